This design comes from an exercise in tuning for small area, a short achievable clock period and few clock cycles per item on the open sky130 flow, not from production work. Function was checked by simulation only, so behaviour that the tests miss may differ from the original. The runs stand in the order in which they began. Some may have run side by side, so a run need not build on the results above it, and the first need not be the original design. Some runs may be left out. An edit can pass the tests and still lose a function that they never use.

`design.v`:
```
module loop_slot (
    input  wire          clk,
    input  wire          rst,           
    input  wire          start,         
    output wire          ready,
    output reg           done,          
    input  wire [31:0]   rt,            
    input  wire [31:0]   fb,            
    input  wire [31:0]   ff,            
    input  wire [31:0]   inj,           
    input  wire [1:0]    inj_point,     
    input  wire [31:0]   rise,          
    input  wire [31:0]   fall,
    input  wire [1:0]    nsec,          
    input  wire          s0_biquad,     
    input  wire          bank,          
    input  wire          bumpless,
    input  wire          freeze,
    input  wire [703:0]  bank0,
    input  wire [703:0]  bank1,
    output reg  [31:0]   y,
    output reg           st_slew,
    output reg           st_ihi,
    output reg           st_ilo,
    output reg           st_ohi,
    output reg           st_olo
);
    localparam [2:0] S_IDLE = 3'd0,
                     S_PREP = 3'd1,
                     S_TERM = 3'd2,
                     S_FIN  = 3'd3,
                     S_OUT  = 3'd4;
    localparam signed [63:0] MAX32 = 64'sd2147483647;
    localparam signed [63:0] MIN32 = -64'sd2147483648;
    function [31:0] sat32;
        input signed [63:0] v;
        begin
            if (v > MAX32)      sat32 = 32'h7fffffff;
            else if (v < MIN32) sat32 = 32'h80000000;
            else                sat32 = v[31:0];
        end
    endfunction
    function [31:0] word_of;
        input [703:0] b;
        input [4:0]   k;
        begin
            word_of = b[k*32 +: 32];
        end
    endfunction
    reg [2:0]          state;
    reg [1:0]          sec;           
    reg [2:0]          tix;           
    reg                bump;          
    reg                old_bank;      
    reg                from_bank;     
    reg                have_bank;     
    reg                first;         
    reg                old_ohi, old_olo;
    reg signed [31:0]  r;             
    reg signed [31:0]  integ;         
    reg signed [31:0]  e1;            
    reg signed [33:0]  v_prev;        
    reg signed [31:0]  e_r;           
    reg signed [31:0]  dd_r;          
    reg signed [31:0]  xin;           
    reg signed [63:0]  acc;
    reg signed [63:0]  p_r;
    reg signed [63:0]  d_r;
    reg signed [31:0]  x1 [0:3];
    reg signed [31:0]  x2 [0:3];
    reg signed [31:0]  y1 [0:3];
    reg signed [31:0]  y2 [0:3];
    assign ready = (state == S_IDLE);
    wire is_pid = ~s0_biquad & (sec == 2'd0);
    reg        c_bank;
    reg [2:0]  c_word;                
    reg signed [31:0] opnd;
    always @(*) begin
        c_bank = bank;
        c_word = tix;
        opnd   = xin;
        if (is_pid) begin
            case (tix)
                3'd0: begin c_word = 3'd0; opnd = e_r;  end
                3'd1: begin c_word = 3'd2; opnd = dd_r; end
                3'd2: begin c_word = 3'd1; opnd = e_r;  end
                3'd3: begin c_word = 3'd0; opnd = e_r;  end
                default: begin c_word = 3'd2; opnd = dd_r; end
            endcase
            if (bump && tix < 3'd3) c_bank = from_bank;
        end else begin
            case (tix)
                3'd0: opnd = xin;
                3'd1: opnd = x1[sec];
                3'd2: opnd = x2[sec];
                3'd3: opnd = y1[sec];
                default: opnd = y2[sec];
            endcase
        end
    end
    wire [4:0]  c_idx  = sec * 5 + c_word;
    wire [31:0] c_word_val = c_bank ? word_of(bank1, c_idx) : word_of(bank0, c_idx);
    wire signed [23:0] t_m = c_word_val[23:0];
    wire [4:0]         t_s = c_word_val[28:24];
    wire signed [55:0] t_p = t_m * opnd;
    wire signed [63:0] t_p64 = t_p;
    wire signed [63:0] t_rnd = (t_s == 5'd0) ? t_p64 : (t_p64 + (64'sd1 <<< (t_s - 5'd1)));
    wire signed [63:0] term = t_rnd >>> t_s;
    wire [703:0] bk_new = bank ? bank1 : bank0;
    wire [703:0] bk_old = from_bank ? bank1 : bank0;
    wire signed [31:0] imin_new = word_of(bk_new, 5'd3);
    wire signed [31:0] imax_new = word_of(bk_new, 5'd4);
    wire signed [31:0] imin_old = word_of(bk_old, 5'd3);
    wire signed [31:0] imax_old = word_of(bk_old, 5'd4);
    wire signed [31:0] omin     = word_of(bk_new, 5'd20);
    wire signed [31:0] omax     = word_of(bk_new, 5'd21);
    wire swap = have_bank & (bank != old_bank);
    wire bump_now = swap & ~s0_biquad & bumpless & ~freeze;
    wire signed [31:0] r_base = first ? $signed(fb) : r;
    wire signed [33:0] slew_d = $signed(rt) - r_base;
    wire signed [33:0] rise_s = {2'b00, rise};
    wire signed [33:0] fall_s = {2'b00, fall};
    reg  signed [31:0] r_next;
    reg                slew_next;
    always @(*) begin
        if (rise != 32'd0 && slew_d > rise_s) begin
            r_next = r_base + rise;
            slew_next = 1'b1;
        end else if (fall != 32'd0 && slew_d < -fall_s) begin
            r_next = r_base - fall;
            slew_next = 1'b1;
        end else begin
            r_next = rt;
            slew_next = 1'b0;
        end
    end
    wire signed [31:0] inj_s  = inj;
    wire signed [31:0] inj_sp  = (inj_point == 2'd1) ? inj_s : 32'sd0;
    wire signed [31:0] inj_err = (inj_point == 2'd2) ? inj_s : 32'sd0;
    wire signed [31:0] inj_out = (inj_point == 2'd3) ? inj_s : 32'sd0;
    wire signed [63:0] rs_sum = r_next + inj_sp;
    wire signed [31:0] rs     = sat32(rs_sum);
    wire signed [63:0] er_sum = rs - $signed(fb);
    wire signed [31:0] e_raw  = sat32(er_sum);
    wire signed [63:0] e_sum  = e_raw + inj_err;
    wire signed [31:0] e_now  = sat32(e_sum);
    wire signed [63:0] dd_sum = e_now - e1;
    wire signed [31:0] dd_now = first ? 32'sd0 : sat32(dd_sum);
    wire signed [31:0] i_rc = (integ < imin_new) ? imin_new :
                              (integ > imax_new) ? imax_new : integ;
    wire signed [63:0] g_gate = ((old_ohi && term > 0) || (old_olo && term < 0)) ? 64'sd0 : term;
    wire signed [63:0] io_sum = integ + g_gate;
    wire signed [63:0] io_clamp = (io_sum < imin_old) ? imin_old :
                                  (io_sum > imax_old) ? imax_old : io_sum;
    wire signed [63:0] g_new  = ((st_ohi && acc > 0) || (st_olo && acc < 0)) ? 64'sd0 : acc;
    wire signed [63:0] i_sum  = bump ? (acc - p_r - d_r) : (integ + g_new);
    wire signed [31:0] i_next = (i_sum < imin_new) ? imin_new :
                                (i_sum > imax_new) ? imax_new : i_sum[31:0];
    wire signed [63:0] pid_sum = p_r + i_next + d_r;
    wire signed [33:0] v_now = xin + $signed(ff) + inj_out;
    wire signed [31:0] y_now = (v_now < omin) ? omin :
                               (v_now > omax) ? omax : v_now[31:0];
    wire [2:0] last_tix = (is_pid && !bump) ? 3'd2 : 3'd4;
    integer k;
    always @(posedge clk) begin
        if (rst) begin
            state     <= S_IDLE;
            done      <= 1'b0;
            sec       <= 2'd0;
            tix       <= 3'd0;
            bump      <= 1'b0;
            old_bank  <= 1'b0;
            from_bank <= 1'b0;
            have_bank <= 1'b0;
            first     <= 1'b1;
            old_ohi   <= 1'b0;
            old_olo   <= 1'b0;
            r         <= 32'sd0;
            integ     <= 32'sd0;
            e1        <= 32'sd0;
            v_prev    <= 34'sd0;
            e_r       <= 32'sd0;
            dd_r      <= 32'sd0;
            xin       <= 32'sd0;
            acc       <= 64'sd0;
            p_r       <= 64'sd0;
            d_r       <= 64'sd0;
            y         <= 32'd0;
            st_slew   <= 1'b0;
            st_ihi    <= 1'b0;
            st_ilo    <= 1'b0;
            st_ohi    <= 1'b0;
            st_olo    <= 1'b0;
            for (k = 0; k < 4; k = k + 1) begin
                x1[k] <= 32'sd0;
                x2[k] <= 32'sd0;
                y1[k] <= 32'sd0;
                y2[k] <= 32'sd0;
            end
        end else begin
            done <= 1'b0;
            case (state)
                S_IDLE: begin
                    if (start) state <= S_PREP;
                end
                S_PREP: begin
                    old_ohi <= st_ohi;
                    old_olo <= st_olo;
                    if (swap) begin
                        st_ohi <= (v_prev > omax);
                        st_olo <= (v_prev < omin);
                        if (!s0_biquad && !bump_now) begin
                            integ  <= i_rc;
                            st_ihi <= (i_rc == imax_new);
                            st_ilo <= (i_rc == imin_new);
                        end
                    end
                    old_bank  <= bank;
                    from_bank <= old_bank;
                    have_bank <= 1'b1;
                    bump      <= bump_now;
                    if (freeze) begin
                        state <= S_IDLE;
                        done  <= 1'b1;
                    end else begin
                        r       <= r_next;
                        st_slew <= slew_next;
                        e_r     <= e_now;
                        dd_r    <= dd_now;
                        xin     <= e_now;
                        sec     <= 2'd0;
                        tix     <= 3'd0;
                        state   <= S_TERM;
                    end
                end
                S_TERM: begin
                    if (is_pid) begin
                        case (tix)
                            3'd0: begin
                                if (bump) acc <= term;
                                else      p_r <= term;
                            end
                            3'd1: begin
                                if (bump) acc <= acc + term;
                                else      d_r <= term;
                            end
                            3'd2: begin
                                if (bump) acc <= acc + io_clamp;
                                else      acc <= term;
                            end
                            3'd3: p_r <= term;
                            default: d_r <= term;
                        endcase
                    end else begin
                        if (tix == 3'd0) acc <= term;
                        else             acc <= acc + term;
                    end
                    if (tix == last_tix) begin
                        tix   <= 3'd0;
                        state <= S_FIN;
                    end else begin
                        tix <= tix + 3'd1;
                    end
                end
                S_FIN: begin
                    if (is_pid) begin
                        integ  <= i_next;
                        st_ihi <= (i_next == imax_new);
                        st_ilo <= (i_next == imin_new);
                        e1     <= e_r;
                        xin    <= sat32(pid_sum);
                    end else begin
                        x2[sec] <= x1[sec];
                        x1[sec] <= xin;
                        y2[sec] <= y1[sec];
                        y1[sec] <= sat32(acc);
                        xin     <= sat32(acc);
                    end
                    if (sec == nsec) begin
                        state <= S_OUT;
                    end else begin
                        sec   <= sec + 2'd1;
                        state <= S_TERM;
                    end
                end
                S_OUT: begin
                    y      <= y_now;
                    st_ohi <= (v_now > omax);
                    st_olo <= (v_now < omin);
                    v_prev <= v_now;
                    first  <= 1'b0;
                    done   <= 1'b1;
                    state  <= S_IDLE;
                end
                default: state <= S_IDLE;
            endcase
        end
    end
endmodule
```
`constraint.sdc`:
```
create_clock -name core_clock -period 32.0 [get_ports {clk}]
set_input_delay 6.4000 -clock core_clock [delete_from_list [all_inputs] [get_ports {clk}]]
set_output_delay 6.4000 -clock core_clock [all_outputs]
set_load 0.01 [all_outputs]
```
`config.mk`:
```
export PLATFORM = sky130hd
export DESIGN_NAME = loop_slot
export DESIGN_NICKNAME = loop_slot
export VERILOG_FILES = /design/flow/design.v
export SDC_FILE = /design/flow/constraint.sdc
export NUM_CORES = 4
export LEC_CHECK = 0
export CAP_MARGIN = 20
export CORE_MARGIN = 2
export CORE_UTILIZATION = 25
export GPL_ROUTABILITY_DRIVEN = 1
export PLACE_DENSITY = 0.45
export SLEW_MARGIN = 20
```
`run.sh`:
```
#!/bin/bash
# synth_recipe.tcl (not shown) runs the flow's synth.tcl, then flattens the netlist and writes it again
# the make line also repeats each setting of config.mk as NAME=value (left out here)
make -C /OpenROAD-flow-scripts/flow DESIGN_CONFIG=/design/flow/config.mk WORK_HOME=/design/flow/orfs CLKGATE_MAP_FILE= SYNTH_SCRIPT=/design/flow/synth_recipe.tcl finish
```
==> summary.txt, run 1 <==
CTS Buf Count=between 100 and 150; # hold bufs at CTS=0; number of global-route vias before repair=146000; cell area after synthesis=approximately 0.15 sq mm; largest net degree at the start of global routing=119; nets=24300; Yosys warning total=1; total gr overflow=0; most common cell after layout, fill and taps aside=buf_4; GRT Resource Usage Total=33.8%; Final setup viols=0; die area=0.590 sq mm; WL/cell=36.0 microns; DR vias=~160k; hold path startpoint=p_r[46]$_SDFFE_PP0P_; Fin. Hold Viols=0; Inst Count DP=27900; Die Ht=about 770 microns; Site Rows=280; max incr delay on CP=approximately 580 ps; vias per cell=between 5 and 6; Setup WS post-layout=776 ps; number of DRC markers in iteration 0=20200; Crit path top cell by count=buf_4; Place WS=-1680 ps; Total Wirelength=between 1000 and 1500 mm; Worst Setup SP=s0_biquad; Finished Cell Area=0.195 sq mm; area grow syn2layout=33.6%; Unique masters post-synth=between 100 and 150; Antenna Violating Nets Remaining=0; commonest register cell after synthesis=edfxtp_1; hold crit path type=reg -> reg; Synth Register Bits=985; critical path class=in -> reg; CP startpoint kind=input pin; Worst setup EP type=flop; Root Buffer=clkbuf_16; Fmax=32.0 MHz; commonest non-fill, non-tap cells in the layout=buf_4, clkdlybuf4s50_1, nand2_1; port bufs=roughly 1500; latest clock arrival within the worst-skew pair=890 ps; Critical Path RT=32750 ps; worst-case clock buffer depth=4; Slew @ Worst Pin=roughly 1200 ps; Seq/Total Area, Yosys=about 17%; I/O pin total=1650; share of cells above drive strength 1=roughly 18%; period utilisation layout=97.6%; Cells after Synth=17200; CP max-delay cell=fa_1; DRC=0; CP max FO=8; Post-Route Setup TNS=0 ps; area post-placement=between 0.15 and 0.2 sq mm; Starting Density=25.1%; Slew headroom=roughly 18%; Layout Cells excl Fill=roughly 29000; status=timing/DRC/antenna clean; Post-DP HPWL=888 mm; post-synthesis net count=21100; Worst Skew=62.8 ps; worst reg2reg startpoint=tix[1]$_SDFFE_PP0P_; max-cap viol count=0; CTS Sinks=985; final slew viol count=0; Final min period=31220 ps; Placeable Area=0.582 sq mm; H-tree depth=4; clk slew on worst S/H paths=60 ps; Post-synth EDFFs=512; Async SR Flop Fraction=0%; DRT Pass-1 Iters=8; first-pass GRT wire length=1350 mm; chip width=768 microns; Avg Inst Size Synth=8.51 sq um; Placer Congestion=1.05; TritonCTS clock tree=built; initial antenna violation count=between 500 and 600; crit path DAT=31970 ps
==> worst paths after layout <==
kind / endpoint / slack, ps / cells after the start
setup reg to reg: acc[62]$_SDFFE_PP0P_ / 4720 / 124
hold reg to reg: p_r[46]$_SDFFE_PP0P_ / 450 / 2
setup / recovery: acc[62]$_SDFFE_PP0P_ / 780 / 124
hold / removal: p_r[46]$_SDFFE_PP0P_ / 450 / 2
==> cell type report <==
cell class                 count  area [sq um]
antenna                      633          1580
inverter                    1485          5580
sequential                   985         24900
multi-input combinational  13800        114000
clock buffer                 178          3780
timing repair buffer        3967         35100
tap                         7755          9700
fill                       61600        387000
clock inverter                65           815
==> layer usage <==
metal	global-route usage, %	vias up	routed length, microns
met5	0	-	1520
met4	22.1	194	78500
li1	-	68400	-
met2	48.3	8497	423000
met3	10.4	1702	113000
met1	43.8	78500	422000
==> synth_stat cells (61+ instances only) <==
master	n	share of area (%)
clkbuf_1	732	1.9
nand2b_1	280	1.2
nor2_1	1481	3.8
mux2_2	100	0.77
and3_1	250	1.1
inv_1	1482	3.8
mux2i_1	440	3.0
o21bai_1	98	0.50
buf_1	130	0.33
a211oi_1	199	1.0
a311oi_1	62	0.37
and2_1	541	2.3
edfxtp_1	512	11
ha_1	1359	12
nor4_1	77	0.33
a211o_1	85	0.51
o21ai_0	700	2.4
xor2_1	255	1.5
o211ai_1	136	0.70
mux4_2	432	6.7
xnor2_1	429	2.6
nand3_1	311	1.1
dfxtp_1	473	6.5
fa_1	956	13
nor2b_1	275	1.2
or3_1	88	0.38
o21a_1	173	0.89
a31oi_1	153	0.66
nand4_1	209	0.90
a222oi_1	61	0.42
nand2_1	1537	4.0
o31ai_1	70	0.36
a21oi_1	1288	4.4
a21o_1	433	2.2
nor3_1	339	1.2
or2_2	81	0.35
==> worst max-delay path: cells and delay by family <==
family	cells	cell delay (ps)
fa+ha+maj	15	5990
buf+inv	35	5580
xor+xnor	5	960
compound gates	43	8420
simple gates	21	2960
mux	5	1500
==> through the flow <==
| step | hold WS (ps) | util, % |
|---|---|---|
| 4_1_cts | 453 | 33.1 |
| 6_report | 452 | 33.5 |
| 3_5_place_dp | 445 | 32.3 |
| 2_1_floorplan | 432 | - |
| 5_1_grt | 466 | 33.4 |
| 3_3_place_gp | 441 | 32.3 |
==> cells by family after synthesis <==
logic type,Yosys count,synth area share (%)
and+or+nand+nor,5610,18.6
adders and majority gates,2330,24.9
DFF,985,17.0
xor gates and xnor gates,687,4.15
AOI/OAI and AO/OA,4161,18.7
muxes,974,10.5
buffers and inverters,2405,6.26
==> timing repair <==
item	CTS	global route
pin swaps	1	39
gates resized for setup	12	185
gates cloned	0	2
endpoints found under the setup margin	18	61
setup buffers	1	20
==> flip-flops by register name, summed over array words and instances (netlist names), 32 cells and up, named ones only <==
signal  cells
x2        128
r          32
x1        128
acc        64
p_r        64
e_r        32
d_r        64
dd_r       32
v_prev     34
xin        32
y          32
e1         32
integ      32
y2        128
y1        128
Testbench counts, summed over its fixed seeds: cycles 46,426, items 3,200.
Power of run 1 is left out: the tool's default activity adds up to more than one toggle a clock period on the data nets, which glitch-free logic cannot reach.
==> run 2: changes to the inputs <==
==> design.v (replaced) <==
module loop_slot (
    input  wire          clk,
    input  wire          rst,           
    input  wire          start,         
    output wire          ready,
    output reg           done,          
    input  wire [31:0]   rt,            
    input  wire [31:0]   fb,            
    input  wire [31:0]   ff,            
    input  wire [31:0]   inj,           
    input  wire [1:0]    inj_point,     
    input  wire [31:0]   rise,          
    input  wire [31:0]   fall,
    input  wire [1:0]    nsec,          
    input  wire          s0_biquad,     
    input  wire          bank,          
    input  wire          bumpless,
    input  wire          freeze,
    input  wire [703:0]  bank0,
    input  wire [703:0]  bank1,
    output reg  [31:0]   y,
    output reg           st_slew,
    output reg           st_ihi,
    output reg           st_ilo,
    output reg           st_ohi,
    output reg           st_olo
);
    localparam [3:0] OP_KNEW  = 4'd0,    
                     OP_KADD  = 4'd1,    
                     OP_BFIN  = 4'd2,    
                     OP_IUPD  = 4'd3,    
                     OP_MNEW  = 4'd4,    
                     OP_PFIN  = 4'd5,    
                     OP_MADDI = 4'd6,    
                     OP_MSUB  = 4'd7,    
                     OP_MSUBC = 4'd8;    
    localparam [1:0] OS_STATE = 2'd0, OS_U = 2'd2, OS_DD = 2'd3;
    localparam [1:0] ST_IDLE = 2'd0, ST_RUN = 2'd1, ST_FRZ = 2'd2, ST_DRAIN = 2'd3;
    function [31:0] sat32;
        input signed [57:0] v;
        begin
            if (v > 58'sd2147483647)       sat32 = 32'h7fffffff;
            else if (v < -58'sd2147483648) sat32 = 32'h80000000;
            else                           sat32 = v[31:0];
        end
    endfunction
    function [31:0] sat34;
        input signed [33:0] v;
        begin
            if (v > 34'sd2147483647)       sat34 = 32'h7fffffff;
            else if (v < -34'sd2147483648) sat34 = 32'h80000000;
            else                           sat34 = v[31:0];
        end
    endfunction
    reg                first;
    reg                have_bank;
    reg                prev_bank;
    reg                old_ohi, old_olo;      
    reg signed [31:0]  r;
    reg signed [31:0]  integ;
    reg signed [31:0]  e1;
    reg signed [33:0]  v_prev;
    reg signed [31:0]  x1 [0:3];
    reg signed [31:0]  x2 [0:3];
    reg signed [31:0]  y1 [0:3];
    reg signed [31:0]  y2 [0:3];
    reg        [1:0]   lvl [0:3];             
    reg signed [31:0]  u;                     
    reg signed [32:0]  w;                     
    reg signed [57:0]  K;
    reg signed [57:0]  M;
    reg [1:0]  st;
    reg [1:0]  pc;                            
    reg        bump;
    reg        slow;                          
    reg        inj_sp, inj_err, inj_out;
    reg        pid_pend;                      
    reg [2:0]  pstep;
    reg [1:0]  sec;
    reg [2:0]  wd;
    reg        swap_r;                        
    assign ready = (st == ST_IDLE);
    reg signed [31:0] lim_imin, lim_imax, omin, omax;
    wire is_pid = ~s0_biquad;
    reg  pid_r;                               
    reg  [1:0] nsec_r;
    wire swap     = have_bank & (bank != prev_bank);
    wire bump_now = swap & is_pid & bumpless & ~freeze;
    reg  [31:0] rt_r, fb_r, rise_r, fall_r, ff_r, inj_r;
    wire signed [31:0] r_base = first ? $signed(fb_r) : r;
    wire [34:0] sl_a = {{3{rt_r[31]}}, rt_r};
    wire [34:0] sl_b = ~{{3{r_base[31]}}, r_base};
    wire [34:0] sl_u = ~{3'b000, rise_r};
    wire [34:0] sl_d = {3'b000, fall_r};
    wire [34:0] up_s = sl_a ^ sl_b ^ sl_u;
    wire [34:0] up_c = (sl_a & sl_b) | (sl_a & sl_u) | (sl_b & sl_u);
    wire [34:0] dn_s = sl_a ^ sl_b ^ sl_d;
    wire [34:0] dn_c = (sl_a & sl_b) | (sl_a & sl_d) | (sl_b & sl_d);
    wire [34:0] up_d = up_s + {up_c[33:0], 1'b1};
    wire [34:0] dn_d = dn_s + {dn_c[33:0], 1'b1};
    wire go_up = (rise_r != 32'd0) & ~up_d[34];
    wire go_dn = (fall_r != 32'd0) & dn_d[34];
    wire signed [31:0] r_up = r_base + rise_r;
    wire signed [31:0] r_dn = r_base - fall_r;
    wire signed [31:0] r_next = go_up ? r_up : go_dn ? r_dn : $signed(rt_r);
    wire               slew_next = go_up | go_dn;
    wire use_inj = (pc == 2'd1) ? inj_sp : inj_err;
    wire signed [31:0] pa = (pc == 2'd1) ? r_next : u;
    wire [33:0] pb = use_inj ? {{2{inj_r[31]}}, inj_r} : ~{{2{fb_r[31]}}, fb_r};
    wire [34:0] p_add = {pa[31], pa[31], pa, 1'b1} + {pb, ~use_inj};
    wire signed [33:0] p_sum = p_add[34:1];
    wire signed [31:0] e_now = sat34(p_sum);
    wire e_avail = (pc == 2'd3) | ((pc == 2'd2) & ~slow);
    reg        i_valid;
    reg [3:0]  i_op;
    reg [1:0]  i_sec;
    reg        i_last;
    reg        i_old;           
    reg signed [23:0] i_m;
    reg [4:0]  i_s;
    reg signed [31:0] i_x;
    reg        n_valid;
    reg [3:0]  n_op;
    reg [1:0]  n_sec;
    reg [2:0]  n_word;          
    reg        n_old;
    reg [1:0]  n_os;
    reg        n_last;
    reg [2:0]  n_state;         
    wire pid_end = bump ? (pstep == 3'd6) : (pstep == 3'd2);
    wire pid_go  = pid_pend & e_avail;
    wire u_hazard = (i_valid & ((i_op == OP_PFIN) | (i_op == OP_BFIN))) |
                    (m_valid & ((m_op == OP_PFIN) | (m_op == OP_BFIN)));
    always @(*) begin
        n_valid = 1'b0;
        n_op    = OP_KADD;
        n_sec   = sec;
        n_word  = wd;
        n_old   = 1'b0;
        n_os    = OS_STATE;
        n_last  = 1'b0;
        n_state = wd;
        if (st == ST_IDLE) begin
            n_sec   = is_pid ? 2'd1 : 2'd0;
            n_word  = 3'd1;
            n_state = 3'd1;
            n_op    = OP_KNEW;
            n_valid = start & ~freeze & (~is_pid | (nsec != 2'd0));
        end else if (st == ST_RUN) begin
            if (pid_go) begin
                n_sec   = 2'd0;
                n_valid = 1'b1;
                n_last  = pid_end & (nsec_r == 2'd0);
                case (pstep)
                    3'd0: begin n_word = 3'd1; n_os = OS_U;  n_op = OP_IUPD; n_old = bump; end
                    3'd1: begin n_word = 3'd0; n_os = OS_U;  n_op = OP_MNEW; n_old = bump; end
                    3'd2: begin n_word = 3'd2; n_os = OS_DD; n_op = bump ? OP_MADDI : OP_PFIN; n_old = bump; end
                    3'd3: begin n_word = 3'd0; n_os = OS_U;  n_op = OP_MSUB; end
                    3'd4: begin n_word = 3'd2; n_os = OS_DD; n_op = OP_MSUBC; end
                    3'd5: begin n_word = 3'd0; n_os = OS_U;  n_op = OP_MNEW; end
                    default: begin n_word = 3'd2; n_os = OS_DD; n_op = OP_PFIN; end
                endcase
            end else begin
                n_valid = (~pid_pend | ((nsec_r != 2'd0) & (wd != 3'd0))) &
                          ~((wd == 3'd0) & u_hazard);
                n_os    = (wd == 3'd0) ? OS_U : OS_STATE;
                n_op    = (wd == 3'd0) ? OP_BFIN : (wd == 3'd1) ? OP_KNEW : OP_KADD;
                n_last  = (wd == 3'd0) & (sec == nsec_r);
            end
        end
    end
    function [28:0] cw_sel;
        input [703:0] b;
        input [1:0]   sc;
        input [2:0]   wo;
        begin
            case ({sc, wo})
                5'd0:  cw_sel = b[ 0*32 +: 29];  5'd1:  cw_sel = b[ 1*32 +: 29];
                5'd2:  cw_sel = b[ 2*32 +: 29];  5'd3:  cw_sel = b[ 3*32 +: 29];
                5'd4:  cw_sel = b[ 4*32 +: 29];
                5'd8:  cw_sel = b[ 5*32 +: 29];  5'd9:  cw_sel = b[ 6*32 +: 29];
                5'd10: cw_sel = b[ 7*32 +: 29];  5'd11: cw_sel = b[ 8*32 +: 29];
                5'd12: cw_sel = b[ 9*32 +: 29];
                5'd16: cw_sel = b[10*32 +: 29];  5'd17: cw_sel = b[11*32 +: 29];
                5'd18: cw_sel = b[12*32 +: 29];  5'd19: cw_sel = b[13*32 +: 29];
                5'd20: cw_sel = b[14*32 +: 29];
                5'd24: cw_sel = b[15*32 +: 29];  5'd25: cw_sel = b[16*32 +: 29];
                5'd26: cw_sel = b[17*32 +: 29];  5'd27: cw_sel = b[18*32 +: 29];
                5'd28: cw_sel = b[19*32 +: 29];
                default: cw_sel = 29'd0;
            endcase
        end
    endfunction
    wire        c_bank  = n_old ? ~prev_bank : prev_bank;
    wire [28:0] cw_run  = c_bank ? cw_sel(bank1, n_sec, n_word) : cw_sel(bank0, n_sec, n_word);
    wire [28:0] cw_b0   = s0_biquad ? bank0[1*32 +: 29] : bank0[6*32 +: 29];
    wire [28:0] cw_b1   = s0_biquad ? bank1[1*32 +: 29] : bank1[6*32 +: 29];
    wire [28:0] cw_idle = bank ? cw_b1 : cw_b0;
    wire [28:0] c_word  = (st == ST_IDLE) ? cw_idle : cw_run;
    reg signed [31:0] st_word;
    always @(*) begin
        case (n_state[1:0])
            2'd1: st_word = (lvl[n_sec] != 2'd0) ? x1[n_sec] : 32'sd0;
            2'd2: st_word = (lvl[n_sec] == 2'd2) ? x2[n_sec] : 32'sd0;
            2'd3: st_word = (lvl[n_sec] != 2'd0) ? y1[n_sec] : 32'sd0;
            default: st_word = (lvl[n_sec] == 2'd2) ? y2[n_sec] : 32'sd0;
        endcase
    end
    wire signed [32:0] dd_sum = u - e1;
    wire signed [31:0] dd_now = first ? 32'sd0 :
                                (dd_sum > 33'sd2147483647)  ? 32'sh7fffffff :
                                (dd_sum < -33'sd2147483648) ? 32'sh80000000 : dd_sum[31:0];
    reg signed [31:0] opnd;
    always @(*) begin
        case (n_os)
            OS_STATE: opnd = st_word;
            OS_U:     opnd = u;
            default:  opnd = dd_now;
        endcase
    end
    reg        m_valid;
    reg [3:0]  m_op;
    reg        m_last;
    reg        m_old;
    reg signed [55:0] m_sh;             
    reg        m_bK, m_bM, m_bI, m_addI, m_neg, m_wK, m_wM, m_wU, m_iupd, m_cl;
    reg [3:0]  m_bfin;                 
    reg        m_rb;                    
    wire [55:0] prod;
    bmul u_mul (.m(i_m), .x(i_x), .p(prod));
    wire signed [55:0] prod_s = prod;
    wire signed [55:0] sh_now = prod_s >>> i_s;
    wire        rb_now = (i_s != 5'd0) & prod[i_s - 5'd1];
    wire sh_zero = (m_sh == 56'sd0);
    wire sh_m1   = (m_sh == -56'sd1);
    wire t_neg   = m_sh[55] & ~(sh_m1 & m_rb);
    wire t_pos   = ~m_sh[55] & ~(sh_zero & ~m_rb);
    wire g_ohi = m_old ? old_ohi : st_ohi;
    wire g_olo = m_old ? old_olo : st_olo;
    wire gate  = (g_ohi & t_pos) | (g_olo & t_neg);
    wire signed [57:0] ix  = integ;
    wire signed [57:0] shx = m_sh;
    wire [57:0] a_base = ({58{m_bK}} & K) | ({58{m_bM}} & M) | ({58{m_bI}} & ix);
    wire [57:0] a_t    = m_neg ? ~shx : shx;
    wire        a_c    = m_neg ? ~m_rb : m_rb;
    wire [57:0] a_i    = {58{m_addI}} & ix;
    wire [57:0] cs_s = a_base ^ a_t ^ a_i;
    wire [57:0] cs_c = (a_base & a_t) | (a_base & a_i) | (a_t & a_i);
    wire [57:0] cs_cc = {cs_c[56:0], a_c};
    wire signed [57:0] a_sum = cs_s + cs_cc;
    wire a_ovf_hi = ~a_sum[57] & (a_sum[56:31] != 26'd0);
    wire a_ovf_lo =  a_sum[57] & (a_sum[56:31] != {26{1'b1}});
    wire signed [31:0] a_sat = a_ovf_hi ? 32'sh7fffffff : a_ovf_lo ? 32'sh80000000 : a_sum[31:0];
    wire signed [57:0] m_in = (m_iupd & gate) ? ix : a_sum;
    reg                cl_go;
    wire cap_old = m_valid & m_cl & m_old;
    wire lim_bank = bank ^ cap_old;
    wire signed [31:0] lo_i = lim_imin;
    wire signed [31:0] hi_i = lim_imax;
    wire signed [31:0] i_clamp = (M < lo_i) ? lo_i :
                                 (M > hi_i) ? hi_i : M[31:0];
    wire o_go = m_valid & m_last;
    wire [35:0] w_x  = {{3{w[32]}}, w};
    wire [35:0] v_s2 = cs_s[35:0] ^ cs_cc[35:0] ^ w_x;
    wire [35:0] v_c2 = (cs_s[35:0] & cs_cc[35:0]) | (cs_s[35:0] & w_x) | (cs_cc[35:0] & w_x);
    wire [35:0] v_b  = {v_c2[34:0], 1'b0};
    wire [33:0] v_in = v_s2[33:0] + v_b[33:0];
    wire [35:0] mx_x = {{4{omax[31]}}, omax};
    wire [35:0] mn_x = ~{{4{omin[31]}}, omin};
    wire [35:0] g_s  = mx_x ^ ~v_s2 ^ ~v_b;
    wire [35:0] g_c  = (mx_x & ~v_s2) | (mx_x & ~v_b) | (~v_s2 & ~v_b);
    wire [36:0] g_d  = {g_s, 1'b1} + {g_c[34:0], 1'b1, 1'b1};
    wire [35:0] l_s  = mn_x ^ v_s2 ^ v_b;
    wire [35:0] l_c  = (mn_x & v_s2) | (mn_x & v_b) | (v_s2 & v_b);
    wire [36:0] l_d  = {l_s, 1'b1} + {l_c[34:0], 1'b0, 1'b1};
    wire gt_in = g_d[36];           
    wire lt_in = l_d[36];           
    wire signed [31:0] y_now = lt_in ? omin : gt_in ? omax : v_in[31:0];
    wire o_ovf = a_ovf_hi | a_ovf_lo;
    reg  o_slow;
    wire signed [33:0] v_slow = u + w;
    wire signed [33:0] v_cmp  = o_slow ? v_slow : v_prev;
    wire c_gt = (v_cmp > omax);
    wire c_lt = (v_cmp < omin);
    integer j;
    always @(posedge clk) begin
        lim_imin <= lim_bank ? bank1[3*32 +: 32] : bank0[3*32 +: 32];
        lim_imax <= lim_bank ? bank1[4*32 +: 32] : bank0[4*32 +: 32];
        omin     <= bank ? bank1[20*32 +: 32] : bank0[20*32 +: 32];
        omax     <= bank ? bank1[21*32 +: 32] : bank0[21*32 +: 32];
        rt_r   <= rt;
        fb_r   <= fb;
        rise_r <= rise;
        fall_r <= fall;
        ff_r   <= ff;
        inj_r  <= inj;
        i_valid <= n_valid & ~rst;
        i_op    <= n_op;
        i_sec   <= n_sec;
        i_last  <= n_last;
        i_old   <= n_old;
        i_m     <= c_word[23:0];
        i_s     <= c_word[28:24];
        i_x     <= opnd;
        m_valid <= i_valid & ~rst;
        m_op    <= i_op;
        m_last  <= i_last;
        m_old   <= i_old;
        m_sh    <= sh_now;
        m_bK    <= (i_op == OP_KADD) | (i_op == OP_BFIN);
        m_bM    <= (i_op == OP_PFIN) | (i_op == OP_MADDI) | (i_op == OP_MSUB) | (i_op == OP_MSUBC);
        m_bI    <= (i_op == OP_IUPD);
        m_addI  <= (i_op == OP_PFIN) | (i_op == OP_MADDI);
        m_neg   <= (i_op == OP_MSUB) | (i_op == OP_MSUBC);
        m_wK    <= (i_op == OP_KNEW) | (i_op == OP_KADD);
        m_wM    <= (i_op == OP_MNEW) | (i_op == OP_MADDI) | (i_op == OP_MSUB) | (i_op == OP_MSUBC) | (i_op == OP_IUPD);
        m_wU    <= (i_op == OP_PFIN) | (i_op == OP_BFIN);
        m_iupd  <= (i_op == OP_IUPD);
        m_cl    <= (i_op == OP_IUPD) | (i_op == OP_MSUBC);
        for (j = 0; j < 4; j = j + 1)
            m_bfin[j] <= i_valid & ~rst & (i_op == OP_BFIN) & (i_sec == j);
        m_rb    <= rb_now;
        cl_go  <= m_valid & m_cl;
        if (cl_go) integ <= i_clamp;
        if (m_valid) begin
            if (m_wK) K <= a_sum;
            if (m_wM) M <= m_in;
            if (m_wU) u <= a_sat;
            begin
                    for (j = 0; j < 4; j = j + 1) begin
                        if (m_bfin[j]) begin
                            x2[j] <= x1[j];
                            x1[j] <= u;
                            y2[j] <= y1[j];
                            y1[j] <= a_sat;
                            lvl[j] <= (lvl[j] == 2'd0) ? 2'd1 : 2'd2;
                        end
                    end
            end
        end
        done <= 1'b0;
        if (pc != 2'd3 && st != ST_IDLE) pc <= pc + 2'd1;
        case (st)
            ST_IDLE: begin
                if (start) begin
                    pc        <= 2'd1;
                    old_ohi   <= st_ohi;
                    old_olo   <= st_olo;
                    prev_bank <= bank;
                    have_bank <= 1'b1;
                    bump      <= bump_now;
                    slow      <= (inj_point == 2'd1) | (inj_point == 2'd2);
                    inj_sp    <= (inj_point == 2'd1);
                    inj_err   <= (inj_point == 2'd2);
                    inj_out   <= (inj_point == 2'd3);
                    swap_r    <= swap;
                    M         <= integ;
                    cl_go     <= swap & is_pid & ~bump_now;
                    pid_r     <= is_pid;
                    nsec_r    <= nsec;
                    if (freeze) begin
                        st <= ST_FRZ;
                    end else begin
                        st      <= ST_RUN;
                        pid_pend <= is_pid;
                        pstep   <= 3'd0;
                        sec     <= is_pid ? 2'd1 : 2'd0;
                        wd      <= is_pid ? 3'd2 : 3'd2;
                    end
                end
            end
            ST_FRZ: begin
                if (pc == 2'd2) begin
                    if (swap_r & pid_r) begin
                        st_ihi <= (integ == lim_imax);
                        st_ilo <= (integ == lim_imin);
                    end
                    done <= 1'b1;
                    st   <= ST_IDLE;
                end
            end
            ST_RUN: begin
                if (pc == 2'd1 || (pc == 2'd2 && slow)) u <= e_now;
                if (pc == 2'd1) begin
                    r       <= r_next;
                    st_slew <= slew_next;
                    w       <= $signed(ff_r) + (inj_out ? $signed(inj_r) : 33'sd0);
                end
                if (n_valid) begin
                    if (pid_go) begin
                        if (pstep == 3'd2 && !bump) e1 <= u;
                        if (pstep == 3'd6) e1 <= u;
                        if (pid_end) begin
                            pid_pend <= 1'b0;
                            if (nsec_r == 2'd0) st <= ST_DRAIN;
                        end
                        pstep <= pstep + 3'd1;
                    end else begin
                        if (wd == 3'd0) begin
                            if (sec == nsec_r) st <= ST_DRAIN;
                            sec <= sec + 2'd1;
                            wd  <= 3'd1;
                        end else if (wd == 3'd4) begin
                            wd <= 3'd0;
                        end else begin
                            wd <= wd + 3'd1;
                        end
                    end
                end
            end
            default: ;    
        endcase
        if (pc == 2'd1 && swap_r) begin
            st_ohi <= c_gt;
            st_olo <= c_lt;
        end
        o_slow <= o_go & o_ovf;
        if ((o_go & ~o_ovf) | o_slow) begin    
            if (o_slow) begin
                y      <= c_lt ? omin : c_gt ? omax : v_slow[31:0];
                st_ohi <= c_gt;
                st_olo <= c_lt;
                v_prev <= v_slow;
            end else begin
                y      <= y_now;
                st_ohi <= gt_in;
                st_olo <= lt_in;
                v_prev <= $signed(v_in);
            end
            first   <= 1'b0;
            if (pid_r) begin
                st_ihi <= (integ == lim_imax);
                st_ilo <= (integ == lim_imin);
            end
            done    <= 1'b1;
            st      <= ST_IDLE;
        end
        if (rst) begin
            st        <= ST_IDLE;
            done      <= 1'b0;
            cl_go     <= 1'b0;
            o_slow    <= 1'b0;
            pc        <= 2'd0;
            first     <= 1'b1;
            have_bank <= 1'b0;
            prev_bank <= 1'b0;
            integ     <= 32'sd0;
            e1        <= 32'sd0;
            v_prev    <= 34'sd0;
            y         <= 32'd0;
            st_slew   <= 1'b0;
            st_ihi    <= 1'b0;
            st_ilo    <= 1'b0;
            st_ohi    <= 1'b0;
            st_olo    <= 1'b0;
            for (j = 0; j < 4; j = j + 1) lvl[j] <= 2'd0;
        end
    end
endmodule
module bmul (
    input  wire [23:0] m,
    input  wire [31:0] x,
    output wire [55:0] p
);
    wire [33:0] xe = {{2{x[31]}}, x};
    wire [11:0] neg;
    wire one0 = 1'b0 ^ m[0];
    wire two0 = (m[1] & ~m[0] & ~1'b0) | (~m[1] & m[0] & 1'b0);
    assign neg[0] = m[1];
    wire [33:0] pp0 = (({34{one0}} & xe) | ({34{two0}} & {xe[32:0], 1'b0})) ^ {34{neg[0]}};
    wire [33:0] u0 = {~pp0[33], pp0[32:0]};
    wire one1 = m[1] ^ m[2];
    wire two1 = (m[3] & ~m[2] & ~m[1]) | (~m[3] & m[2] & m[1]);
    assign neg[1] = m[3];
    wire [33:0] pp1 = (({34{one1}} & xe) | ({34{two1}} & {xe[32:0], 1'b0})) ^ {34{neg[1]}};
    wire [33:0] u1 = {~pp1[33], pp1[32:0]};
    wire one2 = m[3] ^ m[4];
    wire two2 = (m[5] & ~m[4] & ~m[3]) | (~m[5] & m[4] & m[3]);
    assign neg[2] = m[5];
    wire [33:0] pp2 = (({34{one2}} & xe) | ({34{two2}} & {xe[32:0], 1'b0})) ^ {34{neg[2]}};
    wire [33:0] u2 = {~pp2[33], pp2[32:0]};
    wire one3 = m[5] ^ m[6];
    wire two3 = (m[7] & ~m[6] & ~m[5]) | (~m[7] & m[6] & m[5]);
    assign neg[3] = m[7];
    wire [33:0] pp3 = (({34{one3}} & xe) | ({34{two3}} & {xe[32:0], 1'b0})) ^ {34{neg[3]}};
    wire [33:0] u3 = {~pp3[33], pp3[32:0]};
    wire one4 = m[7] ^ m[8];
    wire two4 = (m[9] & ~m[8] & ~m[7]) | (~m[9] & m[8] & m[7]);
    assign neg[4] = m[9];
    wire [33:0] pp4 = (({34{one4}} & xe) | ({34{two4}} & {xe[32:0], 1'b0})) ^ {34{neg[4]}};
    wire [33:0] u4 = {~pp4[33], pp4[32:0]};
    wire one5 = m[9] ^ m[10];
    wire two5 = (m[11] & ~m[10] & ~m[9]) | (~m[11] & m[10] & m[9]);
    assign neg[5] = m[11];
    wire [33:0] pp5 = (({34{one5}} & xe) | ({34{two5}} & {xe[32:0], 1'b0})) ^ {34{neg[5]}};
    wire [33:0] u5 = {~pp5[33], pp5[32:0]};
    wire one6 = m[11] ^ m[12];
    wire two6 = (m[13] & ~m[12] & ~m[11]) | (~m[13] & m[12] & m[11]);
    assign neg[6] = m[13];
    wire [33:0] pp6 = (({34{one6}} & xe) | ({34{two6}} & {xe[32:0], 1'b0})) ^ {34{neg[6]}};
    wire [33:0] u6 = {~pp6[33], pp6[32:0]};
    wire one7 = m[13] ^ m[14];
    wire two7 = (m[15] & ~m[14] & ~m[13]) | (~m[15] & m[14] & m[13]);
    assign neg[7] = m[15];
    wire [33:0] pp7 = (({34{one7}} & xe) | ({34{two7}} & {xe[32:0], 1'b0})) ^ {34{neg[7]}};
    wire [33:0] u7 = {~pp7[33], pp7[32:0]};
    wire one8 = m[15] ^ m[16];
    wire two8 = (m[17] & ~m[16] & ~m[15]) | (~m[17] & m[16] & m[15]);
    assign neg[8] = m[17];
    wire [33:0] pp8 = (({34{one8}} & xe) | ({34{two8}} & {xe[32:0], 1'b0})) ^ {34{neg[8]}};
    wire [33:0] u8 = {~pp8[33], pp8[32:0]};
    wire one9 = m[17] ^ m[18];
    wire two9 = (m[19] & ~m[18] & ~m[17]) | (~m[19] & m[18] & m[17]);
    assign neg[9] = m[19];
    wire [33:0] pp9 = (({34{one9}} & xe) | ({34{two9}} & {xe[32:0], 1'b0})) ^ {34{neg[9]}};
    wire [33:0] u9 = {~pp9[33], pp9[32:0]};
    wire one10 = m[19] ^ m[20];
    wire two10 = (m[21] & ~m[20] & ~m[19]) | (~m[21] & m[20] & m[19]);
    assign neg[10] = m[21];
    wire [33:0] pp10 = (({34{one10}} & xe) | ({34{two10}} & {xe[32:0], 1'b0})) ^ {34{neg[10]}};
    wire [33:0] u10 = {~pp10[33], pp10[32:0]};
    wire one11 = m[21] ^ m[22];
    wire two11 = (m[23] & ~m[22] & ~m[21]) | (~m[23] & m[22] & m[21]);
    assign neg[11] = m[23];
    wire [33:0] pp11 = (({34{one11}} & xe) | ({34{two11}} & {xe[32:0], 1'b0})) ^ {34{neg[11]}};
    wire [33:0] u11 = {~pp11[33], pp11[32:0]};
    wire fs0 = u0[16] ^ u1[14];
    wire fc0 = u0[16] & u1[14];
    wire fs1 = u0[17] ^ u1[15];
    wire fc1 = u0[17] & u1[15];
    wire fs2 = u0[18] ^ u1[16] ^ u2[14];
    wire fc2 = (u0[18] & u1[16]) | (u0[18] & u2[14]) | (u1[16] & u2[14]);
    wire fs3 = u3[12] ^ u4[10];
    wire fc3 = u3[12] & u4[10];
    wire fs4 = u0[19] ^ u1[17] ^ u2[15];
    wire fc4 = (u0[19] & u1[17]) | (u0[19] & u2[15]) | (u1[17] & u2[15]);
    wire fs5 = u3[13] ^ u4[11];
    wire fc5 = u3[13] & u4[11];
    wire fs6 = u0[20] ^ u1[18] ^ u2[16];
    wire fc6 = (u0[20] & u1[18]) | (u0[20] & u2[16]) | (u1[18] & u2[16]);
    wire fs7 = u3[14] ^ u4[12] ^ u5[10];
    wire fc7 = (u3[14] & u4[12]) | (u3[14] & u5[10]) | (u4[12] & u5[10]);
    wire fs8 = u6[8] ^ u7[6];
    wire fc8 = u6[8] & u7[6];
    wire fs9 = u0[21] ^ u1[19] ^ u2[17];
    wire fc9 = (u0[21] & u1[19]) | (u0[21] & u2[17]) | (u1[19] & u2[17]);
    wire fs10 = u3[15] ^ u4[13] ^ u5[11];
    wire fc10 = (u3[15] & u4[13]) | (u3[15] & u5[11]) | (u4[13] & u5[11]);
    wire fs11 = u6[9] ^ u7[7];
    wire fc11 = u6[9] & u7[7];
    wire fs12 = u0[22] ^ u1[20] ^ u2[18];
    wire fc12 = (u0[22] & u1[20]) | (u0[22] & u2[18]) | (u1[20] & u2[18]);
    wire fs13 = u3[16] ^ u4[14] ^ u5[12];
    wire fc13 = (u3[16] & u4[14]) | (u3[16] & u5[12]) | (u4[14] & u5[12]);
    wire fs14 = u6[10] ^ u7[8] ^ u8[6];
    wire fc14 = (u6[10] & u7[8]) | (u6[10] & u8[6]) | (u7[8] & u8[6]);
    wire fs15 = u9[4] ^ u10[2];
    wire fc15 = u9[4] & u10[2];
    wire fs16 = u0[23] ^ u1[21] ^ u2[19];
    wire fc16 = (u0[23] & u1[21]) | (u0[23] & u2[19]) | (u1[21] & u2[19]);
    wire fs17 = u3[17] ^ u4[15] ^ u5[13];
    wire fc17 = (u3[17] & u4[15]) | (u3[17] & u5[13]) | (u4[15] & u5[13]);
    wire fs18 = u6[11] ^ u7[9] ^ u8[7];
    wire fc18 = (u6[11] & u7[9]) | (u6[11] & u8[7]) | (u7[9] & u8[7]);
    wire fs19 = u9[5] ^ u10[3];
    wire fc19 = u9[5] & u10[3];
    wire fs20 = u0[24] ^ u1[22] ^ u2[20];
    wire fc20 = (u0[24] & u1[22]) | (u0[24] & u2[20]) | (u1[22] & u2[20]);
    wire fs21 = u3[18] ^ u4[16] ^ u5[14];
    wire fc21 = (u3[18] & u4[16]) | (u3[18] & u5[14]) | (u4[16] & u5[14]);
    wire fs22 = u6[12] ^ u7[10] ^ u8[8];
    wire fc22 = (u6[12] & u7[10]) | (u6[12] & u8[8]) | (u7[10] & u8[8]);
    wire fs23 = u9[6] ^ u10[4];
    wire fc23 = u9[6] & u10[4];
    wire fs24 = u0[25] ^ u1[23] ^ u2[21];
    wire fc24 = (u0[25] & u1[23]) | (u0[25] & u2[21]) | (u1[23] & u2[21]);
    wire fs25 = u3[19] ^ u4[17] ^ u5[15];
    wire fc25 = (u3[19] & u4[17]) | (u3[19] & u5[15]) | (u4[17] & u5[15]);
    wire fs26 = u6[13] ^ u7[11] ^ u8[9];
    wire fc26 = (u6[13] & u7[11]) | (u6[13] & u8[9]) | (u7[11] & u8[9]);
    wire fs27 = u9[7] ^ u10[5];
    wire fc27 = u9[7] & u10[5];
    wire fs28 = u0[26] ^ u1[24] ^ u2[22];
    wire fc28 = (u0[26] & u1[24]) | (u0[26] & u2[22]) | (u1[24] & u2[22]);
    wire fs29 = u3[20] ^ u4[18] ^ u5[16];
    wire fc29 = (u3[20] & u4[18]) | (u3[20] & u5[16]) | (u4[18] & u5[16]);
    wire fs30 = u6[14] ^ u7[12] ^ u8[10];
    wire fc30 = (u6[14] & u7[12]) | (u6[14] & u8[10]) | (u7[12] & u8[10]);
    wire fs31 = u9[8] ^ u10[6];
    wire fc31 = u9[8] & u10[6];
    wire fs32 = u0[27] ^ u1[25] ^ u2[23];
    wire fc32 = (u0[27] & u1[25]) | (u0[27] & u2[23]) | (u1[25] & u2[23]);
    wire fs33 = u3[21] ^ u4[19] ^ u5[17];
    wire fc33 = (u3[21] & u4[19]) | (u3[21] & u5[17]) | (u4[19] & u5[17]);
    wire fs34 = u6[15] ^ u7[13] ^ u8[11];
    wire fc34 = (u6[15] & u7[13]) | (u6[15] & u8[11]) | (u7[13] & u8[11]);
    wire fs35 = u9[9] ^ u10[7];
    wire fc35 = u9[9] & u10[7];
    wire fs36 = u0[28] ^ u1[26] ^ u2[24];
    wire fc36 = (u0[28] & u1[26]) | (u0[28] & u2[24]) | (u1[26] & u2[24]);
    wire fs37 = u3[22] ^ u4[20] ^ u5[18];
    wire fc37 = (u3[22] & u4[20]) | (u3[22] & u5[18]) | (u4[20] & u5[18]);
    wire fs38 = u6[16] ^ u7[14] ^ u8[12];
    wire fc38 = (u6[16] & u7[14]) | (u6[16] & u8[12]) | (u7[14] & u8[12]);
    wire fs39 = u9[10] ^ u10[8];
    wire fc39 = u9[10] & u10[8];
    wire fs40 = u0[29] ^ u1[27] ^ u2[25];
    wire fc40 = (u0[29] & u1[27]) | (u0[29] & u2[25]) | (u1[27] & u2[25]);
    wire fs41 = u3[23] ^ u4[21] ^ u5[19];
    wire fc41 = (u3[23] & u4[21]) | (u3[23] & u5[19]) | (u4[21] & u5[19]);
    wire fs42 = u6[17] ^ u7[15] ^ u8[13];
    wire fc42 = (u6[17] & u7[15]) | (u6[17] & u8[13]) | (u7[15] & u8[13]);
    wire fs43 = u9[11] ^ u10[9];
    wire fc43 = u9[11] & u10[9];
    wire fs44 = u0[30] ^ u1[28] ^ u2[26];
    wire fc44 = (u0[30] & u1[28]) | (u0[30] & u2[26]) | (u1[28] & u2[26]);
    wire fs45 = u3[24] ^ u4[22] ^ u5[20];
    wire fc45 = (u3[24] & u4[22]) | (u3[24] & u5[20]) | (u4[22] & u5[20]);
    wire fs46 = u6[18] ^ u7[16] ^ u8[14];
    wire fc46 = (u6[18] & u7[16]) | (u6[18] & u8[14]) | (u7[16] & u8[14]);
    wire fs47 = u9[12] ^ u10[10];
    wire fc47 = u9[12] & u10[10];
    wire fs48 = u0[31] ^ u1[29] ^ u2[27];
    wire fc48 = (u0[31] & u1[29]) | (u0[31] & u2[27]) | (u1[29] & u2[27]);
    wire fs49 = u3[25] ^ u4[23] ^ u5[21];
    wire fc49 = (u3[25] & u4[23]) | (u3[25] & u5[21]) | (u4[23] & u5[21]);
    wire fs50 = u6[19] ^ u7[17] ^ u8[15];
    wire fc50 = (u6[19] & u7[17]) | (u6[19] & u8[15]) | (u7[17] & u8[15]);
    wire fs51 = u9[13] ^ u10[11];
    wire fc51 = u9[13] & u10[11];
    wire fs52 = u0[32] ^ u1[30] ^ u2[28];
    wire fc52 = (u0[32] & u1[30]) | (u0[32] & u2[28]) | (u1[30] & u2[28]);
    wire fs53 = u3[26] ^ u4[24] ^ u5[22];
    wire fc53 = (u3[26] & u4[24]) | (u3[26] & u5[22]) | (u4[24] & u5[22]);
    wire fs54 = u6[20] ^ u7[18] ^ u8[16];
    wire fc54 = (u6[20] & u7[18]) | (u6[20] & u8[16]) | (u7[18] & u8[16]);
    wire fs55 = u9[14] ^ u10[12];
    wire fc55 = u9[14] & u10[12];
    wire fs56 = u0[33] ^ u1[31] ^ u2[29];
    wire fc56 = (u0[33] & u1[31]) | (u0[33] & u2[29]) | (u1[31] & u2[29]);
    wire fs57 = u3[27] ^ u4[25] ^ u5[23];
    wire fc57 = (u3[27] & u4[25]) | (u3[27] & u5[23]) | (u4[25] & u5[23]);
    wire fs58 = u6[21] ^ u7[19] ^ u8[17];
    wire fc58 = (u6[21] & u7[19]) | (u6[21] & u8[17]) | (u7[19] & u8[17]);
    wire fs59 = u9[15] ^ u10[13] ^ u11[11];
    wire fc59 = (u9[15] & u10[13]) | (u9[15] & u11[11]) | (u10[13] & u11[11]);
    wire fs60 = u1[32] ^ u2[30] ^ u3[28];
    wire fc60 = (u1[32] & u2[30]) | (u1[32] & u3[28]) | (u2[30] & u3[28]);
    wire fs61 = u4[26] ^ u5[24] ^ u6[22];
    wire fc61 = (u4[26] & u5[24]) | (u4[26] & u6[22]) | (u5[24] & u6[22]);
    wire fs62 = u7[20] ^ u8[18] ^ u9[16];
    wire fc62 = (u7[20] & u8[18]) | (u7[20] & u9[16]) | (u8[18] & u9[16]);
    wire fs63 = u10[14] ^ u11[12];
    wire fc63 = u10[14] & u11[12];
    wire fs64 = u1[33] ^ u2[31] ^ u3[29];
    wire fc64 = (u1[33] & u2[31]) | (u1[33] & u3[29]) | (u2[31] & u3[29]);
    wire fs65 = u4[27] ^ u5[25] ^ u6[23];
    wire fc65 = (u4[27] & u5[25]) | (u4[27] & u6[23]) | (u5[25] & u6[23]);
    wire fs66 = u7[21] ^ u8[19] ^ u9[17];
    wire fc66 = (u7[21] & u8[19]) | (u7[21] & u9[17]) | (u8[19] & u9[17]);
    wire fs67 = u2[32] ^ u3[30] ^ u4[28];
    wire fc67 = (u2[32] & u3[30]) | (u2[32] & u4[28]) | (u3[30] & u4[28]);
    wire fs68 = u5[26] ^ u6[24] ^ u7[22];
    wire fc68 = (u5[26] & u6[24]) | (u5[26] & u7[22]) | (u6[24] & u7[22]);
    wire fs69 = u8[20] ^ u9[18];
    wire fc69 = u8[20] & u9[18];
    wire fs70 = u2[33] ^ u3[31] ^ u4[29];
    wire fc70 = (u2[33] & u3[31]) | (u2[33] & u4[29]) | (u3[31] & u4[29]);
    wire fs71 = u5[27] ^ u6[25] ^ u7[23];
    wire fc71 = (u5[27] & u6[25]) | (u5[27] & u7[23]) | (u6[25] & u7[23]);
    wire fs72 = u3[32] ^ u4[30] ^ u5[28];
    wire fc72 = (u3[32] & u4[30]) | (u3[32] & u5[28]) | (u4[30] & u5[28]);
    wire fs73 = u6[26] ^ u7[24];
    wire fc73 = u6[26] & u7[24];
    wire fs74 = u3[33] ^ u4[31] ^ u5[29];
    wire fc74 = (u3[33] & u4[31]) | (u3[33] & u5[29]) | (u4[31] & u5[29]);
    wire fs75 = u4[32] ^ u5[30];
    wire fc75 = u4[32] & u5[30];
    wire fs76 = u0[10] ^ u1[8];
    wire fc76 = u0[10] & u1[8];
    wire fs77 = u0[11] ^ u1[9];
    wire fc77 = u0[11] & u1[9];
    wire fs78 = u0[12] ^ u1[10] ^ u2[8];
    wire fc78 = (u0[12] & u1[10]) | (u0[12] & u2[8]) | (u1[10] & u2[8]);
    wire fs79 = u3[6] ^ u4[4];
    wire fc79 = u3[6] & u4[4];
    wire fs80 = u0[13] ^ u1[11] ^ u2[9];
    wire fc80 = (u0[13] & u1[11]) | (u0[13] & u2[9]) | (u1[11] & u2[9]);
    wire fs81 = u3[7] ^ u4[5];
    wire fc81 = u3[7] & u4[5];
    wire fs82 = u0[14] ^ u1[12] ^ u2[10];
    wire fc82 = (u0[14] & u1[12]) | (u0[14] & u2[10]) | (u1[12] & u2[10]);
    wire fs83 = u3[8] ^ u4[6] ^ u5[4];
    wire fc83 = (u3[8] & u4[6]) | (u3[8] & u5[4]) | (u4[6] & u5[4]);
    wire fs84 = u6[2] ^ u7[0];
    wire fc84 = u6[2] & u7[0];
    wire fs85 = u0[15] ^ u1[13] ^ u2[11];
    wire fc85 = (u0[15] & u1[13]) | (u0[15] & u2[11]) | (u1[13] & u2[11]);
    wire fs86 = u3[9] ^ u4[7] ^ u5[5];
    wire fc86 = (u3[9] & u4[7]) | (u3[9] & u5[5]) | (u4[7] & u5[5]);
    wire fs87 = u6[3] ^ u7[1];
    wire fc87 = u6[3] & u7[1];
    wire fs88 = fs0 ^ u2[12] ^ u3[10];
    wire fc88 = (fs0 & u2[12]) | (fs0 & u3[10]) | (u2[12] & u3[10]);
    wire fs89 = u4[8] ^ u5[6] ^ u6[4];
    wire fc89 = (u4[8] & u5[6]) | (u4[8] & u6[4]) | (u5[6] & u6[4]);
    wire fs90 = u7[2] ^ u8[0] ^ neg[8];
    wire fc90 = (u7[2] & u8[0]) | (u7[2] & neg[8]) | (u8[0] & neg[8]);
    wire fs91 = fc0 ^ fs1 ^ u2[13];
    wire fc91 = (fc0 & fs1) | (fc0 & u2[13]) | (fs1 & u2[13]);
    wire fs92 = u3[11] ^ u4[9] ^ u5[7];
    wire fc92 = (u3[11] & u4[9]) | (u3[11] & u5[7]) | (u4[9] & u5[7]);
    wire fs93 = u6[5] ^ u7[3] ^ u8[1];
    wire fc93 = (u6[5] & u7[3]) | (u6[5] & u8[1]) | (u7[3] & u8[1]);
    wire fs94 = fc1 ^ fs2 ^ fs3;
    wire fc94 = (fc1 & fs2) | (fc1 & fs3) | (fs2 & fs3);
    wire fs95 = u5[8] ^ u6[6] ^ u7[4];
    wire fc95 = (u5[8] & u6[6]) | (u5[8] & u7[4]) | (u6[6] & u7[4]);
    wire fs96 = u8[2] ^ u9[0] ^ neg[9];
    wire fc96 = (u8[2] & u9[0]) | (u8[2] & neg[9]) | (u9[0] & neg[9]);
    wire fs97 = fc2 ^ fc3 ^ fs4;
    wire fc97 = (fc2 & fc3) | (fc2 & fs4) | (fc3 & fs4);
    wire fs98 = fs5 ^ u5[9] ^ u6[7];
    wire fc98 = (fs5 & u5[9]) | (fs5 & u6[7]) | (u5[9] & u6[7]);
    wire fs99 = u7[5] ^ u8[3] ^ u9[1];
    wire fc99 = (u7[5] & u8[3]) | (u7[5] & u9[1]) | (u8[3] & u9[1]);
    wire fs100 = fc4 ^ fc5 ^ fs6;
    wire fc100 = (fc4 & fc5) | (fc4 & fs6) | (fc5 & fs6);
    wire fs101 = fs7 ^ fs8 ^ u8[4];
    wire fc101 = (fs7 & fs8) | (fs7 & u8[4]) | (fs8 & u8[4]);
    wire fs102 = u9[2] ^ u10[0] ^ neg[10];
    wire fc102 = (u9[2] & u10[0]) | (u9[2] & neg[10]) | (u10[0] & neg[10]);
    wire fs103 = fc6 ^ fc7 ^ fc8;
    wire fc103 = (fc6 & fc7) | (fc6 & fc8) | (fc7 & fc8);
    wire fs104 = fs9 ^ fs10 ^ fs11;
    wire fc104 = (fs9 & fs10) | (fs9 & fs11) | (fs10 & fs11);
    wire fs105 = u8[5] ^ u9[3] ^ u10[1];
    wire fc105 = (u8[5] & u9[3]) | (u8[5] & u10[1]) | (u9[3] & u10[1]);
    wire fs106 = fc9 ^ fc10 ^ fc11;
    wire fc106 = (fc9 & fc10) | (fc9 & fc11) | (fc10 & fc11);
    wire fs107 = fs12 ^ fs13 ^ fs14;
    wire fc107 = (fs12 & fs13) | (fs12 & fs14) | (fs13 & fs14);
    wire fs108 = fs15 ^ u11[0] ^ neg[11];
    wire fc108 = (fs15 & u11[0]) | (fs15 & neg[11]) | (u11[0] & neg[11]);
    wire fs109 = fc12 ^ fc13 ^ fc14;
    wire fc109 = (fc12 & fc13) | (fc12 & fc14) | (fc13 & fc14);
    wire fs110 = fc15 ^ fs16 ^ fs17;
    wire fc110 = (fc15 & fs16) | (fc15 & fs17) | (fs16 & fs17);
    wire fs111 = fs18 ^ fs19 ^ u11[1];
    wire fc111 = (fs18 & fs19) | (fs18 & u11[1]) | (fs19 & u11[1]);
    wire fs112 = fc16 ^ fc17 ^ fc18;
    wire fc112 = (fc16 & fc17) | (fc16 & fc18) | (fc17 & fc18);
    wire fs113 = fc19 ^ fs20 ^ fs21;
    wire fc113 = (fc19 & fs20) | (fc19 & fs21) | (fs20 & fs21);
    wire fs114 = fs22 ^ fs23 ^ u11[2];
    wire fc114 = (fs22 & fs23) | (fs22 & u11[2]) | (fs23 & u11[2]);
    wire fs115 = fc20 ^ fc21 ^ fc22;
    wire fc115 = (fc20 & fc21) | (fc20 & fc22) | (fc21 & fc22);
    wire fs116 = fc23 ^ fs24 ^ fs25;
    wire fc116 = (fc23 & fs24) | (fc23 & fs25) | (fs24 & fs25);
    wire fs117 = fs26 ^ fs27 ^ u11[3];
    wire fc117 = (fs26 & fs27) | (fs26 & u11[3]) | (fs27 & u11[3]);
    wire fs118 = fc24 ^ fc25 ^ fc26;
    wire fc118 = (fc24 & fc25) | (fc24 & fc26) | (fc25 & fc26);
    wire fs119 = fc27 ^ fs28 ^ fs29;
    wire fc119 = (fc27 & fs28) | (fc27 & fs29) | (fs28 & fs29);
    wire fs120 = fs30 ^ fs31 ^ u11[4];
    wire fc120 = (fs30 & fs31) | (fs30 & u11[4]) | (fs31 & u11[4]);
    wire fs121 = fc28 ^ fc29 ^ fc30;
    wire fc121 = (fc28 & fc29) | (fc28 & fc30) | (fc29 & fc30);
    wire fs122 = fc31 ^ fs32 ^ fs33;
    wire fc122 = (fc31 & fs32) | (fc31 & fs33) | (fs32 & fs33);
    wire fs123 = fs34 ^ fs35 ^ u11[5];
    wire fc123 = (fs34 & fs35) | (fs34 & u11[5]) | (fs35 & u11[5]);
    wire fs124 = fc32 ^ fc33 ^ fc34;
    wire fc124 = (fc32 & fc33) | (fc32 & fc34) | (fc33 & fc34);
    wire fs125 = fc35 ^ fs36 ^ fs37;
    wire fc125 = (fc35 & fs36) | (fc35 & fs37) | (fs36 & fs37);
    wire fs126 = fs38 ^ fs39 ^ u11[6];
    wire fc126 = (fs38 & fs39) | (fs38 & u11[6]) | (fs39 & u11[6]);
    wire fs127 = fc36 ^ fc37 ^ fc38;
    wire fc127 = (fc36 & fc37) | (fc36 & fc38) | (fc37 & fc38);
    wire fs128 = fc39 ^ fs40 ^ fs41;
    wire fc128 = (fc39 & fs40) | (fc39 & fs41) | (fs40 & fs41);
    wire fs129 = fs42 ^ fs43 ^ u11[7];
    wire fc129 = (fs42 & fs43) | (fs42 & u11[7]) | (fs43 & u11[7]);
    wire fs130 = fc40 ^ fc41 ^ fc42;
    wire fc130 = (fc40 & fc41) | (fc40 & fc42) | (fc41 & fc42);
    wire fs131 = fc43 ^ fs44 ^ fs45;
    wire fc131 = (fc43 & fs44) | (fc43 & fs45) | (fs44 & fs45);
    wire fs132 = fs46 ^ fs47 ^ u11[8];
    wire fc132 = (fs46 & fs47) | (fs46 & u11[8]) | (fs47 & u11[8]);
    wire fs133 = fc44 ^ fc45 ^ fc46;
    wire fc133 = (fc44 & fc45) | (fc44 & fc46) | (fc45 & fc46);
    wire fs134 = fc47 ^ fs48 ^ fs49;
    wire fc134 = (fc47 & fs48) | (fc47 & fs49) | (fs48 & fs49);
    wire fs135 = fs50 ^ fs51 ^ u11[9];
    wire fc135 = (fs50 & fs51) | (fs50 & u11[9]) | (fs51 & u11[9]);
    wire fs136 = fc48 ^ fc49 ^ fc50;
    wire fc136 = (fc48 & fc49) | (fc48 & fc50) | (fc49 & fc50);
    wire fs137 = fc51 ^ fs52 ^ fs53;
    wire fc137 = (fc51 & fs52) | (fc51 & fs53) | (fs52 & fs53);
    wire fs138 = fs54 ^ fs55 ^ u11[10];
    wire fc138 = (fs54 & fs55) | (fs54 & u11[10]) | (fs55 & u11[10]);
    wire fs139 = fc52 ^ fc53 ^ fc54;
    wire fc139 = (fc52 & fc53) | (fc52 & fc54) | (fc53 & fc54);
    wire fs140 = fc55 ^ fs56 ^ fs57;
    wire fc140 = (fc55 & fs56) | (fc55 & fs57) | (fs56 & fs57);
    wire fs141 = fs58 ^ fs59 ^ 1'b1;
    wire fc141 = (fs58 & fs59) | (fs58 & 1'b1) | (fs59 & 1'b1);
    wire fs142 = fc56 ^ fc57 ^ fc58;
    wire fc142 = (fc56 & fc57) | (fc56 & fc58) | (fc57 & fc58);
    wire fs143 = fc59 ^ fs60 ^ fs61;
    wire fc143 = (fc59 & fs60) | (fc59 & fs61) | (fs60 & fs61);
    wire fs144 = fs62 ^ fs63 ^ 1'b1;
    wire fc144 = (fs62 & fs63) | (fs62 & 1'b1) | (fs63 & 1'b1);
    wire fs145 = fc60 ^ fc61 ^ fc62;
    wire fc145 = (fc60 & fc61) | (fc60 & fc62) | (fc61 & fc62);
    wire fs146 = fc63 ^ fs64 ^ fs65;
    wire fc146 = (fc63 & fs64) | (fc63 & fs65) | (fs64 & fs65);
    wire fs147 = fs66 ^ u10[15] ^ u11[13];
    wire fc147 = (fs66 & u10[15]) | (fs66 & u11[13]) | (u10[15] & u11[13]);
    wire fs148 = fc64 ^ fc65 ^ fc66;
    wire fc148 = (fc64 & fc65) | (fc64 & fc66) | (fc65 & fc66);
    wire fs149 = fs67 ^ fs68 ^ fs69;
    wire fc149 = (fs67 & fs68) | (fs67 & fs69) | (fs68 & fs69);
    wire fs150 = u10[16] ^ u11[14] ^ 1'b1;
    wire fc150 = (u10[16] & u11[14]) | (u10[16] & 1'b1) | (u11[14] & 1'b1);
    wire fs151 = fc67 ^ fc68 ^ fc69;
    wire fc151 = (fc67 & fc68) | (fc67 & fc69) | (fc68 & fc69);
    wire fs152 = fs70 ^ fs71 ^ u8[21];
    wire fc152 = (fs70 & fs71) | (fs70 & u8[21]) | (fs71 & u8[21]);
    wire fs153 = u9[19] ^ u10[17] ^ u11[15];
    wire fc153 = (u9[19] & u10[17]) | (u9[19] & u11[15]) | (u10[17] & u11[15]);
    wire fs154 = fc70 ^ fc71 ^ fs72;
    wire fc154 = (fc70 & fc71) | (fc70 & fs72) | (fc71 & fs72);
    wire fs155 = fs73 ^ u8[22] ^ u9[20];
    wire fc155 = (fs73 & u8[22]) | (fs73 & u9[20]) | (u8[22] & u9[20]);
    wire fs156 = u10[18] ^ u11[16] ^ 1'b1;
    wire fc156 = (u10[18] & u11[16]) | (u10[18] & 1'b1) | (u11[16] & 1'b1);
    wire fs157 = fc72 ^ fc73 ^ fs74;
    wire fc157 = (fc72 & fc73) | (fc72 & fs74) | (fc73 & fs74);
    wire fs158 = u6[27] ^ u7[25] ^ u8[23];
    wire fc158 = (u6[27] & u7[25]) | (u6[27] & u8[23]) | (u7[25] & u8[23]);
    wire fs159 = u9[21] ^ u10[19] ^ u11[17];
    wire fc159 = (u9[21] & u10[19]) | (u9[21] & u11[17]) | (u10[19] & u11[17]);
    wire fs160 = fc74 ^ fs75 ^ u6[28];
    wire fc160 = (fc74 & fs75) | (fc74 & u6[28]) | (fs75 & u6[28]);
    wire fs161 = u7[26] ^ u8[24] ^ u9[22];
    wire fc161 = (u7[26] & u8[24]) | (u7[26] & u9[22]) | (u8[24] & u9[22]);
    wire fs162 = u10[20] ^ u11[18] ^ 1'b1;
    wire fc162 = (u10[20] & u11[18]) | (u10[20] & 1'b1) | (u11[18] & 1'b1);
    wire fs163 = fc75 ^ u4[33] ^ u5[31];
    wire fc163 = (fc75 & u4[33]) | (fc75 & u5[31]) | (u4[33] & u5[31]);
    wire fs164 = u6[29] ^ u7[27] ^ u8[25];
    wire fc164 = (u6[29] & u7[27]) | (u6[29] & u8[25]) | (u7[27] & u8[25]);
    wire fs165 = u9[23] ^ u10[21] ^ u11[19];
    wire fc165 = (u9[23] & u10[21]) | (u9[23] & u11[19]) | (u10[21] & u11[19]);
    wire fs166 = u5[32] ^ u6[30] ^ u7[28];
    wire fc166 = (u5[32] & u6[30]) | (u5[32] & u7[28]) | (u6[30] & u7[28]);
    wire fs167 = u8[26] ^ u9[24] ^ u10[22];
    wire fc167 = (u8[26] & u9[24]) | (u8[26] & u10[22]) | (u9[24] & u10[22]);
    wire fs168 = u11[20] ^ 1'b1;
    wire fc168 = u11[20] & 1'b1;
    wire fs169 = u5[33] ^ u6[31] ^ u7[29];
    wire fc169 = (u5[33] & u6[31]) | (u5[33] & u7[29]) | (u6[31] & u7[29]);
    wire fs170 = u8[27] ^ u9[25] ^ u10[23];
    wire fc170 = (u8[27] & u9[25]) | (u8[27] & u10[23]) | (u9[25] & u10[23]);
    wire fs171 = u6[32] ^ u7[30] ^ u8[28];
    wire fc171 = (u6[32] & u7[30]) | (u6[32] & u8[28]) | (u7[30] & u8[28]);
    wire fs172 = u9[26] ^ u10[24];
    wire fc172 = u9[26] & u10[24];
    wire fs173 = u6[33] ^ u7[31] ^ u8[29];
    wire fc173 = (u6[33] & u7[31]) | (u6[33] & u8[29]) | (u7[31] & u8[29]);
    wire fs174 = u7[32] ^ u8[30];
    wire fc174 = u7[32] & u8[30];
    wire fs175 = u0[6] ^ u1[4];
    wire fc175 = u0[6] & u1[4];
    wire fs176 = u0[7] ^ u1[5];
    wire fc176 = u0[7] & u1[5];
    wire fs177 = u0[8] ^ u1[6] ^ u2[4];
    wire fc177 = (u0[8] & u1[6]) | (u0[8] & u2[4]) | (u1[6] & u2[4]);
    wire fs178 = u3[2] ^ u4[0];
    wire fc178 = u3[2] & u4[0];
    wire fs179 = u0[9] ^ u1[7] ^ u2[5];
    wire fc179 = (u0[9] & u1[7]) | (u0[9] & u2[5]) | (u1[7] & u2[5]);
    wire fs180 = u3[3] ^ u4[1];
    wire fc180 = u3[3] & u4[1];
    wire fs181 = fs76 ^ u2[6] ^ u3[4];
    wire fc181 = (fs76 & u2[6]) | (fs76 & u3[4]) | (u2[6] & u3[4]);
    wire fs182 = u4[2] ^ u5[0] ^ neg[5];
    wire fc182 = (u4[2] & u5[0]) | (u4[2] & neg[5]) | (u5[0] & neg[5]);
    wire fs183 = fc76 ^ fs77 ^ u2[7];
    wire fc183 = (fc76 & fs77) | (fc76 & u2[7]) | (fs77 & u2[7]);
    wire fs184 = u3[5] ^ u4[3] ^ u5[1];
    wire fc184 = (u3[5] & u4[3]) | (u3[5] & u5[1]) | (u4[3] & u5[1]);
    wire fs185 = fc77 ^ fs78 ^ fs79;
    wire fc185 = (fc77 & fs78) | (fc77 & fs79) | (fs78 & fs79);
    wire fs186 = u5[2] ^ u6[0] ^ neg[6];
    wire fc186 = (u5[2] & u6[0]) | (u5[2] & neg[6]) | (u6[0] & neg[6]);
    wire fs187 = fc78 ^ fc79 ^ fs80;
    wire fc187 = (fc78 & fc79) | (fc78 & fs80) | (fc79 & fs80);
    wire fs188 = fs81 ^ u5[3] ^ u6[1];
    wire fc188 = (fs81 & u5[3]) | (fs81 & u6[1]) | (u5[3] & u6[1]);
    wire fs189 = fc80 ^ fc81 ^ fs82;
    wire fc189 = (fc80 & fc81) | (fc80 & fs82) | (fc81 & fs82);
    wire fs190 = fs83 ^ fs84 ^ neg[7];
    wire fc190 = (fs83 & fs84) | (fs83 & neg[7]) | (fs84 & neg[7]);
    wire fs191 = fc82 ^ fc83 ^ fc84;
    wire fc191 = (fc82 & fc83) | (fc82 & fc84) | (fc83 & fc84);
    wire fs192 = fs85 ^ fs86 ^ fs87;
    wire fc192 = (fs85 & fs86) | (fs85 & fs87) | (fs86 & fs87);
    wire fs193 = fc85 ^ fc86 ^ fc87;
    wire fc193 = (fc85 & fc86) | (fc85 & fc87) | (fc86 & fc87);
    wire fs194 = fs88 ^ fs89 ^ fs90;
    wire fc194 = (fs88 & fs89) | (fs88 & fs90) | (fs89 & fs90);
    wire fs195 = fc88 ^ fc89 ^ fc90;
    wire fc195 = (fc88 & fc89) | (fc88 & fc90) | (fc89 & fc90);
    wire fs196 = fs91 ^ fs92 ^ fs93;
    wire fc196 = (fs91 & fs92) | (fs91 & fs93) | (fs92 & fs93);
    wire fs197 = fc91 ^ fc92 ^ fc93;
    wire fc197 = (fc91 & fc92) | (fc91 & fc93) | (fc92 & fc93);
    wire fs198 = fs94 ^ fs95 ^ fs96;
    wire fc198 = (fs94 & fs95) | (fs94 & fs96) | (fs95 & fs96);
    wire fs199 = fc94 ^ fc95 ^ fc96;
    wire fc199 = (fc94 & fc95) | (fc94 & fc96) | (fc95 & fc96);
    wire fs200 = fs97 ^ fs98 ^ fs99;
    wire fc200 = (fs97 & fs98) | (fs97 & fs99) | (fs98 & fs99);
    wire fs201 = fc97 ^ fc98 ^ fc99;
    wire fc201 = (fc97 & fc98) | (fc97 & fc99) | (fc98 & fc99);
    wire fs202 = fs100 ^ fs101 ^ fs102;
    wire fc202 = (fs100 & fs101) | (fs100 & fs102) | (fs101 & fs102);
    wire fs203 = fc100 ^ fc101 ^ fc102;
    wire fc203 = (fc100 & fc101) | (fc100 & fc102) | (fc101 & fc102);
    wire fs204 = fs103 ^ fs104 ^ fs105;
    wire fc204 = (fs103 & fs104) | (fs103 & fs105) | (fs104 & fs105);
    wire fs205 = fc103 ^ fc104 ^ fc105;
    wire fc205 = (fc103 & fc104) | (fc103 & fc105) | (fc104 & fc105);
    wire fs206 = fs106 ^ fs107 ^ fs108;
    wire fc206 = (fs106 & fs107) | (fs106 & fs108) | (fs107 & fs108);
    wire fs207 = fc106 ^ fc107 ^ fc108;
    wire fc207 = (fc106 & fc107) | (fc106 & fc108) | (fc107 & fc108);
    wire fs208 = fs109 ^ fs110 ^ fs111;
    wire fc208 = (fs109 & fs110) | (fs109 & fs111) | (fs110 & fs111);
    wire fs209 = fc109 ^ fc110 ^ fc111;
    wire fc209 = (fc109 & fc110) | (fc109 & fc111) | (fc110 & fc111);
    wire fs210 = fs112 ^ fs113 ^ fs114;
    wire fc210 = (fs112 & fs113) | (fs112 & fs114) | (fs113 & fs114);
    wire fs211 = fc112 ^ fc113 ^ fc114;
    wire fc211 = (fc112 & fc113) | (fc112 & fc114) | (fc113 & fc114);
    wire fs212 = fs115 ^ fs116 ^ fs117;
    wire fc212 = (fs115 & fs116) | (fs115 & fs117) | (fs116 & fs117);
    wire fs213 = fc115 ^ fc116 ^ fc117;
    wire fc213 = (fc115 & fc116) | (fc115 & fc117) | (fc116 & fc117);
    wire fs214 = fs118 ^ fs119 ^ fs120;
    wire fc214 = (fs118 & fs119) | (fs118 & fs120) | (fs119 & fs120);
    wire fs215 = fc118 ^ fc119 ^ fc120;
    wire fc215 = (fc118 & fc119) | (fc118 & fc120) | (fc119 & fc120);
    wire fs216 = fs121 ^ fs122 ^ fs123;
    wire fc216 = (fs121 & fs122) | (fs121 & fs123) | (fs122 & fs123);
    wire fs217 = fc121 ^ fc122 ^ fc123;
    wire fc217 = (fc121 & fc122) | (fc121 & fc123) | (fc122 & fc123);
    wire fs218 = fs124 ^ fs125 ^ fs126;
    wire fc218 = (fs124 & fs125) | (fs124 & fs126) | (fs125 & fs126);
    wire fs219 = fc124 ^ fc125 ^ fc126;
    wire fc219 = (fc124 & fc125) | (fc124 & fc126) | (fc125 & fc126);
    wire fs220 = fs127 ^ fs128 ^ fs129;
    wire fc220 = (fs127 & fs128) | (fs127 & fs129) | (fs128 & fs129);
    wire fs221 = fc127 ^ fc128 ^ fc129;
    wire fc221 = (fc127 & fc128) | (fc127 & fc129) | (fc128 & fc129);
    wire fs222 = fs130 ^ fs131 ^ fs132;
    wire fc222 = (fs130 & fs131) | (fs130 & fs132) | (fs131 & fs132);
    wire fs223 = fc130 ^ fc131 ^ fc132;
    wire fc223 = (fc130 & fc131) | (fc130 & fc132) | (fc131 & fc132);
    wire fs224 = fs133 ^ fs134 ^ fs135;
    wire fc224 = (fs133 & fs134) | (fs133 & fs135) | (fs134 & fs135);
    wire fs225 = fc133 ^ fc134 ^ fc135;
    wire fc225 = (fc133 & fc134) | (fc133 & fc135) | (fc134 & fc135);
    wire fs226 = fs136 ^ fs137 ^ fs138;
    wire fc226 = (fs136 & fs137) | (fs136 & fs138) | (fs137 & fs138);
    wire fs227 = fc136 ^ fc137 ^ fc138;
    wire fc227 = (fc136 & fc137) | (fc136 & fc138) | (fc137 & fc138);
    wire fs228 = fs139 ^ fs140 ^ fs141;
    wire fc228 = (fs139 & fs140) | (fs139 & fs141) | (fs140 & fs141);
    wire fs229 = fc139 ^ fc140 ^ fc141;
    wire fc229 = (fc139 & fc140) | (fc139 & fc141) | (fc140 & fc141);
    wire fs230 = fs142 ^ fs143 ^ fs144;
    wire fc230 = (fs142 & fs143) | (fs142 & fs144) | (fs143 & fs144);
    wire fs231 = fc142 ^ fc143 ^ fc144;
    wire fc231 = (fc142 & fc143) | (fc142 & fc144) | (fc143 & fc144);
    wire fs232 = fs145 ^ fs146 ^ fs147;
    wire fc232 = (fs145 & fs146) | (fs145 & fs147) | (fs146 & fs147);
    wire fs233 = fc145 ^ fc146 ^ fc147;
    wire fc233 = (fc145 & fc146) | (fc145 & fc147) | (fc146 & fc147);
    wire fs234 = fs148 ^ fs149 ^ fs150;
    wire fc234 = (fs148 & fs149) | (fs148 & fs150) | (fs149 & fs150);
    wire fs235 = fc148 ^ fc149 ^ fc150;
    wire fc235 = (fc148 & fc149) | (fc148 & fc150) | (fc149 & fc150);
    wire fs236 = fs151 ^ fs152 ^ fs153;
    wire fc236 = (fs151 & fs152) | (fs151 & fs153) | (fs152 & fs153);
    wire fs237 = fc151 ^ fc152 ^ fc153;
    wire fc237 = (fc151 & fc152) | (fc151 & fc153) | (fc152 & fc153);
    wire fs238 = fs154 ^ fs155 ^ fs156;
    wire fc238 = (fs154 & fs155) | (fs154 & fs156) | (fs155 & fs156);
    wire fs239 = fc154 ^ fc155 ^ fc156;
    wire fc239 = (fc154 & fc155) | (fc154 & fc156) | (fc155 & fc156);
    wire fs240 = fs157 ^ fs158 ^ fs159;
    wire fc240 = (fs157 & fs158) | (fs157 & fs159) | (fs158 & fs159);
    wire fs241 = fc157 ^ fc158 ^ fc159;
    wire fc241 = (fc157 & fc158) | (fc157 & fc159) | (fc158 & fc159);
    wire fs242 = fs160 ^ fs161 ^ fs162;
    wire fc242 = (fs160 & fs161) | (fs160 & fs162) | (fs161 & fs162);
    wire fs243 = fc160 ^ fc161 ^ fc162;
    wire fc243 = (fc160 & fc161) | (fc160 & fc162) | (fc161 & fc162);
    wire fs244 = fs163 ^ fs164 ^ fs165;
    wire fc244 = (fs163 & fs164) | (fs163 & fs165) | (fs164 & fs165);
    wire fs245 = fc163 ^ fc164 ^ fc165;
    wire fc245 = (fc163 & fc164) | (fc163 & fc165) | (fc164 & fc165);
    wire fs246 = fs166 ^ fs167 ^ fs168;
    wire fc246 = (fs166 & fs167) | (fs166 & fs168) | (fs167 & fs168);
    wire fs247 = fc166 ^ fc167 ^ fc168;
    wire fc247 = (fc166 & fc167) | (fc166 & fc168) | (fc167 & fc168);
    wire fs248 = fs169 ^ fs170 ^ u11[21];
    wire fc248 = (fs169 & fs170) | (fs169 & u11[21]) | (fs170 & u11[21]);
    wire fs249 = fc169 ^ fc170 ^ fs171;
    wire fc249 = (fc169 & fc170) | (fc169 & fs171) | (fc170 & fs171);
    wire fs250 = fs172 ^ u11[22] ^ 1'b1;
    wire fc250 = (fs172 & u11[22]) | (fs172 & 1'b1) | (u11[22] & 1'b1);
    wire fs251 = fc171 ^ fc172 ^ fs173;
    wire fc251 = (fc171 & fc172) | (fc171 & fs173) | (fc172 & fs173);
    wire fs252 = u9[27] ^ u10[25] ^ u11[23];
    wire fc252 = (u9[27] & u10[25]) | (u9[27] & u11[23]) | (u10[25] & u11[23]);
    wire fs253 = fc173 ^ fs174 ^ u9[28];
    wire fc253 = (fc173 & fs174) | (fc173 & u9[28]) | (fs174 & u9[28]);
    wire fs254 = u10[26] ^ u11[24] ^ 1'b1;
    wire fc254 = (u10[26] & u11[24]) | (u10[26] & 1'b1) | (u11[24] & 1'b1);
    wire fs255 = fc174 ^ u7[33] ^ u8[31];
    wire fc255 = (fc174 & u7[33]) | (fc174 & u8[31]) | (u7[33] & u8[31]);
    wire fs256 = u9[29] ^ u10[27] ^ u11[25];
    wire fc256 = (u9[29] & u10[27]) | (u9[29] & u11[25]) | (u10[27] & u11[25]);
    wire fs257 = u8[32] ^ u9[30] ^ u10[28];
    wire fc257 = (u8[32] & u9[30]) | (u8[32] & u10[28]) | (u9[30] & u10[28]);
    wire fs258 = u11[26] ^ 1'b1;
    wire fc258 = u11[26] & 1'b1;
    wire fs259 = u8[33] ^ u9[31] ^ u10[29];
    wire fc259 = (u8[33] & u9[31]) | (u8[33] & u10[29]) | (u9[31] & u10[29]);
    wire fs260 = u9[32] ^ u10[30];
    wire fc260 = u9[32] & u10[30];
    wire fs261 = u0[4] ^ u1[2];
    wire fc261 = u0[4] & u1[2];
    wire fs262 = u0[5] ^ u1[3];
    wire fc262 = u0[5] & u1[3];
    wire fs263 = fs175 ^ u2[2] ^ u3[0];
    wire fc263 = (fs175 & u2[2]) | (fs175 & u3[0]) | (u2[2] & u3[0]);
    wire fs264 = fc175 ^ fs176 ^ u2[3];
    wire fc264 = (fc175 & fs176) | (fc175 & u2[3]) | (fs176 & u2[3]);
    wire fs265 = fc176 ^ fs177 ^ fs178;
    wire fc265 = (fc176 & fs177) | (fc176 & fs178) | (fs177 & fs178);
    wire fs266 = fc177 ^ fc178 ^ fs179;
    wire fc266 = (fc177 & fc178) | (fc177 & fs179) | (fc178 & fs179);
    wire fs267 = fc179 ^ fc180 ^ fs181;
    wire fc267 = (fc179 & fc180) | (fc179 & fs181) | (fc180 & fs181);
    wire fs268 = fc181 ^ fc182 ^ fs183;
    wire fc268 = (fc181 & fc182) | (fc181 & fs183) | (fc182 & fs183);
    wire fs269 = fc183 ^ fc184 ^ fs185;
    wire fc269 = (fc183 & fc184) | (fc183 & fs185) | (fc184 & fs185);
    wire fs270 = fc185 ^ fc186 ^ fs187;
    wire fc270 = (fc185 & fc186) | (fc185 & fs187) | (fc186 & fs187);
    wire fs271 = fc187 ^ fc188 ^ fs189;
    wire fc271 = (fc187 & fc188) | (fc187 & fs189) | (fc188 & fs189);
    wire fs272 = fc189 ^ fc190 ^ fs191;
    wire fc272 = (fc189 & fc190) | (fc189 & fs191) | (fc190 & fs191);
    wire fs273 = fc191 ^ fc192 ^ fs193;
    wire fc273 = (fc191 & fc192) | (fc191 & fs193) | (fc192 & fs193);
    wire fs274 = fc193 ^ fc194 ^ fs195;
    wire fc274 = (fc193 & fc194) | (fc193 & fs195) | (fc194 & fs195);
    wire fs275 = fc195 ^ fc196 ^ fs197;
    wire fc275 = (fc195 & fc196) | (fc195 & fs197) | (fc196 & fs197);
    wire fs276 = fc197 ^ fc198 ^ fs199;
    wire fc276 = (fc197 & fc198) | (fc197 & fs199) | (fc198 & fs199);
    wire fs277 = fc199 ^ fc200 ^ fs201;
    wire fc277 = (fc199 & fc200) | (fc199 & fs201) | (fc200 & fs201);
    wire fs278 = fc201 ^ fc202 ^ fs203;
    wire fc278 = (fc201 & fc202) | (fc201 & fs203) | (fc202 & fs203);
    wire fs279 = fc203 ^ fc204 ^ fs205;
    wire fc279 = (fc203 & fc204) | (fc203 & fs205) | (fc204 & fs205);
    wire fs280 = fc205 ^ fc206 ^ fs207;
    wire fc280 = (fc205 & fc206) | (fc205 & fs207) | (fc206 & fs207);
    wire fs281 = fc207 ^ fc208 ^ fs209;
    wire fc281 = (fc207 & fc208) | (fc207 & fs209) | (fc208 & fs209);
    wire fs282 = fc209 ^ fc210 ^ fs211;
    wire fc282 = (fc209 & fc210) | (fc209 & fs211) | (fc210 & fs211);
    wire fs283 = fc211 ^ fc212 ^ fs213;
    wire fc283 = (fc211 & fc212) | (fc211 & fs213) | (fc212 & fs213);
    wire fs284 = fc213 ^ fc214 ^ fs215;
    wire fc284 = (fc213 & fc214) | (fc213 & fs215) | (fc214 & fs215);
    wire fs285 = fc215 ^ fc216 ^ fs217;
    wire fc285 = (fc215 & fc216) | (fc215 & fs217) | (fc216 & fs217);
    wire fs286 = fc217 ^ fc218 ^ fs219;
    wire fc286 = (fc217 & fc218) | (fc217 & fs219) | (fc218 & fs219);
    wire fs287 = fc219 ^ fc220 ^ fs221;
    wire fc287 = (fc219 & fc220) | (fc219 & fs221) | (fc220 & fs221);
    wire fs288 = fc221 ^ fc222 ^ fs223;
    wire fc288 = (fc221 & fc222) | (fc221 & fs223) | (fc222 & fs223);
    wire fs289 = fc223 ^ fc224 ^ fs225;
    wire fc289 = (fc223 & fc224) | (fc223 & fs225) | (fc224 & fs225);
    wire fs290 = fc225 ^ fc226 ^ fs227;
    wire fc290 = (fc225 & fc226) | (fc225 & fs227) | (fc226 & fs227);
    wire fs291 = fc227 ^ fc228 ^ fs229;
    wire fc291 = (fc227 & fc228) | (fc227 & fs229) | (fc228 & fs229);
    wire fs292 = fc229 ^ fc230 ^ fs231;
    wire fc292 = (fc229 & fc230) | (fc229 & fs231) | (fc230 & fs231);
    wire fs293 = fc231 ^ fc232 ^ fs233;
    wire fc293 = (fc231 & fc232) | (fc231 & fs233) | (fc232 & fs233);
    wire fs294 = fc233 ^ fc234 ^ fs235;
    wire fc294 = (fc233 & fc234) | (fc233 & fs235) | (fc234 & fs235);
    wire fs295 = fc235 ^ fc236 ^ fs237;
    wire fc295 = (fc235 & fc236) | (fc235 & fs237) | (fc236 & fs237);
    wire fs296 = fc237 ^ fc238 ^ fs239;
    wire fc296 = (fc237 & fc238) | (fc237 & fs239) | (fc238 & fs239);
    wire fs297 = fc239 ^ fc240 ^ fs241;
    wire fc297 = (fc239 & fc240) | (fc239 & fs241) | (fc240 & fs241);
    wire fs298 = fc241 ^ fc242 ^ fs243;
    wire fc298 = (fc241 & fc242) | (fc241 & fs243) | (fc242 & fs243);
    wire fs299 = fc243 ^ fc244 ^ fs245;
    wire fc299 = (fc243 & fc244) | (fc243 & fs245) | (fc244 & fs245);
    wire fs300 = fc245 ^ fc246 ^ fs247;
    wire fc300 = (fc245 & fc246) | (fc245 & fs247) | (fc246 & fs247);
    wire fs301 = fc247 ^ fc248 ^ fs249;
    wire fc301 = (fc247 & fc248) | (fc247 & fs249) | (fc248 & fs249);
    wire fs302 = fc249 ^ fc250 ^ fs251;
    wire fc302 = (fc249 & fc250) | (fc249 & fs251) | (fc250 & fs251);
    wire fs303 = fc251 ^ fc252 ^ fs253;
    wire fc303 = (fc251 & fc252) | (fc251 & fs253) | (fc252 & fs253);
    wire fs304 = fc253 ^ fc254 ^ fs255;
    wire fc304 = (fc253 & fc254) | (fc253 & fs255) | (fc254 & fs255);
    wire fs305 = fc255 ^ fc256 ^ fs257;
    wire fc305 = (fc255 & fc256) | (fc255 & fs257) | (fc256 & fs257);
    wire fs306 = fc257 ^ fc258 ^ fs259;
    wire fc306 = (fc257 & fc258) | (fc257 & fs259) | (fc258 & fs259);
    wire fs307 = fc259 ^ fs260 ^ u11[28];
    wire fc307 = (fc259 & fs260) | (fc259 & u11[28]) | (fs260 & u11[28]);
    wire fs308 = fc260 ^ u9[33] ^ u10[31];
    wire fc308 = (fc260 & u9[33]) | (fc260 & u10[31]) | (u9[33] & u10[31]);
    wire fs309 = u10[32] ^ u11[30];
    wire fc309 = u10[32] & u11[30];
    wire fs310 = u0[2] ^ u1[0];
    wire fc310 = u0[2] & u1[0];
    wire fs311 = u0[3] ^ u1[1];
    wire fc311 = u0[3] & u1[1];
    wire fs312 = fs261 ^ u2[0] ^ neg[2];
    wire fc312 = (fs261 & u2[0]) | (fs261 & neg[2]) | (u2[0] & neg[2]);
    wire fs313 = fc261 ^ fs262 ^ u2[1];
    wire fc313 = (fc261 & fs262) | (fc261 & u2[1]) | (fs262 & u2[1]);
    wire fs314 = fc262 ^ fs263 ^ neg[3];
    wire fc314 = (fc262 & fs263) | (fc262 & neg[3]) | (fs263 & neg[3]);
    wire fs315 = fc263 ^ fs264 ^ u3[1];
    wire fc315 = (fc263 & fs264) | (fc263 & u3[1]) | (fs264 & u3[1]);
    wire fs316 = fc264 ^ fs265 ^ neg[4];
    wire fc316 = (fc264 & fs265) | (fc264 & neg[4]) | (fs265 & neg[4]);
    wire fs317 = fc265 ^ fs266 ^ fs180;
    wire fc317 = (fc265 & fs266) | (fc265 & fs180) | (fs266 & fs180);
    wire fs318 = fc266 ^ fs267 ^ fs182;
    wire fc318 = (fc266 & fs267) | (fc266 & fs182) | (fs267 & fs182);
    wire fs319 = fc267 ^ fs268 ^ fs184;
    wire fc319 = (fc267 & fs268) | (fc267 & fs184) | (fs268 & fs184);
    wire fs320 = fc268 ^ fs269 ^ fs186;
    wire fc320 = (fc268 & fs269) | (fc268 & fs186) | (fs269 & fs186);
    wire fs321 = fc269 ^ fs270 ^ fs188;
    wire fc321 = (fc269 & fs270) | (fc269 & fs188) | (fs270 & fs188);
    wire fs322 = fc270 ^ fs271 ^ fs190;
    wire fc322 = (fc270 & fs271) | (fc270 & fs190) | (fs271 & fs190);
    wire fs323 = fc271 ^ fs272 ^ fs192;
    wire fc323 = (fc271 & fs272) | (fc271 & fs192) | (fs272 & fs192);
    wire fs324 = fc272 ^ fs273 ^ fs194;
    wire fc324 = (fc272 & fs273) | (fc272 & fs194) | (fs273 & fs194);
    wire fs325 = fc273 ^ fs274 ^ fs196;
    wire fc325 = (fc273 & fs274) | (fc273 & fs196) | (fs274 & fs196);
    wire fs326 = fc274 ^ fs275 ^ fs198;
    wire fc326 = (fc274 & fs275) | (fc274 & fs198) | (fs275 & fs198);
    wire fs327 = fc275 ^ fs276 ^ fs200;
    wire fc327 = (fc275 & fs276) | (fc275 & fs200) | (fs276 & fs200);
    wire fs328 = fc276 ^ fs277 ^ fs202;
    wire fc328 = (fc276 & fs277) | (fc276 & fs202) | (fs277 & fs202);
    wire fs329 = fc277 ^ fs278 ^ fs204;
    wire fc329 = (fc277 & fs278) | (fc277 & fs204) | (fs278 & fs204);
    wire fs330 = fc278 ^ fs279 ^ fs206;
    wire fc330 = (fc278 & fs279) | (fc278 & fs206) | (fs279 & fs206);
    wire fs331 = fc279 ^ fs280 ^ fs208;
    wire fc331 = (fc279 & fs280) | (fc279 & fs208) | (fs280 & fs208);
    wire fs332 = fc280 ^ fs281 ^ fs210;
    wire fc332 = (fc280 & fs281) | (fc280 & fs210) | (fs281 & fs210);
    wire fs333 = fc281 ^ fs282 ^ fs212;
    wire fc333 = (fc281 & fs282) | (fc281 & fs212) | (fs282 & fs212);
    wire fs334 = fc282 ^ fs283 ^ fs214;
    wire fc334 = (fc282 & fs283) | (fc282 & fs214) | (fs283 & fs214);
    wire fs335 = fc283 ^ fs284 ^ fs216;
    wire fc335 = (fc283 & fs284) | (fc283 & fs216) | (fs284 & fs216);
    wire fs336 = fc284 ^ fs285 ^ fs218;
    wire fc336 = (fc284 & fs285) | (fc284 & fs218) | (fs285 & fs218);
    wire fs337 = fc285 ^ fs286 ^ fs220;
    wire fc337 = (fc285 & fs286) | (fc285 & fs220) | (fs286 & fs220);
    wire fs338 = fc286 ^ fs287 ^ fs222;
    wire fc338 = (fc286 & fs287) | (fc286 & fs222) | (fs287 & fs222);
    wire fs339 = fc287 ^ fs288 ^ fs224;
    wire fc339 = (fc287 & fs288) | (fc287 & fs224) | (fs288 & fs224);
    wire fs340 = fc288 ^ fs289 ^ fs226;
    wire fc340 = (fc288 & fs289) | (fc288 & fs226) | (fs289 & fs226);
    wire fs341 = fc289 ^ fs290 ^ fs228;
    wire fc341 = (fc289 & fs290) | (fc289 & fs228) | (fs290 & fs228);
    wire fs342 = fc290 ^ fs291 ^ fs230;
    wire fc342 = (fc290 & fs291) | (fc290 & fs230) | (fs291 & fs230);
    wire fs343 = fc291 ^ fs292 ^ fs232;
    wire fc343 = (fc291 & fs292) | (fc291 & fs232) | (fs292 & fs232);
    wire fs344 = fc292 ^ fs293 ^ fs234;
    wire fc344 = (fc292 & fs293) | (fc292 & fs234) | (fs293 & fs234);
    wire fs345 = fc293 ^ fs294 ^ fs236;
    wire fc345 = (fc293 & fs294) | (fc293 & fs236) | (fs294 & fs236);
    wire fs346 = fc294 ^ fs295 ^ fs238;
    wire fc346 = (fc294 & fs295) | (fc294 & fs238) | (fs295 & fs238);
    wire fs347 = fc295 ^ fs296 ^ fs240;
    wire fc347 = (fc295 & fs296) | (fc295 & fs240) | (fs296 & fs240);
    wire fs348 = fc296 ^ fs297 ^ fs242;
    wire fc348 = (fc296 & fs297) | (fc296 & fs242) | (fs297 & fs242);
    wire fs349 = fc297 ^ fs298 ^ fs244;
    wire fc349 = (fc297 & fs298) | (fc297 & fs244) | (fs298 & fs244);
    wire fs350 = fc298 ^ fs299 ^ fs246;
    wire fc350 = (fc298 & fs299) | (fc298 & fs246) | (fs299 & fs246);
    wire fs351 = fc299 ^ fs300 ^ fs248;
    wire fc351 = (fc299 & fs300) | (fc299 & fs248) | (fs300 & fs248);
    wire fs352 = fc300 ^ fs301 ^ fs250;
    wire fc352 = (fc300 & fs301) | (fc300 & fs250) | (fs301 & fs250);
    wire fs353 = fc301 ^ fs302 ^ fs252;
    wire fc353 = (fc301 & fs302) | (fc301 & fs252) | (fs302 & fs252);
    wire fs354 = fc302 ^ fs303 ^ fs254;
    wire fc354 = (fc302 & fs303) | (fc302 & fs254) | (fs303 & fs254);
    wire fs355 = fc303 ^ fs304 ^ fs256;
    wire fc355 = (fc303 & fs304) | (fc303 & fs256) | (fs304 & fs256);
    wire fs356 = fc304 ^ fs305 ^ fs258;
    wire fc356 = (fc304 & fs305) | (fc304 & fs258) | (fs305 & fs258);
    wire fs357 = fc305 ^ fs306 ^ u11[27];
    wire fc357 = (fc305 & fs306) | (fc305 & u11[27]) | (fs306 & u11[27]);
    wire fs358 = fc306 ^ fs307 ^ 1'b1;
    wire fc358 = (fc306 & fs307) | (fc306 & 1'b1) | (fs307 & 1'b1);
    wire fs359 = fc307 ^ fs308 ^ u11[29];
    wire fc359 = (fc307 & fs308) | (fc307 & u11[29]) | (fs308 & u11[29]);
    wire fs360 = fc308 ^ fs309 ^ 1'b1;
    wire fc360 = (fc308 & fs309) | (fc308 & 1'b1) | (fs309 & 1'b1);
    wire fs361 = fc309 ^ u10[33] ^ u11[31];
    wire fc361 = (fc309 & u10[33]) | (fc309 & u11[31]) | (u10[33] & u11[31]);
    wire fs362 = u11[32] ^ 1'b1;
    wire fc362 = u11[32] & 1'b1;
    wire [55:0] sa = {fc362, fc361, fc360, fc359, fc358, fc357, fc356, fc355, fc354, fc353, fc352, fc351, fc350, fc349, fc348, fc347, fc346, fc345, fc344, fc343, fc342, fc341, fc340, fc339, fc338, fc337, fc336, fc335, fc334, fc333, fc332, fc331, fc330, fc329, fc328, fc327, fc326, fc325, fc324, fc323, fc322, fc321, fc320, fc319, fc318, fc317, fc316, fc315, fc314, fc313, fc312, fc311, fc310, fs310, u0[1], u0[0]};
    wire [55:0] sb = {u11[33], fs362, fs361, fs360, fs359, fs358, fs357, fs356, fs355, fs354, fs353, fs352, fs351, fs350, fs349, fs348, fs347, fs346, fs345, fs344, fs343, fs342, fs341, fs340, fs339, fs338, fs337, fs336, fs335, fs334, fs333, fs332, fs331, fs330, fs329, fs328, fs327, fs326, fs325, fs324, fs323, fs322, fs321, fs320, fs319, fs318, fs317, fs316, fs315, fs314, fs313, fs312, fs311, neg[1], 1'b0, neg[0]};
    assign p = sa + sb;
endmodule
==> flow/run.sh (new file) <==
#!/bin/bash
set -euo pipefail
bash standard.sh SETUP_SLACK_MARGIN=23 TNS_END_PERCENT=20 \
    "BUFFER_PORTS_ARGS=-buffer_cell sky130_fd_sc_hd__buf_1" finish > standard_flow.log 2>&1
==> standard.sh (new file) <==
#!/bin/bash
# synth_recipe.tcl (not shown) runs the flow's synth.tcl, then flattens the netlist and writes it again
# the make line also repeats each setting of config.mk as NAME=value (left out here)
make -C /OpenROAD-flow-scripts/flow DESIGN_CONFIG=/design/flow/config.mk WORK_HOME=/design/flow/orfs CLKGATE_MAP_FILE= SYNTH_SCRIPT=/design/flow/synth_recipe.tcl "${@:-finish}"
--- a/config.mk
+++ b/config.mk
@@ -8,6 +8,7 @@
 export CAP_MARGIN = 20
 export CORE_MARGIN = 2
-export CORE_UTILIZATION = 25
+export CORE_UTILIZATION = 45
 export GPL_ROUTABILITY_DRIVEN = 1
-export PLACE_DENSITY = 0.45
+export GPL_TIMING_DRIVEN = 1
+export PLACE_DENSITY = 0.6
 export SLEW_MARGIN = 20
removed: run.sh
==> run 2 against run 1 <==
  * The layout now fails its checks (capacitance limit, slew limit)
  * Final cell count shrank 36%
  * Hold slack lost 110 ps
  * Core utilization grew 18 points
  * Critical path depth shrank 109
  * Synthesized cell count shrank 22%
  * Die area shrank 55%
  * Sequential share of layout area grew 13 points
  * Design area shrank 31%
  * Clock skew shrank 1.7 ps
  * Count of clock-buffer cells in the layout grew 38
  * Worst setup slack gained 22000 ps
  * Fmax grew to 3.3 times the previous value
==> summary.txt, run 2 <==
status=failed layout checks; Layout Check Failures=capacitance limit, slew limit; post-synthesis net count=16300 (-23%); Buf+Inv Stages, Crit Path=6 (-83%); crit path DAT=10200 ps (-21770 ps); commonest register cell after synthesis=dfxtp_1; Cells after Synth=13400 (-22%); largest net degree at the start of global routing=88 (-26%); CP max FO=46 (+38); clk slew on worst S/H paths=60 ps (about the same); initial antenna violation count=300 (-43%); Die Ht=514 microns (-33%); Synth area leader=edfxtp_1; Async SR Flop Fraction=0% (unchanged); latest clock arrival within the worst-skew pair=880 ps (about the same); Yosys warning total=6 (+5); Synth Register Bits=1365 (+39%); top cell type's share of synthesized area=16.8% (+3.7 points); CTS Buf Count=156 (+14%); number of global-route vias before repair=108000 (-26%); top cells by area, synth=edfxtp_1, dfxtp_1, fa_1; CP max-delay cell=nand4_1; Slew @ Worst Pin=1500 ps (+278 ps); nets=17300 (-29%); WL/cell=40.6 microns (+13%); commonest non-fill, non-tap cells in the layout=buf_1, a21oi_1, inv_1; TritonCTS clock tree=built; I/O pin total=1650 (unchanged); period utilisation layout=29.6% (-68 points); Place WS=20360 ps (+22030 ps); Slew headroom=-0.0751% (-18 points); die area=0.264 sq mm (-55%); vias per cell=6.76 (+24%); first-pass GRT wire length=967 mm (-29%); RSZ-0062 raised after global routing=yes; share of cells above drive strength 1=8.71% (-9.0 points); Largest delay share family, worst path=compound AO/OA/AOI/OAI gates; Placer Congestion=1.15 (+10%); max incr delay on CP=960 ps (+380 ps); Total Wirelength=747 mm (-28%); Worst Skew=61.1 ps (-1.67 ps); hold crit path type=reg -> reg; Critical Path RT=32730 ps (-20 ps); Setup WS post-layout=22530 ps (+21750 ps); Worst setup EP type=flop; GRT Resource Usage Total=54.2% (+20 points); # hold bufs at CTS=0 (unchanged); Site Rows=187 (-33%); Antenna Violating Nets Remaining=0 (unchanged); most common cell after layout, fill and taps aside=buf_1; Starting Density=45.2% (+20 points); Fin. Hold Viols=0 (unchanged); total gr overflow=0 (unchanged); Post-synth EDFFs=655 (+28%); area grow syn2layout=14.7%; CTS Sinks=1365 (+39%); number of DRC markers in iteration 0=21400 (+6.0%); port bufs=1541 (unchanged); Post-Route Setup TNS=0 ps (unchanged); most frequent cells after synthesis=a21oi_1, inv_1, nor2_1, nand2_1, clkbuf_1; Placeable Area=0.259 sq mm (-55%); H-tree depth=4 (unchanged); DRT Pass-1 Iters=11 (+3); Unique masters post-synth=104 (-17%); Final setup viols=0 (unchanged); Root Buffer=clkbuf_16; max-cap viol count=1 (+1); DR vias=124000 (-21%); crit path cell chain=clkbuf_16, clkinvlp_4, a21oi_4, buf_12, inv_8, nand2_2, buf_12, nor2_4, buf_6, a22oi_2, nand2_1, a221oi_4, nand4_1, o21ai_0, o21ai_0; Avg Inst Size Synth=8.75 sq um (+2.8%); DRC=0 (unchanged); worst-case clock buffer depth=3 (-1); critical path class=in -> reg; Fmax=106 MHz (+230%); chip width=514 microns (-33%); cell area after synthesis=0.117 sq mm (-20%); Final min period=9470 ps (-21750 ps); most frequent cell after synthesis=a21oi_1; Seq/Total Area, Yosys=29.0% (+12 points); final slew viol count=2 (+2); Post-DP HPWL=598 mm (-33%); CP startpoint kind=input pin
==> run 2: cell type report <==
cell class / count / area (sq um)
clock inverters: 72 / 855
repair buffers: 1916 / 9280
fillers: 25300 / 125000
well taps: 3402 / 4260
inverters: 1066 / 4040
diodes: 484 / 1210
flip-flops and latches: 1365 / 34000
clock buffers: 216 / 4410
multi-input cells: 9883 / 76200
==> run 2: routing by layer <==
metal / track usage, % / up-vias / routed length [microns]
met4: 44.6 / 86 / 74100
met2: 67.8 / 10400 / 274000
met5: 9.30 / - / 2450
li1: - / 51100 / -
met3: 31.5 / 2165 / 130000
met1: 64.8 / 60600 / 267000
==> run 2: per-stage QoR <==
step / hold slack [ps] / std cells / area (sq um) / utilization [%]
after floorplan: 310 / 13400 / 117000 / -
after global placement: 313 / 17600 / 126000 / 48.7
after detailed placement: 330 / 17600 / 126000 / 48.7
after CTS: 347 / 17900 / 132000 / 51.1
after global routing: 359 / 18300 / 134000 / 51.7
final: 342 / 18400 / 134000 / 51.8
==> run 2: final timing paths <==
kind,startpoint,to,slack (ps),cells after the start
min reg2reg,i_old$_DFF_P_,m_old$_DFF_P_,340,0
min,i_old$_DFF_P_,m_old$_DFF_P_,340,0
max reg2reg,i_m[2]$_DFF_P_,m_sh[30]$_DFF_P_,22820,27
max,s0_biquad,i_m[0]$_DFF_P_,22530,15
==> run 2: cells by family (layout without fill, tap and decap cells) <==
logic type | Yosys count | count (layout) | synth area share [%]
AND/OR/NAND/NOR | 2999 | 3001 | 11.8
adder cells (fa/ha/maj) | 1321 | 1321 | 17.5
multiplexers | 739 | 739 | 7.12
flip-flops | 1365 | 1365 | 29.0
AO/OA/AOI/OAI | 4366 | 4367 | 24.3
buffers and inverters | 2128 | 3270 | 6.87
other | 0 | 484 | 0
XOR/XNOR | 455 | 455 | 3.42
==> run 2: worst register-to-register path: stages (launching register included) <==
cell,delay [ps]
dfxtp_1,320
buf_4,390
xor2_1,250
and2_4,400
buf_4,310
a22oi_1,90
o21ai_0,160
fa_1,490
fa_1,560
inv_1,80
fa_1,540
inv_1,50
fa_1,550
inv_1,60
ha_1,370
nand3_1,140
nor4_1,320
o211ai_1,310
a211oi_2,620
o21ai_0,340
a21boi_0,460
o211ai_1,210
buf_4,170
a211oi_2,460
nor2_4,190
a21oi_1,480
o21ai_0,140
mux4_2,530
==> run 2: what timing repair did <==
| action | in CTS | in global routing |
|---|---|---|
| setup buffers | 24 | 26 |
| gates cloned | 6 | 3 |
| resized for setup | 146 | 103 |
| endpoints found under the setup margin | 144 | 109 |
| pin swaps | 27 | 17 |
Testbench counts for the RTL of run 2, summed over its fixed seeds: cycles 37,296, items 3,200.
Power of run 2 is left out for the same reason.
==> run 3: changes to the inputs <==
--- a/design.v
+++ b/design.v
@@ -132,4 +132,7 @@
     wire u_hazard = (i_valid & ((i_op == OP_PFIN) | (i_op == OP_BFIN))) |
                     (m_valid & ((m_op == OP_PFIN) | (m_op == OP_BFIN)));
+    wire rn_valid = (st == ST_RUN) &
+                    (pid_go | ((~pid_pend | ((nsec_r != 2'd0) & (wd != 3'd0))) &
+                               ~((wd == 3'd0) & u_hazard)));
     always @(*) begin
         n_valid = 1'b0;
@@ -142,7 +145,4 @@
         n_state = wd;
         if (st == ST_IDLE) begin
-            n_sec   = is_pid ? 2'd1 : 2'd0;
-            n_word  = 3'd1;
-            n_state = 3'd1;
             n_op    = OP_KNEW;
             n_valid = start & ~freeze & (~is_pid | (nsec != 2'd0));
@@ -211,8 +211,11 @@
                                 (dd_sum > 33'sd2147483647)  ? 32'sh7fffffff :
                                 (dd_sum < -33'sd2147483648) ? 32'sh80000000 : dd_sum[31:0];
+    wire signed [31:0] x1_s0 = (lvl[0] != 2'd0) ? x1[0] : 32'sd0;
+    wire signed [31:0] x1_s1 = (lvl[1] != 2'd0) ? x1[1] : 32'sd0;
+    wire signed [31:0] opnd_idle = s0_biquad ? x1_s0 : x1_s1;
     reg signed [31:0] opnd;
     always @(*) begin
         case (n_os)
-            OS_STATE: opnd = st_word;
+            OS_STATE: opnd = (st == ST_IDLE) ? opnd_idle : st_word;
             OS_U:     opnd = u;
             default:  opnd = dd_now;
@@ -387,5 +390,5 @@
                     w       <= $signed(ff_r) + (inj_out ? $signed(inj_r) : 33'sd0);
                 end
-                if (n_valid) begin
+                if (rn_valid) begin
                     if (pid_go) begin
                         if (pstep == 3'd2 && !bump) e1 <= u;
==> flow/run.sh (replaced) <==
#!/bin/bash
set -euo pipefail
bash standard.sh SETUP_SLACK_MARGIN=24 TNS_END_PERCENT=20 \
    "BUFFER_PORTS_ARGS=-buffer_cell sky130_fd_sc_hd__buf_1" finish > standard_flow.log 2>&1
==> run 3 against run 2 <==
  * The layout fails its checks (capacitance limit)
  * Clock skew up 21 ps
  * Count of clock-buffer cells in the layout down 9
  * Sequential cell count unchanged
  * Critical path depth down 9
==> summary.txt, run 3 <==
first-pass GRT wire length=926 mm (-4.2%); crit path DAT=9210 ps (-990 ps); Root Buffer=clkbuf_16; crit path cell chain=buf_1, mux2_2, a222oi_1, nand4_1, o21ai_0, o21ai_0; CP startpoint kind=input pin; CP max FO=7 (-85%); largest net degree at the start of global routing=103 (+17%); latest clock arrival within the worst-skew pair=880 ps (about the same); Final min period=8580 ps (-891 ps); clk slew on worst S/H paths=60 ps (about the same); TritonCTS clock tree=built; Placer Congestion=1.09 (-5.3%); max-cap viol count=1 (unchanged); Starting Density=45.1% (-0.047 points); RSZ-0062 raised after global routing=yes; share of cells above drive strength 1=10.5% (+1.8 points); DR vias=124000 (-0.064%); port bufs=1541 (unchanged); Die Ht=516 microns (+0.44%); worst-case clock buffer depth=3 (unchanged); CTS Sinks=1365 (unchanged); Fmax=117 MHz (+10%); CTS Buf Count=154 (-1.3%); chip width=516 microns (+0.44%); Avg Inst Size Synth=8.76 sq um (+0.12%); period utilisation layout=26.8% (-2.8 points); Slew headroom=-0.515% (-0.44 points); I/O pin total=1650 (unchanged); CP max-delay cell=nand4_1; Async SR Flop Fraction=0% (unchanged); Post-synth EDFFs=655 (unchanged); Crit path top cell by count=o21ai_0; hold crit path type=reg -> reg; Yosys warning total=6 (unchanged); # hold bufs at CTS=0 (unchanged); Synth area leader=edfxtp_1; Worst Skew=82.5 ps (+21.3 ps); Fin. Hold Viols=0 (unchanged); Place WS=21590 ps (+1230 ps); GRT Resource Usage Total=50.5% (-3.7 points); Setup WS post-layout=23420 ps (+891 ps); commonest non-fill, non-tap cells in the layout=buf_1, a21oi_1, inv_1; total gr overflow=0 (unchanged); cell area after synthesis=0.118 sq mm (+0.88%); Seq/Total Area, Yosys=28.7% (-0.25 points); WL/cell=37.7 microns (-7.2%); final slew viol count=4 (+2); number of DRC markers in iteration 0=19500 (-8.9%); Post-DP HPWL=532 mm (-11%); post-synthesis net count=16400 (+0.65%); Critical Path RT=32630 ps (-100 ps); area grow syn2layout=17.3%; Post-Route Setup TNS=0 ps (unchanged); nets=17500 (+1.3%); Placeable Area=0.262 sq mm (+0.99%); Layout Check Failures=capacitance limit; Slew @ Worst Pin=1510 ps (+6.60 ps); Unique masters post-synth=108 (+3.8%); top cell type's share of synthesized area=16.7% (-0.15 points); status=failed layout checks; number of global-route vias before repair=111000 (+2.9%); H-tree depth=4 (unchanged); Site Rows=188 (+0.53%); most common cell after layout, fill and taps aside=buf_1; critical path class=in -> reg; max incr delay on CP=850 ps (-110 ps); commonest register cell after synthesis=dfxtp_1; most frequent cell after synthesis=a21oi_1; DRC=0 (unchanged); most frequent cells after synthesis=a21oi_1, inv_1, nor2_1, nand2_1, clkbuf_1; DRT Pass-1 Iters=13 (+2); top cells by area, synth=edfxtp_1, dfxtp_1, fa_1; Worst setup EP type=flop; Total Wirelength=701 mm (-6.1%); Final setup viols=0 (unchanged); Filler cells=25200 (-0.29%); initial antenna violation count=263 (-12%); Antenna Violating Nets Remaining=0 (unchanged); Synth Register Bits=1365 (unchanged); die area=0.266 sq mm (+0.88%); Cells after Synth=13500 (+0.76%); vias per cell=6.68 (-1.2%)
## run 3: cell types whose count changed after synthesis, moves of 43 or more
cell,before,now
a211oi_1,296,161
a21oi_1,1208,1106
nor2b_1,184,68
nand2_1,950,895
nor2_1,969,1057
nand3_1,145,199
nand4_1,186,272
o221ai_1,10,87
mux2i_1,436,382
o21ai_0,820,773
nor3_1,114,157
## run 3: final cells by class
class	instances	area, sq um	share of cell area, %
multi-input cells	9948	78300	56.5
diodes	368	921	0.665
flip-flops and latches	1365	34000	24.5
repair buffers	2058	11400	8.23
inverters	1077	4070	2.94
well taps	3515	4400	3.18
clock buffers	207	4390	3.17
clock inverters	79	1030	0.747
## run 3: cell families after synthesis
family / Yosys count / share of synthesized area [%]
AO/OA/AOI/OAI: 4367 / 24.8
AND/OR/NAND/NOR: 3130 / 12.3
buffers and inverters: 2169 / 6.93
flip-flops: 1365 / 28.7
adder cells (fa/ha/maj): 1325 / 17.4
multiplexers: 682 / 6.62
XOR/XNOR: 437 / 3.26
## run 3: path summary, 6_finish.rpt
| path | startpoint | to | slack [ps] | depth (start not counted) |
|---|---|---|---|---|
| max | bank1[630] | i_m[22]$_DFF_P_ | 23420 | 6 |
| min reg2reg | i_last$_SDFF_PP0_ | m_last$_DFF_P_ | 340 | 0 |
| min | i_last$_SDFF_PP0_ | m_last$_DFF_P_ | 340 | 0 |
| max reg2reg | i_m[18]$_DFF_P_ | m_sh[28]$_DFF_P_ | 23850 | 26 |
## run 3: per-stage QoR
step	utilization, %	cells	hold slack (ps)	instance area (sq um)
finish	52.9	18600	336	138000
global route	52.8	18500	332	138000
CTS	51.7	18200	327	135000
detailed placement	48.7	17800	313	127000
global placement	48.7	17800	310	127000
floorplan	-	13500	310	118000
## run 3: per-layer routing
| layer | GRT usage [%] | share of wire [%] | wire length (microns) |
|---|---|---|---|
| met1 | 58.3 | 35 | 246000 |
| met2 | 66.2 | 38 | 268000 |
| met3 | 27.7 | 16 | 115000 |
| met4 | 43.1 | 10 | 71800 |
| met5 | 10.1 | 0.24 | 1700 |
## run 3: worst max-delay path, delay by kind of cell
family          cells  cell delay, ps
compound gates      3            1080
buf+inv             1             420
mux                 1             450
simple gates        1             850
## run 3: what timing repair did
action	in CTS	in global routing
setup buffers	55	61
resized for setup	294	305
pin swaps	30	81
cloned	27	16
endpoints found under the hold margin	0	0
endpoints found under the setup margin	217	365
Testbench counts for the RTL of run 3, summed over its fixed seeds: cycles 37,296, items 3,200.
Power of run 3 is left out for the same reason.
==> run 4: changes to the inputs <==
--- a/config.mk
+++ b/config.mk
@@ -6,9 +6,10 @@
 export NUM_CORES = 4
 export LEC_CHECK = 0
+export ABC_AREA = 1
 export CAP_MARGIN = 20
 export CORE_MARGIN = 2
-export CORE_UTILIZATION = 45
+export CORE_UTILIZATION = 30
 export GPL_ROUTABILITY_DRIVEN = 1
 export GPL_TIMING_DRIVEN = 1
-export PLACE_DENSITY = 0.6
+export PLACE_DENSITY = 0.5
 export SLEW_MARGIN = 20
==> run 4 against run 3 <==
  * The run now finishes clean
  * Count of clock-buffer cells in the layout fell by 3
  * Global-route usage fell by 16 points
  * Register-to-register slack got worse by 80 ps
  * Hold slack got worse by 13 ps
  * Core utilization fell by 18 points
  * Synthesized area fell by 1.6%
  * Clock skew rose by 26 ps
  * Design area fell by 2.8%
  * Synthesized cell count rose by 15%
  * Via count fell by 3.4%
==> summary.txt, run 4 <==
status=timing/DRC/antenna clean; GRT Resource Usage Total=34.9% (-16 points); chip width=626 microns (+21%); DR top layer=met5; CTS Buf Count=160 (+3.9%); Total Wirelength=708 mm (+0.88%); initial antenna violation count=136 (-48%); crit path cell chain=buf_1, a22oi_1, o2111ai_1, nor3_1, nand4_1, nand3_1, nand2_1; Cells after Synth=15500 (+15%); Avg Inst Size Synth=7.49 sq um (-15%); Worst Skew=108 ps (+25.8 ps); cell area after synthesis=0.116 sq mm (-1.6%); Post-Route Setup TNS=0 ps (unchanged); # hold bufs at CTS=0 (unchanged); Yosys warning total=6 (unchanged); hold crit path type=reg -> reg; commonest register cell after synthesis=dfxtp_1; Root Buffer=clkbuf_16; Layout Cells excl Fill=22300 (+20%); max incr delay on CP=1130 ps (+280 ps); Starting Density=30.1% (-15 points); TritonCTS clock tree=built; most frequent cells after synthesis=nand2_1, inv_1, a21oi_1, nand3_1, o21ai_0; critical path class=in -> reg; Fmax=119 MHz (+2.2%); Unique masters post-synth=74 (-31%); Async SR Flop Fraction=0% (unchanged); Placer Congestion=1.02 (-6.2%); top cell type's share of synthesized area=16.9% (+0.28 points); die area=0.392 sq mm (+47%); H-tree depth=4 (unchanged); Synth Register Bits=1365 (unchanged); CP max-delay cell=nor3_1; Post-synth EDFFs=655 (unchanged); commonest non-fill, non-tap cells in the layout=nand2_1, inv_1, buf_1; port bufs=1541 (unchanged); CTS Sinks=1365 (unchanged); DRC=0 (unchanged); Synth area leader=edfxtp_1; Slew headroom=14.2% (+15 points); number of DRC markers in iteration 0=13100 (-33%); Fin. Hold Viols=0 (unchanged); Inst Count DP=21800 (+22%); nets=19700 (+12%); DRT Pass-1 Iters=6 (-7); vias per cell=5.39 (-19%); top cells by area, synth=edfxtp_1, nand2_1, dfxtp_1; area grow syn2layout=15.9%; Site Rows=228 (+21%); Post-DP HPWL=573 mm (+7.8%); Final setup viols=0 (unchanged); M1 wire length=285 mm (+16%); share of cells above drive strength 1=5.52% (-5.0 points); first-pass GRT wire length=945 mm (+2.1%); number of global-route vias before repair=114000 (+2.5%); most common cell after layout, fill and taps aside=nand2_1; WHS=323 ps (-13.0 ps); total gr overflow=0 (unchanged); Die Ht=626 microns (+21%); WL/cell=31.8 microns (-16%); Antenna Violating Nets Remaining=0 (unchanged); Filler cells=41900 (+66%); DR vias=120000 (-3.4%); latest clock arrival within the worst-skew pair=910 ps (+30 ps); CP startpoint kind=input pin; clk slew on worst S/H paths=70 ps (about the same); WL met3=55.9 mm (-51%); Final min period=8390 ps (-187 ps); period utilisation layout=26.2% (-0.59 points); final slew viol count=0 (-4); worst-case clock buffer depth=4 (+1); Met2 Routed Length=306 mm (+15%); I/O pin total=1650 (unchanged); RSZ-0062 raised after global routing=yes; post-synthesis net count=18400 (+12%); Slew @ Worst Pin=1290 ps (-220 ps); largest net degree at the start of global routing=81 (-21%); Worst setup EP type=flop; Placeable Area=0.385 sq mm (+47%); max-cap viol count=0 (-1); CP max FO=2 (-5); Critical Path RT=32750 ps (+120 ps); crit path DAT=9140 ps (-70 ps); Seq/Total Area, Yosys=29.2% (+0.48 points); most frequent cell after synthesis=nand2_1
run 4: logic make-up after synthesis:
group | share of synthesized area [%]
xor+xnor | 5.80
flops | 29.2
simple gates | 23.0
compound gates | 15.5
buf+inv | 8.65
fa+ha+maj | 17.5
mux | 0.396
run 4: final timing paths:
| kind | startpoint | endpoint | slack (ps) | depth (start not counted) |
|---|---|---|---|---|
| hold / removal | i_last$_SDFF_PP0_ | m_last$_DFF_P_ | 320 | 0 |
| setup / recovery | bank1[205] | i_m[13]$_DFF_P_ | 23610 | 7 |
| setup reg to reg | i_m[5]$_DFF_P_ | m_sh[3]$_DFF_P_ | 23770 | 27 |
| hold reg to reg | i_last$_SDFF_PP0_ | m_last$_DFF_P_ | 320 | 0 |
run 4: critical path, delay by kind of cell:
family / cells / cell delay (ps)
and+or+nand+nor: 4 / 1620
AOI/OAI and AO/OA: 2 / 820
buffers and inverters: 1 / 290
run 4: area by class of cell:
| type | instances | area [sq um] | share of cell area [%] |
|---|---|---|---|
| multi-input combinational | 11500 | 72900 | 54.2 |
| sequential | 1365 | 33900 | 25.2 |
| timing repair buffer | 1885 | 8470 | 6.30 |
| inverter | 1867 | 7080 | 5.26 |
| tap | 5175 | 6470 | 4.81 |
| clock buffer | 204 | 4270 | 3.18 |
| clock inverter | 84 | 911 | 0.677 |
| antenna | 186 | 465 | 0.346 |
run 4: through the flow:
stage	worst slack, ps	instance area, sq um	utilization, %
global route	23720	134000	34.9
finish	23610	135000	34.9
global placement	22230	128000	33.3
detailed placement	22220	129000	33.4
CTS	23780	134000	34.8
floorplan	24370	116000	-
run 4: what timing repair did:
item,in CTS,in global routing
setup endpoints to repair,208,164
resized for setup,52,22
pin swaps,5,1
gates cloned,2,1
setup buffers,4,0
run 4: layer usage:
metal  up-vias  track usage, %
met5         -               0
met4        54            25.4
met3      1019            6.28
met2      5931            53.6
met1     58300            43.9
li1      54800               -
Power of run 4 is left out for the same reason.

re-timing with driven ports:
The results above use ideal ports. As a check the final layouts listed here were re-extracted and re-timed, cells and wires unchanged.
Step 1: set_driving_cell puts a clkbuf_16 on clk and a buf_2 on each other input, an assumption about the parent block.
Step 2 adds t to the input delays and takes it off the output delays; t is the mean of the earliest and latest rising clock arrival at the registers after step 1. Input paths then give back, and output paths get back, about the clock's delay inside the block.
Slacks: no drivers / after step 1 / after step 2; pairs: no drivers / after step 1.
run | t, ns | setup slack, ns | worst setup path at the end | pins driven straight from the clock port
run 1 | 0.969 | 0.776 / 0.483 / -0.486 | input to register | 1
run 2 | 0.932 | 22.530 / 22.556 / 21.624 | input to register | 1
run 3 | 0.954 | 23.421 / 23.398 / 22.444 | input to register | 1
run 4 | 0.961 | 23.608 / 23.660 / 22.699 | input to register | 1
With both steps, setup timing fails in run 1, where it was met with ideal ports. The setup slack of run 1, which loses most, moves by -0.293 ns with the drivers and by -1.262 ns with both steps.
